Background: an optimization exercise with open tools, aiming at small area, a short achievable clock period and few clock cycles. Do not read the settings as production practice.
RTL that was checked went through simulation tests only; none was proved equivalent to the original.
The runs stand in the order in which they began. Some may have run side by side, so a run need not build on the results above it, and the first need not be the original design.
Some runs may be left out. An edit can pass the tests and still lose a function that they never use.
No functional check of the RTL was part of runs 3 to 7 and 9.

File: design/flow/run.sh
#!/bin/bash
# synth_recipe.tcl (not shown) runs the flow's synth.tcl, then flattens the netlist and writes it again
# the make line also repeats each setting of config.mk as NAME=value (left out here)
make -C /OpenROAD-flow-scripts/flow DESIGN_CONFIG=/design/flow/config.mk WORK_HOME=/design/flow/orfs CLKGATE_MAP_FILE= SYNTH_SCRIPT=/design/flow/synth_recipe.tcl finish
File: design/flow/config.mk
export PLATFORM = sky130hd
export DESIGN_NAME = sched_queue
export DESIGN_NICKNAME = sched_queue
export VERILOG_FILES = /design/flow/design.v
export SDC_FILE = /design/flow/constraint.sdc
export NUM_CORES = 4
export LEC_CHECK = 0
export CAP_MARGIN = 20
export CORE_MARGIN = 2
export CORE_UTILIZATION = 40
export SLEW_MARGIN = 20
File: design/flow/constraint.sdc
create_clock -name core_clock -period 52.0 [get_ports {clk}]
set_input_delay 10.4000 -clock core_clock [delete_from_list [all_inputs] [get_ports {clk}]]
set_output_delay 10.4000 -clock core_clock [all_outputs]
set_load 0.01 [all_outputs]
File: design/flow/design.v
module sched_queue (
    input  wire        clk,
    input  wire        rst,
    input  wire        tick,         
    input  wire        step_valid,   
    input  wire [63:0] step_ht,
    input  wire        cmd_valid,    
    input  wire [63:0] cmd_at,
    input  wire [3:0]  cmd_class,    
    input  wire        cmd_strict,
    input  wire [19:0] cmd_lead,
    input  wire [7:0]  cmd_tag,
    output wire        ready,
    output wire [63:0] ht_now,
    output reg         rsp_valid,
    output reg  [2:0]  rsp_status,
    output reg  [7:0]  rsp_tag,
    output reg         rsp_high,
    output wire        ex_valid,
    output wire [7:0]  ex_tag,
    output wire        ex_late
);
    localparam NENT     = 8;
    localparam IW       = 3;             
    localparam HIGH_ON  = 7;             
    localparam HIGH_OFF = 6;             
    localparam [2:0] ST_QUEUED    = 3'd0;
    localparam [2:0] ST_BUSY      = 3'd1;
    localparam [2:0] ST_BAD_PARAM = 3'd2;
    localparam [2:0] ST_LATE      = 3'd3;
    localparam [2:0] ST_NOW       = 3'd4;
    reg [63:0] ht;
    reg [IW:0] count;
    reg        high_armed;
    reg [NENT-1:0] e_valid;
    reg [63:0]     e_tick  [0:NENT-1];
    reg [3:0]      e_class [0:NENT-1];
    reg            e_late  [0:NENT-1];
    reg [7:0]      e_tag   [0:NENT-1];
    reg [NENT-1:0] due;
    reg            any_due;
    reg [IW-1:0]   sel;
    reg [63:0]     best_tick;
    reg [3:0]      best_class;
    integer i;
    always @(*) begin
        any_due    = 1'b0;
        sel        = {IW{1'b0}};
        best_tick  = 64'd0;
        best_class = 4'd0;
        for (i = 0; i < NENT; i = i + 1) begin
            due[i] = e_valid[i] && (e_tick[i] <= ht);
            if (due[i]) begin
                if (!any_due ||
                    e_tick[i] < best_tick ||
                    (e_tick[i] == best_tick && e_class[i] < best_class)) begin
                    sel        = i[IW-1:0];
                    best_tick  = e_tick[i];
                    best_class = e_class[i];
                end
                any_due = 1'b1;
            end
        end
    end
    assign ready    = !any_due;
    assign ht_now   = ht;
    assign ex_valid = any_due;
    assign ex_tag   = e_tag[sel];
    assign ex_late  = e_late[sel] || (e_tick[sel] < ht);
    wire [64:0] limit    = {1'b0, ht} + 65'h400_0000_0000;    
    wire [64:0] earliest = {1'b0, ht} + {45'd0, cmd_lead};
    wire        too_far  = {1'b0, cmd_at} > limit;
    wire        is_late  = {1'b0, cmd_at} < earliest;
    wire        bad_cls  = (cmd_class == 4'd0) || (cmd_class > 4'd10);
    wire        full     = (count == NENT);
    reg [2:0] status;
    always @(*) begin
        if (cmd_at == 64'd0)             status = ST_NOW;
        else if (bad_cls || too_far)     status = ST_BAD_PARAM;
        else if (is_late && cmd_strict)  status = ST_LATE;
        else if (full)                   status = ST_BUSY;
        else                             status = ST_QUEUED;
    end
    wire take_op = ready && !rst;
    wire insert  = take_op && cmd_valid && (status == ST_QUEUED);
    integer j;
    always @(posedge clk) begin
        if (rst) begin
            ht         <= 64'd0;
            count      <= {(IW+1){1'b0}};
            e_valid    <= {NENT{1'b0}};
            high_armed <= 1'b1;
            rsp_valid  <= 1'b0;
            rsp_status <= 3'd0;
            rsp_tag    <= 8'd0;
            rsp_high   <= 1'b0;
        end else begin
            rsp_valid <= 1'b0;
            rsp_high  <= 1'b0;
            if (count < HIGH_OFF)
                high_armed <= 1'b1;
            if (any_due) begin
                for (j = 0; j < NENT - 1; j = j + 1) begin
                    if (j >= sel) begin
                        e_valid[j] <= e_valid[j+1];
                        e_tick[j]  <= e_tick[j+1];
                        e_class[j] <= e_class[j+1];
                        e_late[j]  <= e_late[j+1];
                        e_tag[j]   <= e_tag[j+1];
                    end
                end
                e_valid[NENT-1] <= 1'b0;
                count <= count - 1'b1;
            end else begin
                if (cmd_valid) begin
                    rsp_valid  <= 1'b1;
                    rsp_status <= status;
                    rsp_tag    <= cmd_tag;
                end
                if (insert) begin
                    e_valid[count[IW-1:0]] <= 1'b1;
                    e_tick[count[IW-1:0]]  <= is_late ? earliest[63:0] : cmd_at;
                    e_class[count[IW-1:0]] <= cmd_class;
                    e_late[count[IW-1:0]]  <= is_late;
                    e_tag[count[IW-1:0]]   <= cmd_tag;
                    count <= count + 1'b1;
                    if (high_armed && (count + 1'b1 == HIGH_ON)) begin
                        rsp_high   <= 1'b1;
                        high_armed <= 1'b0;
                    end
                end
                if (step_valid)
                    ht <= step_ht;
                else if (tick)
                    ht <= ht + 64'd1;
            end
        end
    end
endmodule
==> out/metrics.cfg, run 1 <==
[run_status]
status=finished clean

[floorplan]
start_util=0.403
die_x_um=420
dieArea_um2=176000
rows=152
core_area_um2=172000
pin_count=254
die_h_um=420

[clock_tree]
clk_latency_ns=0.76
cts_root_buf=clkbuf_16
cts_tree=built
clkSlewWorstSetupHoldPaths_ns=0.06
numCtsBuffers=90
clk_path_buf_depth=3
cts_hold_buf=0
post-cts-setup-buffer-count=0
cts_htree_levels=3
cts_sinks=706
cts_resized=0

[sta]
slew_headroom=0.105
final.setup_skew_ns=0.0336
layout_min_cycle_time_ns=50.35
hold_viol=0
post-route-period-util=0.968
slew_viol_final=0
setup_viol=0
rsz0062_at_grt=false
fmax_ghz=0.0199
worstMarginPinSlew_ns=1.34
tns_ns=0

[global_route]
grt_usage=0.361
grt_overflow=0
grt_start_max_net_pins=151
antenna_found_initial=27
grt_pass1_vias=62700
grt_pass1_wl_um=458000

[yosys]
syn_inst=7862
yosysWarnings=1
yosysSeqAreaShare=0.293
synth_edf_count=616
synth.avg_cell_area_um2=8.81
synth_fp_nets=9229
async_reset_ff_frac=0
netlist_area_um2=69200
ys_seq_elements=706
synthFlopType=edfxtp_1
synth_cell_type_count=98

[critical_path]
critical_path_class=reg -> out
required_ns=41.60
cp_data_arrival_time_ns=39.95
endpoint_kind=output pin
crit_top_cell=o21ai_0
start_kind=flip-flop
crit_fanout=150
crit_path_top_delay_cell=o41ai_1
max_stage_delay_ns=1.04

[layout]
fill_cells=16600
area_delta_synth_final_pct=12.3
nNetsFinal=9373
final_cell_mix=1239 x nand2_1, 1199 x ha_1, 701 x o21ai_0
final_common_cell=nand2_1
fin_cells=10400
drive_above_1_share=0.0683

[drt]
avgRoutedWirePerCell_um=31.3
via_per_inst=6.40
vias=66500
firstDrtPassIters=6
drt-total-wl_um=326000
drtIter0Drc=8320
ant_nets=0
drcViolationCount=0

[place]
port_buffers=253
dp_hpwl_um=251000
place_congestion=1.04
dp.cells=10200

[min_path]
hold_path.class=reg -> reg

[run]
maxCapViolCount=0

-- logic make-up after synthesis --
logic type	Yosys count	synth area share
DFF	706	0.293
xor gates and xnor gates	85	0.0108
AOI/OAI and AO/OA	2378	0.213
adders and majority gates	1201	0.217
muxes	456	0.0715
buffers and inverters	632	0.0372
and+or+nand+nor	2404	0.157
-- final timing paths --
kind / startpoint / endpoint / slack, ns / cells after the start
hold reg to reg: rsp_status[1] / rsp_status[1] / 0.49 / 2
hold / removal: rsp_status[1] / rsp_status[1] / 0.49 / 2
setup / recovery: ht[59] / ex_late / 1.65 / 120
setup reg to reg: ht[59] / e_tag[4][7] / 15.48 / 104
-- synthesized netlist by cell type, drive strengths merged (9+ instances only) --
cell / n / area [µm²]
a2111oi: 29 / 254
a211o: 24 / 210
a211oi: 79 / 598
a21boi: 12 / 90.1
a21o: 218 / 1640
a21oi: 443 / 2220
a221o: 11 / 110
a221oi: 22 / 193
a22oi: 28 / 210
a31oi: 31 / 200
and2: 11 / 68.8
and3: 37 / 231
and4: 23 / 201
buf: 117 / 644
clkbuf: 236 / 886
dfxtp: 90 / 1800
edfxtp: 616 / 18500
ha: 1199 / 15000
inv: 274 / 1030
mux2: 171 / 2050
mux2i: 285 / 2900
nand2: 1243 / 4670
nand2b: 42 / 263
nand3: 156 / 791
nand4: 232 / 1450
nor2: 385 / 1450
nor2b: 56 / 350
nor3: 92 / 470
nor4: 61 / 418
o2111ai: 16 / 146
o211ai: 114 / 1010
o21a: 265 / 1990
o21ai: 964 / 4830
o21bai: 11 / 82.6
o31ai: 19 / 143
o41ai: 9 / 78.8
or2: 13 / 81.3
or3: 23 / 144
xnor2: 75 / 657
xor2: 10 / 87.6
-- worst max-delay path: cells and delay by family (launching register included) --
kind | cells | cell delay [ns]
flops | 1 | 0.63
mux | 2 | 0.82
fa+ha+maj | 9 | 2.94
simple gates | 41 | 10.11
buf+inv | 12 | 6.28
compound gates | 56 | 17.41
-- layer usage --
metal	vias up	GRT usage	routed length [µm]
met5	-	0	71
met4	12	0.178	17800
met3	730	0.0772	35800
met2	3870	0.535	136000
met1	32000	0.495	136000
li1	29800	-	-
-- metrics by stage --
stage | util | hold WS [ns] | setup slack, ns | instance area, µm²
finish | 0.453 | 0.495 | 1.65 | 77700
floorplan | - | 0.446 | 16.50 | 69200
global route | 0.453 | 0.530 | 1.16 | 77700
CTS | 0.452 | 0.497 | 3.67 | 77700
detailed placement | 0.435 | 0.483 | 4.53 | 74600
global placement | 0.434 | 0.463 | 4.72 | 74600
-- final cells by class --
cell class	count	area [µm²]	area share
Clock inverter	60	709	0.00913
Tap cell	2310	2890	0.0372
Sequential cell	706	20300	0.261
Inverter	279	1050	0.0135
Multi-Input combinational cell	6524	46700	0.601
Clock buffer	107	2340	0.0301
Antenna cell	5	12.5	0.000161
Timing Repair Buffer	405	3750	0.0482
-- sequential cells by signal (all words and copies together), names as in the netlist --
register,cells
count,4
e_class,32
e_late,8
e_tag,64
e_tick,512
e_valid,8
high_armed,1
ht,64
rsp_high,1
rsp_status,3
rsp_tag,8
rsp_valid,1
Testbench counts, summed over its fixed seeds: cycles 32,438.
Power of run 1 is not shown: the default activity estimate is doubtful for this run.
==> inputs of run 2 (changes only) <==
==> design/flow/design.v (replaced) <==
module sched_queue (
    input  wire        clk,
    input  wire        rst,
    input  wire        tick,
    input  wire        step_valid,
    input  wire [63:0] step_ht,
    input  wire        cmd_valid,
    input  wire [63:0] cmd_at,
    input  wire [3:0]  cmd_class,
    input  wire        cmd_strict,
    input  wire [19:0] cmd_lead,
    input  wire [7:0]  cmd_tag,
    output wire        ready,
    output wire [63:0] ht_now,
    output reg         rsp_valid,
    output reg  [2:0]  rsp_status,
    output reg  [7:0]  rsp_tag,
    output reg         rsp_high,
    output wire        ex_valid,
    output wire [7:0]  ex_tag,
    output wire        ex_late
);
    localparam N  = 8;
    localparam EW = 63;                  
    localparam [2:0] ST_QUEUED    = 3'd0;
    localparam [2:0] ST_BUSY      = 3'd1;
    localparam [2:0] ST_BAD_PARAM = 3'd2;
    localparam [2:0] ST_LATE      = 3'd3;
    localparam [2:0] ST_NOW       = 3'd4;
    reg [EW-1:0] ht;
    reg          armed;
    reg [N-1:0]  v;
    reg [EW-1:0] e_tick  [0:N-1];
    reg [3:0]    e_class [0:N-1];
    reg          e_late  [0:N-1];
    reg [7:0]    e_tag   [0:N-1];
    reg [N-1:0]  p [0:N-1];
    reg [N-1:0]  q [0:N-1];
    integer a, b;
    reg [N-1:0]  head;
    reg [EW-1:0] head_e;
    reg [7:0]    head_tag;
    reg          head_late;
    reg          other_eq;
    reg          prec;
    always @(*) begin
        for (a = 0; a < N; a = a + 1) begin
            head[a] = v[a];
            for (b = 0; b < N; b = b + 1) begin
                if (b != a) begin
                    prec = (b < a) ? p[b][a] : !p[a][b];
                    if (v[b] && prec) head[a] = 1'b0;
                end
            end
        end
        head_e    = {EW{1'b0}};
        head_tag  = 8'd0;
        head_late = 1'b0;
        for (a = 0; a < N; a = a + 1) begin
            head_e    = head_e    | ({EW{head[a]}} & e_tick[a]);
            head_tag  = head_tag  | ({8{head[a]}}  & e_tag[a]);
            head_late = head_late | (head[a] & e_late[a]);
        end
        other_eq = 1'b0;
        for (a = 0; a < N; a = a + 1)
            for (b = a + 1; b < N; b = b + 1)
                if (q[a][b] && v[a] && v[b] && (head[a] || head[b]))
                    other_eq = 1'b1;
    end
    wire head_eq = (head_e == ht);
    wire head_lt = (head_e <  ht);
    wire head_due = (|v) && (head_eq || head_lt);
    wire two_plus = |(v & (v - 1'b1));
    assign ex_valid = head_due;
    assign ex_tag   = head_tag;
    assign ex_late  = head_late || head_lt;
    assign ready    = !(head_due && (other_eq || (head_lt && two_plus)));
    assign ht_now   = {1'b0, ht};
    wire [EW-1:0] earliest = ht + {{(EW-20){1'b0}}, cmd_lead};
    wire [EW-1:0] limit    = ht + {{(EW-43){1'b0}}, 1'b1, 42'd0};
    wire          too_far  = cmd_at[63] || (cmd_at[EW-1:0] > limit);
    wire          is_late  = !cmd_at[63] && (cmd_at[EW-1:0] < earliest);
    wire          bad_cls  = (cmd_class == 4'd0) || (cmd_class > 4'd10);
    wire          at_zero  = (cmd_at == 64'd0);
    wire [N-1:0]  popping  = head & {N{head_due}};
    wire [N-1:0]  v_left   = v & ~popping;
    wire          full     = &v_left;
    reg [2:0] status;
    always @(*) begin
        if (at_zero)                     status = ST_NOW;
        else if (bad_cls || too_far)     status = ST_BAD_PARAM;
        else if (is_late && cmd_strict)  status = ST_LATE;
        else if (full)                   status = ST_BUSY;
        else                             status = ST_QUEUED;
    end
    wire take_op = ready;
    wire insert  = take_op && cmd_valid && (status == ST_QUEUED);
    wire [EW-1:0] new_e = is_late ? earliest : cmd_at[EW-1:0];
    reg [3:0] occ;
    always @(*) begin
        occ = 4'd0;
        for (a = 0; a < N; a = a + 1)
            occ = occ + {3'd0, v_left[a]};
    end
    wire armed_now = armed || (occ < 4'd6);
    wire high      = insert && armed_now && (occ == 4'd6);
    reg [N-1:0] slot;
    reg         found;
    always @(*) begin
        slot  = {N{1'b0}};
        found = 1'b0;
        for (a = 0; a < N; a = a + 1)
            if (!v_left[a] && !found) begin
                slot[a] = 1'b1;
                found   = 1'b1;
            end
    end
    reg [N-1:0] new_first;
    reg [N-1:0] new_same;
    always @(*) begin
        for (a = 0; a < N; a = a + 1) begin
            new_same[a]  = (new_e == e_tick[a]);
            new_first[a] = (new_e < e_tick[a]) ||
                           (new_same[a] && (cmd_class < e_class[a]));
        end
    end
    always @(posedge clk) begin
        if (rst) begin
            ht        <= {EW{1'b0}};
            v         <= {N{1'b0}};
            armed     <= 1'b1;
            rsp_valid <= 1'b0;
        end else begin
            armed     <= armed_now && !high;
            rsp_valid <= take_op && cmd_valid;
            v         <= v_left | (slot & {N{insert}});
            if (take_op) begin
                if (step_valid)
                    ht <= step_ht[EW-1:0];
                else if (tick)
                    ht <= ht + 1'b1;
            end
        end
    end
    always @(posedge clk) begin
        rsp_status <= status;
        rsp_tag    <= cmd_tag;
        rsp_high   <= high;
    end
    always @(posedge clk) begin
        for (a = 0; a < N; a = a + 1) begin
            if (slot[a]) begin
                e_tick[a]  <= new_e;
                e_class[a] <= cmd_class;
                e_late[a]  <= is_late;
                e_tag[a]   <= cmd_tag;
            end
        end
        for (a = 0; a < N; a = a + 1)
            for (b = a + 1; b < N; b = b + 1) begin
                if (slot[a]) begin
                    p[a][b] <= new_first[b];
                    q[a][b] <= new_same[b];
                end else if (slot[b]) begin
                    p[a][b] <= !new_first[a];
                    q[a][b] <= new_same[a];
                end
            end
    end
endmodule
==> out/metrics.cfg, run 2 <==
[drt]
firstDrtPassIters=6  ; unchanged
drcViolationCount=0  ; unchanged
via_per_inst=6.07  ; -5.0%
ant_nets=0  ; unchanged
drt-total-wl_um=193000  ; -41%
vias=42100  ; -37%
avgRoutedWirePerCell_um=27.8  ; -11%
drtIter0Drc=5123  ; -38%

[layout]
area_delta_synth_final_pct=15.7
final_cell_mix=743 x ha_1, 664 x edfxtp_1, 638 x inv_1
largest_reg_flops=504  ; -1.6%
largest_register=e_tick
largestRegisters=e_tick (504), e_tag (64), ht (63)
fin_cells=6923  ; -33%
final_util=0.466  ; +0.0135
nNetsFinal=6128  ; -35%
final_common_cell=ha_1
drive_above_1_share=0.0600  ; -0.00826

[global_route]
grt_overflow=0  ; unchanged
antenna_found_initial=6  ; -78%
grt_usage=0.297  ; -0.0641
grt_start_max_net_pins=95  ; -37%
grt_pass1_vias=40700  ; -35%
grt_pass1_wl_um=278000  ; -39%

[sta]
tns_ns=0  ; unchanged
slew_viol_final=0  ; unchanged
worstMarginPinSlew_ns=1.13  ; -0.215 ns
slew_headroom=0.242  ; +0.137
layout_min_cycle_time_ns=21.76  ; -28.59 ns
setup_viol=0  ; unchanged
fmax_ghz=0.0460  ; +130%
hold_viol=0  ; unchanged
rsz0062_at_grt=false
hold_slack_ns=0.531  ; +0.0364 ns
final.setup_skew_ns=0.0363  ; +0.00278 ns
post-route-period-util=0.418  ; -0.550

[floorplan]
dieArea_um2=127000  ; -28%
pin_count=254  ; unchanged
rows=129  ; -15%
die_h_um=357  ; -15%
die_x_um=357  ; -15%
start_util=0.403  ; about the same
core_area_um2=124000  ; -28%

[place]
place_congestion=1.01  ; -3.0%
dp.cells=6759  ; -34%
port_buffers=251  ; -0.79%
dp_hpwl_um=143000  ; -43%

[clock_tree]
clk_path_buf_depth=3  ; unchanged
cts_root_buf=clkbuf_16
numCtsBuffers=89  ; -1.1%
post-cts-setup-buffer-count=0  ; unchanged
cts_tree=built
clk_latency_ns=0.68  ; -0.08 ns
cts_htree_levels=3  ; unchanged
cts_resized=0  ; unchanged
cts_hold_buf=0  ; unchanged
clkSlewWorstSetupHoldPaths_ns=0.06  ; about the same
cts_sinks=749  ; +6.1%

[yosys]
syn_inst=4905  ; -38%
ys_seq_elements=749  ; +6.1%
synthFlopType=edfxtp_1
synth_cell_type_count=99  ; +1.0%
synth_area_leaders=edfxtp_1 40%, ha_1 19%, inv_1 4.9%, a22oi_1 3.8%, dfxtp_1 3.4%
netlist_area_um2=49800  ; -28%
yosysWarnings=7  ; +6
synth_fp_nets=5820  ; -37%
yosysSeqAreaShare=0.435  ; +0.141
synth.avg_cell_area_um2=10.2  ; +15%
synth_most_common_cell=ha_1
synth_edf_count=664  ; +7.8%
synth_top_cell_by_area=edfxtp_1
synth_commonest_cells=744 x ha_1, 664 x edfxtp_1, 645 x inv_1
yosysTopAreaCellShare=0.400  ; +0.133
async_reset_ff_frac=0  ; unchanged

[critical_path]
crit_path_top_delay_cell=a2111oi_1
cp_data_arrival_time_ns=22.26  ; -17.69 ns
critical_path_class=in -> reg
required_ns=52.50  ; +10.90 ns
crit_fanout=94  ; -37%
rrSetupSlack_ns=39.87  ; +24.39 ns
start_kind=input port
max_stage_delay_ns=0.83  ; -0.21 ns
endpoint_kind=flip-flop

[run_status]
status=finished clean

[run]
maxCapViolCount=0  ; unchanged

[min_path]
hold_path.class=reg -> reg

==> run 2: changes by cell type after synthesis, moves of 201 or more <==
| cell | delta |
|---|---|
| nor2_1 | -201 |
| inv_1 | +380 |
| o21a_1 | -233 |
| mux2i_1 | -268 |
| nand2_1 | -964 |
| o21ai_0 | -412 |
| a22oi_1 | +221 |
| ha_1 | -455 |
| o21ai_1 | -229 |
==> run 2: worst paths after layout <==
check | from | endpoint | depth (start not counted)
min | armed | armed | 2
max reg2reg | ht[0] | p[1][5] | 35
max | cmd_lead[0] | p[1][5] | 36
min reg2reg | armed | armed | 2
==> run 2: layout make-up <==
cell class,instances,area [µm²]
timing repair buffer,373,3420
sequential,749,21600
clock inverter,48,472
tap,1637,2050
fill,11600,66000
inverter,649,2450
clock buffer,109,2370
antenna,7,17.5
multi-input combinational,3351,25200
==> run 2: logic make-up after synthesis <==
family | share of synthesized area
AND/OR/NAND/NOR | 0.117
buffers and inverters | 0.0615
XOR/XNOR | 0.0141
multiplexers | 0.00146
flip-flops | 0.435
AO/OA/AOI/OAI | 0.182
other | 0.0000753
adder cells (fa/ha/maj) | 0.189
==> run 2: per-stage QoR <==
stage	setup slack (ns)	instance area [µm²]
2_1_floorplan	34.05	49800
3_3_place_gp	29.60	54700
3_5_place_dp	29.82	54700
4_1_cts	30.48	57600
5_1_grt	29.79	57600
6_report	30.24	57600
==> run 2: layer usage <==
metal / wire [µm] / track usage
met1: 78700 / 0.397
met4: 12500 / 0.177
met5: 17 / 0
met2: 83500 / 0.454
met3: 18100 / 0.0483
==> run 2: worst max-delay path, delay by kind of cell <==
kind | cells | cell delay (ns)
AO/OA/AOI/OAI | 15 | 5.04
XOR/XNOR | 1 | 0.21
adder cells (fa/ha/maj) | 4 | 1.24
buffers and inverters | 5 | 1.94
AND/OR/NAND/NOR | 11 | 3.26
Testbench counts for the RTL of run 2, summed over its fixed seeds: cycles 26,092.
Power of run 2 is not shown: the default activity estimate is doubtful for this run.
==> inputs of run 3 (changes only) <==
--- a/design/flow/design.v
+++ b/design/flow/design.v
@@ -31,3 +31,8 @@
     reg          armed;
-    reg [N-1:0]  v;
+    reg [N-1:0]  v;                      
+    reg [N-1:0]  f;                      
+    reg [EW-1:0] k_e;                    
+    reg [3:0]    k_c;
+    reg [N-1:0]  oh;                     
+    reg [EW-1:0] oh_e;                   
     reg [EW-1:0] e_tick  [0:N-1];
@@ -39,19 +44,38 @@
     integer a, b;
-    reg [N-1:0]  head;
-    reg [EW-1:0] head_e;
-    reg [7:0]    head_tag;
-    reg          head_late;
-    reg          other_eq;
-    reg          prec;
-    always @(*) begin
-        for (a = 0; a < N; a = a + 1) begin
-            head[a] = v[a];
-            for (b = 0; b < N; b = b + 1) begin
-                if (b != a) begin
-                    prec = (b < a) ? p[b][a] : !p[a][b];
-                    if (v[b] && prec) head[a] = 1'b0;
-                end
-            end
-        end
-        head_e    = {EW{1'b0}};
+    reg [N-1:0] nf;                      
+    reg [N-1:0] ns;                      
+    always @(*) begin
+        for (a = 0; a < N; a = a + 1) begin
+            ns[a] = (k_e == e_tick[a]);
+            nf[a] = (k_e < e_tick[a]) || (ns[a] && (k_c < e_class[a]));
+        end
+    end
+    wire [N-1:0] old      = v & ~f;
+    wire         has_old  = |old;
+    wire         has_f    = |f;
+    wire         more_old = |(old & ~oh);
+    wire         f_first  = !has_old || |(nf & oh);
+    wire         head_f   = has_f && f_first;
+    wire oh_eq = (oh_e == ht);
+    wire oh_lt = (oh_e <  ht);
+    wire k_eq  = (k_e == ht);
+    wire k_lt  = (k_e <  ht);
+    wire oh_due = has_old && (oh_eq || oh_lt);
+    wire k_due  = has_f && (k_eq || k_lt);
+    reg other_eq;
+    always @(*) begin
+        other_eq = 1'b0;
+        for (a = 0; a < N; a = a + 1)
+            for (b = a + 1; b < N; b = b + 1)
+                if (q[a][b] && old[a] && old[b] && (oh[a] || oh[b]))
+                    other_eq = 1'b1;
+    end
+    wire [N-1:0] head     = head_f ? f : oh;
+    wire         head_due = head_f ? k_due : oh_due;
+    wire         head_lt  = head_f ? k_lt  : oh_lt;
+    wire         second   = head_f ? oh_due
+                                   : (k_due || other_eq || (oh_lt && more_old));
+    reg [7:0] head_tag;
+    reg       head_late;
+    always @(*) begin
         head_tag  = 8'd0;
@@ -59,16 +83,6 @@
         for (a = 0; a < N; a = a + 1) begin
-            head_e    = head_e    | ({EW{head[a]}} & e_tick[a]);
-            head_tag  = head_tag  | ({8{head[a]}}  & e_tag[a]);
+            head_tag  = head_tag  | ({8{head[a]}} & e_tag[a]);
             head_late = head_late | (head[a] & e_late[a]);
         end
-        other_eq = 1'b0;
-        for (a = 0; a < N; a = a + 1)
-            for (b = a + 1; b < N; b = b + 1)
-                if (q[a][b] && v[a] && v[b] && (head[a] || head[b]))
-                    other_eq = 1'b1;
-    end
-    wire head_eq = (head_e == ht);
-    wire head_lt = (head_e <  ht);
-    wire head_due = (|v) && (head_eq || head_lt);
-    wire two_plus = |(v & (v - 1'b1));
+    end
     assign ex_valid = head_due;
@@ -76,13 +90,19 @@
     assign ex_late  = head_late || head_lt;
-    assign ready    = !(head_due && (other_eq || (head_lt && two_plus)));
+    assign ready    = !(head_due && second);
     assign ht_now   = {1'b0, ht};
+    wire [63:0] lead64   = {44'd0, cmd_lead};
+    wire [63:0] ht64     = {1'b0, ht};
+    wire [63:0] nat      = ~cmd_at;
+    wire [63:0] csa_s    = ht64 ^ lead64 ^ nat;
+    wire [63:0] csa_c    = (ht64 & lead64) | (ht64 & nat) | (lead64 & nat);
+    wire [64:0] late_sum = {1'b0, csa_s} + {csa_c, 1'b0};
+    wire        is_late  = late_sum[64];
     wire [EW-1:0] earliest = ht + {{(EW-20){1'b0}}, cmd_lead};
-    wire [EW-1:0] limit    = ht + {{(EW-43){1'b0}}, 1'b1, 42'd0};
-    wire          too_far  = cmd_at[63] || (cmd_at[EW-1:0] > limit);
-    wire          is_late  = !cmd_at[63] && (cmd_at[EW-1:0] < earliest);
-    wire          bad_cls  = (cmd_class == 4'd0) || (cmd_class > 4'd10);
-    wire          at_zero  = (cmd_at == 64'd0);
-    wire [N-1:0]  popping  = head & {N{head_due}};
-    wire [N-1:0]  v_left   = v & ~popping;
-    wire          full     = &v_left;
+    wire [63:0] limit    = {1'b0, ht} + 64'h400_0000_0000;
+    wire        too_far  = cmd_at > limit;
+    wire        bad_cls  = (cmd_class == 4'd0) || (cmd_class > 4'd10);
+    wire        at_zero  = (cmd_at == 64'd0);
+    wire [N-1:0] popping = head & {N{head_due}};
+    wire [N-1:0] v_left  = v & ~popping;
+    wire         full    = &v_left;
     reg [2:0] status;
@@ -117,10 +137,20 @@
     end
-    reg [N-1:0] new_first;
-    reg [N-1:0] new_same;
-    always @(*) begin
-        for (a = 0; a < N; a = a + 1) begin
-            new_same[a]  = (new_e == e_tick[a]);
-            new_first[a] = (new_e < e_tick[a]) ||
-                           (new_same[a] && (cmd_class < e_class[a]));
-        end
+    reg [N-1:0]  oh_next;
+    reg [EW-1:0] oh_e_next;
+    reg          prec;
+    always @(*) begin
+        for (a = 0; a < N; a = a + 1) begin
+            oh_next[a] = v_left[a];
+            for (b = 0; b < N; b = b + 1) begin
+                if (b != a) begin
+                    if (f[a])      prec = !nf[b];
+                    else if (f[b]) prec = nf[a];
+                    else           prec = (b < a) ? p[b][a] : !p[a][b];
+                    if (v_left[b] && prec) oh_next[a] = 1'b0;
+                end
+            end
+        end
+        oh_e_next = {EW{1'b0}};
+        for (a = 0; a < N; a = a + 1)
+            oh_e_next = oh_e_next | ({EW{oh_next[a]}} & e_tick[a]);
     end
@@ -130,2 +160,4 @@
             v         <= {N{1'b0}};
+            f         <= {N{1'b0}};
+            oh        <= {N{1'b0}};
             armed     <= 1'b1;
@@ -136,2 +168,4 @@
             v         <= v_left | (slot & {N{insert}});
+            f         <= slot & {N{insert}};
+            oh        <= oh_next;
             if (take_op) begin
@@ -148,2 +182,5 @@
         rsp_high   <= high;
+        k_e        <= new_e;
+        k_c        <= cmd_class;
+        oh_e       <= oh_e_next;
     end
@@ -160,8 +197,8 @@
             for (b = a + 1; b < N; b = b + 1) begin
-                if (slot[a]) begin
-                    p[a][b] <= new_first[b];
-                    q[a][b] <= new_same[b];
-                end else if (slot[b]) begin
-                    p[a][b] <= !new_first[a];
-                    q[a][b] <= new_same[a];
+                if (f[a]) begin
+                    p[a][b] <= nf[b];
+                    q[a][b] <= ns[b];
+                end else if (f[b]) begin
+                    p[a][b] <= !nf[a];
+                    q[a][b] <= ns[a];
                 end
==> out/metrics.cfg, run 3 <==
[clock_tree]
cts_sinks=895  ; +19%
cts_hold_buf=0  ; unchanged
cts_htree_levels=3  ; unchanged
cts_tree=built
numCtsBuffers=101  ; +13%
cts_root_buf=clkbuf_16
cts_resized=0  ; unchanged
clk_latency_ns=0.74  ; +0.06 ns
clkSlewWorstSetupHoldPaths_ns=0.06  ; about the same
clk_path_buf_depth=3  ; unchanged
post-cts-setup-buffer-count=0  ; unchanged

[yosys]
synth_top_cell_by_area=edfxtp_1
synth_commonest_cells=870 x ha_1, 776 x inv_1, 664 x edfxtp_1
netlist_area_um2=57000  ; +14%
synth_area_leaders=edfxtp_1 35%, ha_1 19%, dfxtp_1 8.1%, inv_1 5.1%, a21oi_1 3.7%
synth_most_common_cell=ha_1
synthFlopType=edfxtp_1
synth_cell_type_count=82  ; -17%
async_reset_ff_frac=0  ; unchanged
synth_fp_nets=6734  ; +16%
yosysSeqAreaShare=0.431  ; -0.00333
synth.avg_cell_area_um2=10.0  ; -1.1%
syn_inst=5674  ; +16%
yosysTopAreaCellShare=0.350  ; -0.0503
synth_edf_count=664  ; unchanged
ys_seq_elements=895  ; +19%
yosysWarnings=7  ; unchanged

[critical_path]
start_kind=flip-flop
required_ns=41.60  ; -10.90 ns
endpoint_kind=output pin
cp_data_arrival_time_ns=7.39  ; -14.87 ns
critical_path_class=reg -> out
crit_fanout=10  ; -89%

[sta]
hold_viol=0  ; unchanged
rsz0062_at_grt=false
final.setup_skew_ns=0.0422  ; +0.00584 ns
setup_viol=0  ; unchanged
slew_viol_final=0  ; unchanged
worstMarginPinSlew_ns=1.20  ; +0.0752 ns
slew_headroom=0.190  ; -0.0517
layout_min_cycle_time_ns=17.79  ; -3.97 ns
tns_ns=0  ; unchanged
post-route-period-util=0.342  ; -0.0764
fmax_ghz=0.0562  ; +22%

[global_route]
grt_pass1_vias=45700  ; +12%
antenna_found_initial=15  ; +9
grt_start_max_net_pins=72  ; -24%
grt_pass1_wl_um=316000  ; +14%
grt_overflow=0  ; unchanged
grt_usage=0.296  ; -0.00114

[layout]
largestRegisters=e_tick (504), e_tag (64)
fill_cells=13200  ; +13%
largest_reg_flops=504  ; unchanged
final_common_cell=ha_1
drive_above_1_share=0.0551  ; -0.00497
largest_register=e_tick
area_delta_synth_final_pct=14.9
final_cell_mix=869 x ha_1, 776 x inv_1, 664 x edfxtp_1
nNetsFinal=7000  ; +14%

[run_status]
status=finished clean

[floorplan]
core_area_um2=141000  ; +14%
start_util=0.403  ; about the same
die_h_um=381  ; +6.9%
pin_count=254  ; unchanged
die_x_um=381  ; +6.9%
rows=138  ; +7.0%
dieArea_um2=145000  ; +14%

[min_path]
hold_path.class=reg -> reg

[drt]
drt-total-wl_um=221000  ; +15%
vias=48200  ; +15%
drtIter0Drc=5898  ; +15%
drcViolationCount=0  ; unchanged
firstDrtPassIters=9  ; +3
ant_nets=0  ; unchanged
avgRoutedWirePerCell_um=27.9  ; +0.13%
via_per_inst=6.08  ; about the same

[place]
place_congestion=0.970  ; -3.5%
port_buffers=251  ; unchanged
dp_hpwl_um=165000  ; +16%

[run]
maxCapViolCount=0  ; unchanged

run 3: cell types whose count changed after synthesis, sizes merged, moves of 18 or more:
cell / before / now
a211oi: 42 / 60
nand3: 135 / 111
nand4: 203 / 249
dfxtp: 85 / 231
inv: 649 / 776
fa: 5 / 24
a32oi: 1 / 64
clkbuf: 118 / 154
o21ai: 322 / 242
ha: 744 / 870
a21oi: 291 / 422
nor2: 186 / 276
nand2: 278 / 359
run 3: final cells by class:
| type | instances | area (µm²) | area share |
|---|---|---|---|
| Tap cell | 1890 | 2360 | 0.0361 |
| Timing Repair Buffer | 347 | 3230 | 0.0494 |
| Sequential cell | 895 | 24600 | 0.375 |
| Clock buffer | 133 | 2840 | 0.0434 |
| Clock inverter | 58 | 624 | 0.00954 |
| Antenna cell | 6 | 15.0 | 0.000229 |
| Multi-Input combinational cell | 3817 | 28900 | 0.442 |
| Inverter | 778 | 2920 | 0.0446 |
run 3: kinds of logic after synthesis:
kind of cell | share of synthesized area
XOR/XNOR | 0.0120
AO/OA/AOI/OAI | 0.173
AND/OR/NAND/NOR | 0.119
flip-flops | 0.431
multiplexers | 0.00154
adder cells (fa/ha/maj) | 0.200
other | 0.0000658
buffers and inverters | 0.0641
run 3: through the flow:
stage / std cells / hold slack (ns) / utilization / area, µm² / setup slack (ns)
after floorplan: 5674 / 0.422 / - / 57000 / 37.77
after global placement: 7723 / 0.438 / 0.438 / 61900 / 34.10
after detailed placement: 7724 / 0.448 / 0.438 / 62000 / 33.89
after CTS: 7915 / 0.456 / 0.463 / 65400 / 34.35
after global routing: 7921 / 0.483 / 0.463 / 65500 / 34.04
final: 7924 / 0.452 / 0.463 / 65500 / 34.21
run 3: per-layer routing:
metal  part of all wire  track usage  vias up
met5            0.00019            0        -
met4              0.051        0.142        6
met3               0.11       0.0674      428
met2               0.41        0.429     2631
met1               0.42        0.415    23500
li1                   -            -    21600
run 3: final timing paths:
path                            cells past startpoint  slack, ns  startpoint            end
worst min-delay path                                2       0.45       armed       rsp_high
worst max-delay path                               14      34.21     k_e[25]      ex_tag[3]
worst max register to register                     20      43.52     k_e[25]  e_tick[6][11]
worst min register to register                      2       0.45       armed       rsp_high
run 3: critical path, cell delays in order, from the launching register on:
cell             delay, ns
dfxtp_1               0.64
ha_1                  0.27
nand4_1               0.30
nor4_1                0.85
nand4_1               0.56
a21oi_1               0.68
a2111oi_2             0.26
a32oi_1               0.23
nand4b_1              0.37
o21ai_1               0.79
nand2_1               0.11
o21ai_1               0.60
a22oi_1               0.25
nand4_1               0.19
clkdlybuf4s50_1       0.56
Power of run 3 is not shown: the default activity estimate is doubtful for this run.
==> inputs of run 4 (changes only) <==
--- a/design/flow/design.v
+++ b/design/flow/design.v
@@ -36,3 +36,3 @@
     reg [N-1:0]  oh;                     
-    reg [EW-1:0] oh_e;                   
+    reg [EW-1:0] oh_en;                  
     reg [EW-1:0] e_tick  [0:N-1];
@@ -44,8 +44,27 @@
     integer a, b;
+    function automatic [1:0] cmp_lt_eq(input [63:0] xn, input [63:0] y);
+        reg [63:0] l, e;
+        integer k, w;
+        begin
+            for (k = 0; k < 64; k = k + 1) begin
+                l[k] = xn[k] & y[k];
+                e[k] = xn[k] ^ y[k];
+            end
+            for (w = 1; w < 64; w = w * 2)
+                for (k = 0; k < 64; k = k + 2 * w) begin
+                    l[k] = l[k+w] | (e[k+w] & l[k]);
+                    e[k] = e[k+w] & e[k];
+                end
+            cmp_lt_eq = {l[0], e[0]};
+        end
+    endfunction
+    wire [63:0] k_en = ~{1'b0, k_e};
     reg [N-1:0] nf;                      
     reg [N-1:0] ns;                      
-    always @(*) begin
-        for (a = 0; a < N; a = a + 1) begin
-            ns[a] = (k_e == e_tick[a]);
-            nf[a] = (k_e < e_tick[a]) || (ns[a] && (k_c < e_class[a]));
+    reg [1:0]   c;
+    always @(*) begin
+        for (a = 0; a < N; a = a + 1) begin
+            c     = cmp_lt_eq(k_en, {1'b0, e_tick[a]});
+            ns[a] = c[0];
+            nf[a] = c[1] || (c[0] && (k_c < e_class[a]));
         end
@@ -58,6 +77,8 @@
     wire         head_f   = has_f && f_first;
-    wire oh_eq = (oh_e == ht);
-    wire oh_lt = (oh_e <  ht);
-    wire k_eq  = (k_e == ht);
-    wire k_lt  = (k_e <  ht);
+    wire [1:0] oh_c = cmp_lt_eq({1'b1, oh_en}, {1'b0, ht});
+    wire [1:0] k_c2 = cmp_lt_eq(k_en, {1'b0, ht});
+    wire oh_eq = oh_c[0];
+    wire oh_lt = oh_c[1];
+    wire k_eq  = k_c2[0];
+    wire k_lt  = k_c2[1];
     wire oh_due = has_old && (oh_eq || oh_lt);
@@ -101,3 +122,4 @@
     wire [63:0] limit    = {1'b0, ht} + 64'h400_0000_0000;
-    wire        too_far  = cmd_at > limit;
+    wire [1:0]  far_c    = cmp_lt_eq(~limit, cmd_at);
+    wire        too_far  = far_c[1];
     wire        bad_cls  = (cmd_class == 4'd0) || (cmd_class > 4'd10);
@@ -184,3 +206,3 @@
         k_c        <= cmd_class;
-        oh_e       <= oh_e_next;
+        oh_en      <= ~oh_e_next;
     end
--- a/design/flow/config.mk
+++ b/design/flow/config.mk
@@ -7,5 +7,5 @@
 export LEC_CHECK = 0
-export CAP_MARGIN = 20
+export CAP_MARGIN = 70
 export CORE_MARGIN = 2
 export CORE_UTILIZATION = 40
-export SLEW_MARGIN = 20
+export SLEW_MARGIN = 70
==> out/metrics.cfg, run 4 <==
[clock_tree]
cts_hold_buf=0  ; unchanged
clk_latency_ns=0.73  ; about the same
numCtsBuffers=101  ; unchanged
cts_root_buf=clkbuf_16
cts_resized=0  ; unchanged
clk_path_buf_depth=3  ; unchanged
clkSlewWorstSetupHoldPaths_ns=0.06  ; about the same
cts_tree=built
post-cts-setup-buffer-count=0  ; unchanged
cts_sinks=895  ; unchanged
cts_htree_levels=3  ; unchanged

[place]
port_buffers=251  ; unchanged
dp_hpwl_um=169000  ; +2.5%
place_congestion=0.955  ; -1.5%

[drt]
avgRoutedWirePerCell_um=29.2  ; +4.7%
via_per_inst=6.21  ; +2.1%
ant_nets=0  ; unchanged
drt-total-wl_um=218000  ; -1.5%
drcViolationCount=0  ; unchanged
drtIter0Drc=5624  ; -4.6%
firstDrtPassIters=6  ; -3
vias=46300  ; -3.9%

[layout]
regArea_um2=24600  ; +0.25%
largest_register=e_tick
fill_cells=12500  ; -5.4%
multi_input_area_um2=30300  ; +4.9%
final_cell_mix=868 x ha_1, 664 x edfxtp_1, 322 x nand2_1
area_delta_synth_final_pct=20.0
nNetsFinal=6623  ; -5.4%
drive_above_1_share=0.133  ; +0.0776
final_common_cell=ha_1
largestRegisters=e_tick (504), e_tag (64)
largest_reg_flops=504  ; unchanged

[yosys]
yosysWarnings=7  ; unchanged
synth_most_common_cell=ha_1
synth.avg_cell_area_um2=10.7  ; +7.0%
synth_area_leaders=edfxtp_1 36%, ha_1 20%, dfxtp_1 8.3%, a22oi_1 4.3%, a21oi_1 3.1%
yosysTopAreaCellShare=0.360  ; +0.00951
async_reset_ff_frac=0  ; unchanged
netlist_area_um2=55500  ; -2.6%
synth_top_cell_by_area=edfxtp_1
synth_cell_type_count=101  ; +23%
ys_seq_elements=895  ; unchanged
syn_inst=5162  ; -9.0%
synth_fp_nets=6221  ; -7.6%
synth_edf_count=664  ; unchanged
yosysSeqAreaShare=0.443  ; +0.0117
synthFlopType=edfxtp_1
synth_commonest_cells=869 x ha_1, 664 x edfxtp_1, 338 x a21oi_1

[floorplan]
start_util=0.403  ; +0.000532
rows=136  ; -1.4%
die_x_um=376  ; -1.3%
die_h_um=376  ; -1.3%
dieArea_um2=142000  ; -2.6%
core_area_um2=137000  ; -2.8%
pin_count=254  ; unchanged

[sta]
worstMarginPinSlew_ns=0.502  ; -0.702 ns
setup_viol=0  ; unchanged
slew_viol_final=0  ; unchanged
layout_min_cycle_time_ns=16.84  ; -0.952 ns
post-route-period-util=0.324  ; -0.0183
final.setup_skew_ns=0.0385  ; -0.00364 ns
rsz0062_at_grt=false
hold_viol=0  ; unchanged
tns_ns=0  ; unchanged
fmax_ghz=0.0594  ; +5.7%
slew_headroom=0.665  ; +0.474

[critical_path]
start_kind=flip-flop
required_ns=41.60  ; about the same
cp_data_arrival_time_ns=6.44  ; -0.95 ns
critical_path_class=reg -> out
endpoint_kind=output pin
crit_fanout=11  ; +1
rrSetupSlack_ns=44.00  ; +0.48 ns

[global_route]
grt_pass1_vias=44200  ; -3.3%
grt_overflow=0  ; unchanged
grt_pass1_wl_um=310000  ; -1.9%
grt_usage=0.299  ; +0.00354
grt_start_max_net_pins=70  ; -2.8%
antenna_found_initial=20  ; +5

[run]
maxCapViolCount=0  ; unchanged

[min_path]
hold_path.class=reg -> reg

[run_status]
status=finished clean

[run 4: cell types whose count changed after synthesis, moves of 22 or more]
| cell | previous run | this run |
|---|---|---|
| a22oi_1 | 238 | 319 |
| o22ai_1 | 43 | 21 |
| and3_1 | 18 | 48 |
| o21ai_0 | 231 | 255 |
| nand4_1 | 249 | 158 |
| a21oi_1 | 422 | 338 |
| inv_1 | 776 | 323 |
| a21o_1 | 140 | 197 |
| nand2_1 | 359 | 325 |
| nand3_1 | 111 | 140 |
| a32oi_1 | 64 | 0 |
| and4_1 | 17 | 80 |
[run 4: per-stage QoR]
step	util	setup WS, ns	std cells	cell area [µm²]	hold slack, ns
2_1_floorplan	-	37.34	5162	55500	0.437
3_3_place_gp	0.438	33.74	7132	60300	0.457
3_5_place_dp	0.455	35.39	7240	62600	0.473
4_1_cts	0.481	35.27	7431	66100	0.484
5_1_grt	0.484	34.90	7450	66600	0.531
6_report	0.484	35.16	7455	66600	0.504
[run 4: cell type report]
cell class | count | share of cell area
antenna | 9 | 0.000338
sequential | 895 | 0.370
tap | 1794 | 0.0337
multi-input combinational | 3764 | 0.456
clock inverter | 54 | 0.0101
timing repair buffer | 473 | 0.0683
clock buffer | 137 | 0.0434
inverter | 329 | 0.0187
[run 4: critical path, cell delays in order, from the launching register on]
cell,delay [ns]
dfxtp_1,0.31
clkinv_1,0.34
ha_1,0.46
nand4_1,0.23
nor4bb_4,0.52
nand3_1,0.37
nor3_4,0.46
a221oi_1,0.18
o311a_2,0.28
o22a_1,0.31
and4_2,0.38
nor2_4,0.21
buf_4,0.23
o21ai_1,0.07
buf_4,0.20
a22o_1,0.25
a221oi_1,0.21
nand3_1,0.15
clkdlybuf4s50_1,0.51
[run 4: worst paths after layout]
kind	from	endpoint	cells past startpoint
min	armed	armed	2
max reg2reg	k_e[58]	e_tick[6][10]	25
max	k_e[58]	ex_late	18
min reg2reg	armed	armed	2
[run 4: routing by layer]
layer,vias to the layer above,track usage,part of all wire
li1,20700,-,-
met1,22700,0.411,0.42
met2,2462,0.470,0.44
met3,431,0.0544,0.097
met4,4,0.111,0.042
met5,-,0,0.00013
[run 4: logic make-up after synthesis]
| kind of cell | after synthesis | synth area share |
|---|---|---|
| other cells | 1 | 0.0000676 |
| simple gates | 1291 | 0.120 |
| xor+xnor | 75 | 0.0118 |
| fa+ha+maj | 893 | 0.205 |
| compound gates | 1483 | 0.180 |
| buf+inv | 503 | 0.0366 |
| mux | 21 | 0.00402 |
| flops | 895 | 0.443 |
Power of run 4 is not shown: the default activity estimate is doubtful for this run.
==> inputs of run 5 (changes only) <==
--- a/design/flow/design.v
+++ b/design/flow/design.v
@@ -33,6 +33,2 @@
     reg [N-1:0]  f;                      
-    reg [EW-1:0] k_e;                    
-    reg [3:0]    k_c;
-    reg [N-1:0]  oh;                     
-    reg [EW-1:0] oh_en;                  
     reg [EW-1:0] e_tick  [0:N-1];
@@ -43,2 +39,18 @@
     reg [N-1:0]  q [0:N-1];
+    reg [EW-1:0] k_at;                   
+    reg [EW-1:0] k_ea;                   
+    reg [3:0]    k_c;                    
+    reg [7:0]    k_tag;
+    reg          k_late;                 
+    reg          k_due;                  
+    reg          k_lt;                   
+    reg          k_unk;                  
+    reg          k_first;                
+    reg [N-1:0]  oh;
+    reg          oh_due;                 
+    reg          oh_lt;                  
+    reg [7:0]    oh_tag;
+    reg          oh_late;
+    reg          oh_same;                
+    reg          oh_more;                
     integer a, b;
@@ -60,3 +72,12 @@
     endfunction
-    wire [63:0] k_en = ~{1'b0, k_e};
+    wire exec_f   = !k_unk && k_due && (!oh_due || k_first);
+    wire exec_o   = !k_unk && oh_due && !exec_f;
+    wire second   = (k_due && oh_due) || (oh_due && (oh_same || (oh_lt && oh_more)));
+    assign ex_valid = exec_f || exec_o;
+    assign ex_tag   = exec_f ? k_tag : oh_tag;
+    assign ex_late  = exec_f ? (k_late || k_lt) : (oh_late || oh_lt);
+    assign ready    = !k_unk && !second;
+    assign ht_now   = {1'b0, ht};
+    wire [EW-1:0] k_e  = k_late ? k_ea : k_at;    
+    wire [63:0]   k_en = ~{1'b0, k_e};
     reg [N-1:0] nf;                      
@@ -71,44 +92,2 @@
     end
-    wire [N-1:0] old      = v & ~f;
-    wire         has_old  = |old;
-    wire         has_f    = |f;
-    wire         more_old = |(old & ~oh);
-    wire         f_first  = !has_old || |(nf & oh);
-    wire         head_f   = has_f && f_first;
-    wire [1:0] oh_c = cmp_lt_eq({1'b1, oh_en}, {1'b0, ht});
-    wire [1:0] k_c2 = cmp_lt_eq(k_en, {1'b0, ht});
-    wire oh_eq = oh_c[0];
-    wire oh_lt = oh_c[1];
-    wire k_eq  = k_c2[0];
-    wire k_lt  = k_c2[1];
-    wire oh_due = has_old && (oh_eq || oh_lt);
-    wire k_due  = has_f && (k_eq || k_lt);
-    reg other_eq;
-    always @(*) begin
-        other_eq = 1'b0;
-        for (a = 0; a < N; a = a + 1)
-            for (b = a + 1; b < N; b = b + 1)
-                if (q[a][b] && old[a] && old[b] && (oh[a] || oh[b]))
-                    other_eq = 1'b1;
-    end
-    wire [N-1:0] head     = head_f ? f : oh;
-    wire         head_due = head_f ? k_due : oh_due;
-    wire         head_lt  = head_f ? k_lt  : oh_lt;
-    wire         second   = head_f ? oh_due
-                                   : (k_due || other_eq || (oh_lt && more_old));
-    reg [7:0] head_tag;
-    reg       head_late;
-    always @(*) begin
-        head_tag  = 8'd0;
-        head_late = 1'b0;
-        for (a = 0; a < N; a = a + 1) begin
-            head_tag  = head_tag  | ({8{head[a]}} & e_tag[a]);
-            head_late = head_late | (head[a] & e_late[a]);
-        end
-    end
-    assign ex_valid = head_due;
-    assign ex_tag   = head_tag;
-    assign ex_late  = head_late || head_lt;
-    assign ready    = !(head_due && second);
-    assign ht_now   = {1'b0, ht};
     wire [63:0] lead64   = {44'd0, cmd_lead};
@@ -126,5 +105,5 @@
     wire        at_zero  = (cmd_at == 64'd0);
-    wire [N-1:0] popping = head & {N{head_due}};
-    wire [N-1:0] v_left  = v & ~popping;
-    wire         full    = &v_left;
+    wire [N-1:0] pop    = (f & {N{exec_f}}) | (oh & {N{exec_o}});
+    wire [N-1:0] v_left = v & ~pop;
+    wire         full   = &v_left;
     reg [2:0] status;
@@ -139,3 +118,14 @@
     wire insert  = take_op && cmd_valid && (status == ST_QUEUED);
-    wire [EW-1:0] new_e = is_late ? earliest : cmd_at[EW-1:0];
+    wire [EW-1:0] ht_inc  = ht + 1'b1;
+    wire [EW-1:0] ht_next = !take_op   ? ht :
+                            step_valid ? step_ht[EW-1:0] :
+                            tick       ? ht_inc : ht;
+    wire       at_eqe  = !csa_c[63] && (&(csa_s ^ {csa_c[62:0], 1'b0}));
+    wire       at_lee  = is_late || at_eqe;                 
+    wire       at_eq1  = (cmd_at == {1'b0, ht_inc});       
+    wire       lead0   = (cmd_lead == 20'd0);
+    wire       lead1   = (cmd_lead == 20'd1);
+    wire       new_le  = tick ? ((lead0 && (at_lee || at_eq1)) || (lead1 && at_lee))
+                              : (lead0 && at_lee);
+    wire       new_lt  = tick && lead0 && at_lee;
     reg [3:0] occ;
@@ -161,3 +151,8 @@
     reg [EW-1:0] oh_e_next;
+    reg [7:0]    oh_tag_next;
+    reg          oh_late_next;
+    reg [3:0]    oh_cls_next;
+    reg          same_next;
     reg          prec;
+    reg          eqr;
     always @(*) begin
@@ -174,6 +169,24 @@
         end
-        oh_e_next = {EW{1'b0}};
-        for (a = 0; a < N; a = a + 1)
-            oh_e_next = oh_e_next | ({EW{oh_next[a]}} & e_tick[a]);
-    end
+        oh_e_next    = {EW{1'b0}};
+        oh_tag_next  = 8'd0;
+        oh_late_next = 1'b0;
+        oh_cls_next  = 4'd0;
+        for (a = 0; a < N; a = a + 1) begin
+            oh_e_next    = oh_e_next    | ({EW{oh_next[a] && !f[a]}} & e_tick[a]);
+            oh_tag_next  = oh_tag_next  | ({8{oh_next[a]}}  & e_tag[a]);
+            oh_late_next = oh_late_next | (oh_next[a] & e_late[a]);
+            oh_cls_next  = oh_cls_next  | ({4{oh_next[a]}}  & e_class[a]);
+        end
+        oh_e_next = oh_e_next | ({EW{|(oh_next & f)}} & k_e);
+        same_next = 1'b0;
+        for (a = 0; a < N; a = a + 1)
+            for (b = a + 1; b < N; b = b + 1) begin
+                if (f[a])      eqr = ns[b];
+                else if (f[b]) eqr = ns[a];
+                else           eqr = q[a][b];
+                if (eqr && v_left[a] && v_left[b] && (oh_next[a] || oh_next[b]))
+                    same_next = 1'b1;
+            end
+    end
+    wire [1:0] oh_c = cmp_lt_eq(~{1'b0, oh_e_next}, {1'b0, ht_next});
     always @(posedge clk) begin
@@ -183,6 +196,11 @@
             f         <= {N{1'b0}};
-            oh        <= {N{1'b0}};
             armed     <= 1'b1;
             rsp_valid <= 1'b0;
+            k_due     <= 1'b0;
+            k_unk     <= 1'b0;
+            oh_due    <= 1'b0;
+            oh_same   <= 1'b0;
+            oh_more   <= 1'b0;
         end else begin
+            ht        <= ht_next;
             armed     <= armed_now && !high;
@@ -191,9 +209,7 @@
             f         <= slot & {N{insert}};
-            oh        <= oh_next;
-            if (take_op) begin
-                if (step_valid)
-                    ht <= step_ht[EW-1:0];
-                else if (tick)
-                    ht <= ht + 1'b1;
-            end
+            k_due     <= insert && !step_valid && new_le;
+            k_unk     <= insert && step_valid;
+            oh_due    <= (|v_left) && (oh_c[1] || oh_c[0]);
+            oh_same   <= same_next;
+            oh_more   <= |(v_left & ~oh_next);
         end
@@ -204,5 +220,13 @@
         rsp_high   <= high;
-        k_e        <= new_e;
+        k_at       <= cmd_at[EW-1:0];
+        k_ea       <= earliest;
         k_c        <= cmd_class;
-        oh_en      <= ~oh_e_next;
+        k_tag      <= cmd_tag;
+        k_late     <= is_late;
+        k_lt       <= new_lt;
+        k_first    <= new_lt || (cmd_class < oh_cls_next);
+        oh         <= oh_next;
+        oh_lt      <= oh_c[1];
+        oh_tag     <= oh_tag_next;
+        oh_late    <= oh_late_next;
     end
@@ -210,4 +234,5 @@
         for (a = 0; a < N; a = a + 1) begin
+            if (f[a])
+                e_tick[a]  <= k_e;
             if (slot[a]) begin
-                e_tick[a]  <= new_e;
                 e_class[a] <= cmd_class;
--- a/design/flow/config.mk
+++ b/design/flow/config.mk
@@ -7,5 +7,5 @@
 export LEC_CHECK = 0
-export CAP_MARGIN = 70
+export CAP_MARGIN = 20
 export CORE_MARGIN = 2
 export CORE_UTILIZATION = 40
-export SLEW_MARGIN = 70
+export SLEW_MARGIN = 20
==> out/metrics.cfg, run 5 <==
[run_status]
status=finished clean

[critical_path]
r2r-end=oh_due
rrSetupSlack_ns=40.29  ; -3.71 ns
critPathTopFamily=simple AND/OR/NAND/NOR gates
crit_fanout=15  ; +4
worst-path-stages=16  ; -2
endpoint_kind=flip-flop
rr_startpoint=k_late
start_kind=input port
rr_worst_depth=30  ; +20%
cp_data_arrival_time_ns=16.96  ; +10.52 ns
crit_path_top_delay_cell=nand2b_1
critical_path_class=in -> reg
max_stage_delay_ns=0.76  ; +0.24 ns
path_cells=clkdlybuf4s50_1, inv_1, ha_1, ha_1, nand4_1, or2_2, nor3_1, nand3_1, or4_1, inv_1, nand3_1, o221ai_1, o21ai_0, and4_1, nand2b_1, a21oi_1
crit_start=cmd_at[62]
required_ns=52.49  ; +10.89 ns
path_buf_inv=3  ; -1

[layout]
largest_register=e_tick
area_delta_synth_final_pct=14.8
final_cell_mix=813 x ha_1, 636 x edfxtp_1, 367 x a21oi_1
final_common_cell=ha_1
largestRegisters=e_tick (504), e_tag (64)
fill_cells=13100  ; +4.9%
fin_cells=7467  ; +0.16%
nNetsFinal=6505  ; -1.8%
drive_above_1_share=0.0808  ; -0.0519
largest_reg_flops=504  ; unchanged
antenna_cells=0  ; -9

[place]
dp.cells=7272  ; +0.44%
dp_hpwl_um=157000  ; -7.3%
port_buffers=251  ; unchanged
place_congestion=0.991  ; +3.7%
pre_cts_slack_ns=35.01  ; -0.383 ns

[global_route]
grt_overflow=0  ; unchanged
grt_pass1_vias=45500  ; +3.0%
grt_usage=0.285  ; -0.0144
antenna_found_initial=3  ; -85%
grt_pass1_wl_um=307000  ; -0.95%
grt_start_max_net_pins=73  ; +4.3%

[sta]
final.setup_skew_ns=0.0262  ; -0.0123 ns
fmax_ghz=0.0607  ; +2.2%
fin_ws_ns=35.53  ; +0.367 ns
slew_headroom=0.182  ; -0.483
rsz0062_at_grt=false
tns_ns=0  ; unchanged
post-route-period-util=0.317  ; -0.00705
layout_min_cycle_time_ns=16.47  ; -0.367 ns
setup_viol=0  ; unchanged
hold_slack_ns=0.449  ; -0.0546 ns
worstMarginPinSlew_ns=1.22  ; +0.715 ns
slew_viol_final=0  ; unchanged
hold_viol=0  ; unchanged

[drt]
via_per_inst=6.19  ; -0.31%
drcViolationCount=0  ; unchanged
drtIter0Drc=5837  ; +3.8%
firstDrtPassIters=9  ; +3
ant_nets=0  ; unchanged
vias=46200  ; -0.15%
avgRoutedWirePerCell_um=28.4  ; -2.6%
drt-total-wl_um=212000  ; -2.4%

[yosys]
ys_seq_elements=913  ; +2.0%
synth_area_leaders=edfxtp_1 34%, ha_1 18%, dfxtp_1 9.8%, a21oi_1 3.2%, a222oi_1 2.7%
synth_fp_nets=6293  ; +1.2%
syn_inst=5289  ; +2.5%
synth_cell_type_count=96  ; -5.0%
yosysWarnings=7  ; unchanged
synthFlopType=edfxtp_1
synth_commonest_cells=813 x ha_1, 636 x edfxtp_1, 367 x a21oi_1
synth_most_common_cell=ha_1
async_reset_ff_frac=0  ; unchanged
synth_edf_count=636  ; -4.2%
synth.avg_cell_area_um2=10.7  ; -0.53%
netlist_area_um2=56500  ; +1.9%
yosysTopAreaCellShare=0.338  ; -0.0217
synth_top_cell_by_area=edfxtp_1
yosysSeqAreaShare=0.436  ; -0.00694

[floorplan]
start_util=0.404  ; +0.000751
die_h_um=380  ; +0.95%
die_x_um=380  ; +0.95%
dieArea_um2=144000  ; +1.9%
pin_count=254  ; unchanged
rows=137  ; +0.74%
core_area_um2=140000  ; +1.7%

[min_path]
hold_start=e_tag[5][7]
hold_path.class=reg -> reg
hold_end=oh_tag[7]
hold_depth=2  ; unchanged

[clock_tree]
post-cts-setup-buffer-count=0  ; unchanged
cts_htree_levels=3  ; unchanged
cts_tree=built
clk_latency_ns=0.73  ; about the same
clk_path_buf_depth=3  ; unchanged
cts_hold_buf=0  ; unchanged
clkSlewWorstSetupHoldPaths_ns=0.06  ; about the same
cts_sinks=913  ; +2.0%
numCtsBuffers=103  ; +2.0%
cts_resized=0  ; unchanged
cts_root_buf=clkbuf_16

[run]
maxCapViolCount=0  ; unchanged

-- run 5: worst max path at each step --
stage,endpoint
after global routing,k_due
final,k_due
after floorplan,k_due
after CTS,k_due
after global placement,k_due
after detailed placement,k_due
-- run 5: layout make-up --
class	count	area [µm²]	area share
timing repair buffer	331	3110	0.0479
clock buffer	140	2970	0.0458
sequential	913	24700	0.380
clock inverter	55	716	0.0110
inverter	332	1250	0.0192
multi-input combinational	3820	29800	0.460
tap	1876	2350	0.0362
-- run 5: metrics by stage --
step,utilization,cell area (µm²)
floorplan,-,56500
global placement,0.437,61200
detailed placement,0.438,61200
CTS,0.464,64900
global route,0.464,64900
finish,0.464,64900
-- run 5: cells by family after synthesis --
kind of cell / synth area share
mux: 0.0163
buf+inv: 0.0384
fa+ha+maj: 0.189
compound gates: 0.168
simple gates: 0.124
xor+xnor: 0.0284
flops: 0.436
other cells: 0.0000663
-- run 5: tightest hold or removal path: cells and delay by family, from the launching register on --
| family | cells | cell delay (ns) |
|---|---|---|
| DFF | 1 | 0.32 |
| and+or+nand+nor | 2 | 0.10 |
-- run 5: layer usage --
layer	share of wire	wire length, µm	global-route usage
met5	0.00016	35	0
met1	0.41	86800	0.375
met2	0.45	95800	0.455
met3	0.083	17500	0.0392
met4	0.057	12200	0.152
Power of run 5 is not shown: the default activity estimate is doubtful for this run.
==> inputs of run 6 (changes only) <==
--- a/design/flow/config.mk
+++ b/design/flow/config.mk
@@ -9,3 +9,4 @@
 export CORE_MARGIN = 2
-export CORE_UTILIZATION = 40
+export CORE_UTILIZATION = 60
+export PLACE_DENSITY = 0.7
 export SLEW_MARGIN = 20
==> out/metrics.cfg, run 6 <==
[run_status]
status=finished clean

[critical_path]
crit_path_top_delay_cell=clkdlybuf4s50_1
r2r-end=oh_due
rr_worst_depth=32  ; +6.7%
rr_startpoint=k_late
rrSetupSlack_ns=40.61  ; +0.32 ns
cp_data_arrival_time_ns=16.67  ; -0.29 ns
critical_path_class=in -> reg
start_kind=input port
path_cells=clkdlybuf4s50_1, inv_1, ha_1, ha_1, nand4_1, or2_2, nor3_1, nand3_1, or4_1, inv_1, nand3_1, o221ai_1, o21ai_0, and4_1, nand2b_1, nor2_1
crit_start=cmd_at[62]
crit_fanout=15  ; unchanged
max_stage_delay_ns=0.77  ; about the same
endpoint_kind=flip-flop
cp-endpoint=k_unk
required_ns=52.53  ; +0.04 ns

[drt]
firstDrtPassIters=10  ; +1
vias=46900  ; +1.4%
drcViolationCount=0  ; unchanged
drtIter0Drc=6571  ; +13%
via_per_inst=6.87  ; +11%
avgRoutedWirePerCell_um=29.4  ; +3.5%
ant_nets=0  ; unchanged
drt-total-wl_um=201000  ; -5.4%

[clock_tree]
cts_tree=built
cts_resized=0  ; unchanged
clk_path_buf_depth=3  ; unchanged
cts_sinks=913  ; unchanged
clkSlewWorstSetupHoldPaths_ns=0.06  ; about the same
numCtsBuffers=97  ; -5.8%
cts_htree_levels=3  ; unchanged
cts_root_buf=clkbuf_16
post-cts-setup-buffer-count=0  ; unchanged
cts_hold_buf=0  ; unchanged
clk_latency_ns=0.71  ; -0.02 ns

[yosys]
netlist_area_um2=56500  ; unchanged
yosysSeqAreaShare=0.436  ; unchanged
synth.avg_cell_area_um2=10.7  ; unchanged
synth_top_cell_by_area=edfxtp_1
synthFlopType=edfxtp_1
synth_cell_type_count=96  ; unchanged
ys_seq_elements=913  ; unchanged
synth_edf_count=636  ; unchanged
synth_area_leaders=edfxtp_1 34%, ha_1 18%, dfxtp_1 9.8%, a21oi_1 3.2%, a222oi_1 2.7%
async_reset_ff_frac=0  ; unchanged
synth_fp_nets=6293  ; unchanged
synth_commonest_cells=813 x ha_1, 636 x edfxtp_1, 367 x a21oi_1
synth_most_common_cell=ha_1
yosysWarnings=7  ; unchanged
syn_inst=5289  ; unchanged
yosysTopAreaCellShare=0.338  ; unchanged

[layout]
largestRegisters=e_tick (504), e_tag (64)
regArea_um2=24700  ; unchanged
final_util=0.683  ; +0.219
fill_cells=7258  ; -44%
largest_reg_flops=504  ; unchanged
area_delta_synth_final_pct=12.7
drive_above_1_share=0.0763  ; -0.00450
multi_input_area_um2=29800  ; about the same
final_cell_mix=813 x ha_1, 636 x edfxtp_1, 367 x a21oi_1
final_common_cell=ha_1
largest_register=e_tick
final_cell_area_um2=63700  ; -1.8%
nNetsFinal=6488  ; -0.26%

[sta]
layout_min_cycle_time_ns=16.14  ; -0.332 ns
rsz0062_at_grt=false
hold_viol=0  ; unchanged
tns_ns=0  ; unchanged
setup_viol=0  ; unchanged
slew_headroom=0.224  ; +0.0415
fmax_ghz=0.0620  ; +2.1%
final.setup_skew_ns=0.0350  ; +0.00882 ns
post-route-period-util=0.310  ; -0.00638
worstMarginPinSlew_ns=1.16  ; -0.0588 ns
fin_ws_ns=35.86  ; +0.332 ns
slew_viol_final=0  ; unchanged

[floorplan]
start_util=0.606  ; +0.202
rows=112  ; -18%
die_x_um=311  ; -18%
core_area_um2=93300  ; -33%
pin_count=254  ; unchanged
die_h_um=311  ; -18%
dieArea_um2=96700  ; -33%

[global_route]
grt_pass1_wl_um=294000  ; -4.1%
grt_pass1_vias=45100  ; -0.90%
grt_usage=0.407  ; +0.122
grt_overflow=0  ; unchanged
grt_start_max_net_pins=68  ; -6.8%
antenna_found_initial=8  ; +5

[place]
dp_hpwl_um=149000  ; -5.3%
pre_cts_slack_ns=35.38  ; +0.372 ns
place_congestion=1.03  ; +3.8%
port_buffers=251  ; unchanged
dpl_cell_area_um2=60300  ; -1.5%

[run]
maxCapViolCount=0  ; unchanged

[min_path]
hold_path.class=reg -> reg

## run 6: cell counts after synthesis
No cell type changed its count.
## run 6: area by class of cell
cell class	count	share of cell area
multi-input cells	3820	0.468
clock inverters	65	0.0124
inverters	332	0.0196
repair buffers	320	0.0474
diodes	3	0.000118
clock buffers	117	0.0407
flip-flops and latches	913	0.387
well taps	1254	0.0246
## run 6: worst max-delay path: cells and delay by family
| family | cells | cell delay [ns] |
|---|---|---|
| AND/OR/NAND/NOR | 9 | 3.81 |
| buffers and inverters | 3 | 1.00 |
| adder cells (fa/ha/maj) | 2 | 0.61 |
| AO/OA/AOI/OAI | 2 | 0.82 |
## run 6: how the worst min path moves through the flow
stage / from / slack [ns] / depth (start not counted) / endpoint
after global routing: e_late[5] / 0.47 / 2 / oh_late
after floorplan: q[0][4] / 0.41 / 2 / q[0][4]
after CTS: e_tag[5][1] / 0.45 / 2 / oh_tag[1]
final: e_tag[5][1] / 0.45 / 2 / oh_tag[1]
after global placement: e_late[5] / 0.42 / 2 / oh_late
after detailed placement: e_tag[5][1] / 0.44 / 2 / oh_tag[1]
## run 6: kinds of logic (layout without fill, tap and decap cells)
family | after synthesis | in the layout | synth area share
xor+xnor | 183 | 183 | 0.0284
simple gates | 1396 | 1396 | 0.124
fa+ha+maj | 838 | 838 | 0.189
mux | 83 | 83 | 0.0163
flops | 913 | 913 | 0.436
buf+inv | 556 | 834 | 0.0384
compound gates | 1319 | 1319 | 0.168
other cells | 1 | 4 | 0.0000663
## run 6: layer usage
metal	vias up	global-route usage	wire length [µm]	share of wire
met5	-	0	28	0.00014
met4	4	0.201	11500	0.057
met3	553	0.0804	22700	0.11
met2	2963	0.621	87500	0.44
met1	22700	0.555	79100	0.39
li1	20700	-	-	-
## run 6: through the flow
stage	instances	hold slack, ns
after global routing	6823	0.470
after global placement	6639	0.423
final	6824	0.448
after CTS	6821	0.454
after floorplan	5289	0.412
after detailed placement	6639	0.435
Power of run 6 is not shown: the default activity estimate is doubtful for this run.
==> inputs of run 7 (changes only) <==
--- a/design/flow/design.v
+++ b/design/flow/design.v
@@ -15,5 +15,5 @@
     output reg         rsp_valid,
-    output reg  [2:0]  rsp_status,
+    output wire [2:0]  rsp_status,
     output reg  [7:0]  rsp_tag,
-    output reg         rsp_high,
+    output wire        rsp_high,
     output wire        ex_valid,
@@ -30,5 +30,16 @@
     reg [EW-1:0] ht;
-    reg          armed;
-    reg [N-1:0]  v;                      
-    reg [N-1:0]  f;                      
+    reg          armed_r;                
+    reg [N-1:0]  v_r;                    
+    reg [N-1:0]  f_try;                  
+    reg          c_take;                 
+    reg          c_ok;                   
+    reg          c_now, c_bad, c_lstrict, c_busy;
+    reg          c_high;                 
+    reg          c_lee;                  
+    reg          c_eq1;                  
+    reg          c_l0;                   
+    reg          c_l1;                   
+    reg          c_tick;
+    reg          c_step;
+    reg          c_cls;                  
     reg [EW-1:0] e_tick  [0:N-1];
@@ -44,6 +55,2 @@
     reg          k_late;                 
-    reg          k_due;                  
-    reg          k_lt;                   
-    reg          k_unk;                  
-    reg          k_first;                
     reg [N-1:0]  oh;
@@ -72,2 +79,33 @@
     endfunction
+    function automatic carry_out(input [63:0] x, input [63:0] y);
+        reg [63:0] g, p;
+        integer k, w;
+        begin
+            for (k = 0; k < 64; k = k + 1) begin
+                g[k] = x[k] & y[k];
+                p[k] = x[k] ^ y[k];
+            end
+            for (w = 1; w < 64; w = w * 2)
+                for (k = 0; k < 64; k = k + 2 * w) begin
+                    g[k] = g[k+w] | (p[k+w] & g[k]);
+                    p[k] = p[k+w] & p[k];
+                end
+            carry_out = g[0];
+        end
+    endfunction
+    wire         k_val   = c_take && c_ok;           
+    wire [N-1:0] f       = f_try & {N{c_ok}};
+    wire [N-1:0] v       = v_r | f;
+    wire         k_unk   = k_val && c_step;          
+    wire         k_due   = k_val && !c_step &&
+                           ((c_l0 && (c_lee || (c_tick && c_eq1))) ||
+                            (c_l1 && c_tick && c_lee));
+    wire         k_lt    = c_tick && c_l0 && c_lee;
+    wire         k_first = k_lt || c_cls;            
+    assign rsp_status = c_now     ? ST_NOW :
+                        c_bad     ? ST_BAD_PARAM :
+                        c_lstrict ? ST_LATE :
+                        c_busy    ? ST_BUSY : ST_QUEUED;
+    assign rsp_high   = c_high && c_ok;
+    wire   armed      = armed_r && !rsp_high;
     wire exec_f   = !k_unk && k_due && (!oh_due || k_first);
@@ -97,5 +135,6 @@
     wire [63:0] csa_c    = (ht64 & lead64) | (ht64 & nat) | (lead64 & nat);
-    wire [64:0] late_sum = {1'b0, csa_s} + {csa_c, 1'b0};
-    wire        is_late  = late_sum[64];
-    wire [EW-1:0] earliest = ht + {{(EW-20){1'b0}}, cmd_lead};
+    wire        is_late  = csa_c[63] || carry_out(csa_s, {csa_c[62:0], 1'b0});
+    wire [20:0]    ea_lo    = {1'b0, ht[19:0]} + {1'b0, cmd_lead};
+    wire [EW-21:0] ht_hi1   = ht[EW-1:20] + 1'b1;
+    wire [EW-1:0]  earliest = {ea_lo[20] ? ht_hi1 : ht[EW-1:20], ea_lo[19:0]};
     wire [63:0] limit    = {1'b0, ht} + 64'h400_0000_0000;
@@ -108,12 +147,5 @@
     wire         full   = &v_left;
-    reg [2:0] status;
-    always @(*) begin
-        if (at_zero)                     status = ST_NOW;
-        else if (bad_cls || too_far)     status = ST_BAD_PARAM;
-        else if (is_late && cmd_strict)  status = ST_LATE;
-        else if (full)                   status = ST_BUSY;
-        else                             status = ST_QUEUED;
-    end
     wire take_op = ready;
-    wire insert  = take_op && cmd_valid && (status == ST_QUEUED);
+    wire take    = take_op && cmd_valid && !full;
+    wire pass    = !at_zero && !bad_cls && !too_far && !(is_late && cmd_strict);
     wire [EW-1:0] ht_inc  = ht + 1'b1;
@@ -127,5 +159,2 @@
     wire       lead1   = (cmd_lead == 20'd1);
-    wire       new_le  = tick ? ((lead0 && (at_lee || at_eq1)) || (lead1 && at_lee))
-                              : (lead0 && at_lee);
-    wire       new_lt  = tick && lead0 && at_lee;
     reg [3:0] occ;
@@ -137,3 +166,3 @@
     wire armed_now = armed || (occ < 4'd6);
-    wire high      = insert && armed_now && (occ == 4'd6);
+    wire high_c    = armed_now && (occ == 4'd6);
     reg [N-1:0] slot;
@@ -194,8 +223,8 @@
             ht        <= {EW{1'b0}};
-            v         <= {N{1'b0}};
-            f         <= {N{1'b0}};
-            armed     <= 1'b1;
+            v_r       <= {N{1'b0}};
+            f_try     <= {N{1'b0}};
+            c_take    <= 1'b0;
+            armed_r   <= 1'b1;
+            c_high    <= 1'b0;
             rsp_valid <= 1'b0;
-            k_due     <= 1'b0;
-            k_unk     <= 1'b0;
             oh_due    <= 1'b0;
@@ -205,8 +234,8 @@
             ht        <= ht_next;
-            armed     <= armed_now && !high;
+            armed_r   <= armed_now;
+            c_high    <= take && high_c;
             rsp_valid <= take_op && cmd_valid;
-            v         <= v_left | (slot & {N{insert}});
-            f         <= slot & {N{insert}};
-            k_due     <= insert && !step_valid && new_le;
-            k_unk     <= insert && step_valid;
+            v_r       <= v_left;
+            f_try     <= slot & {N{take}};
+            c_take    <= take;
             oh_due    <= (|v_left) && (oh_c[1] || oh_c[0]);
@@ -217,5 +246,15 @@
     always @(posedge clk) begin
-        rsp_status <= status;
+        c_ok       <= pass;
+        c_now      <= at_zero;
+        c_bad      <= bad_cls || too_far;
+        c_lstrict  <= is_late && cmd_strict;
+        c_busy     <= full;
+        c_lee      <= at_lee;
+        c_eq1      <= at_eq1;
+        c_l0       <= lead0;
+        c_l1       <= lead1;
+        c_tick     <= tick;
+        c_step     <= step_valid;
+        c_cls      <= cmd_class < oh_cls_next;
         rsp_tag    <= cmd_tag;
-        rsp_high   <= high;
         k_at       <= cmd_at[EW-1:0];
@@ -225,4 +264,2 @@
         k_late     <= is_late;
-        k_lt       <= new_lt;
-        k_first    <= new_lt || (cmd_class < oh_cls_next);
         oh         <= oh_next;
@@ -234,3 +271,3 @@
         for (a = 0; a < N; a = a + 1) begin
-            if (f[a])
+            if (f_try[a])
                 e_tick[a]  <= k_e;
==> out/metrics.cfg, run 7 <==
[global_route]
met3_usage=0.115  ; +0.0349
antenna_found_initial=10  ; +2
grt_overflow=0  ; unchanged
gr-max-usage-layer=met2
grt_usage=0.422  ; +0.0151
use_met1=0.552  ; -0.00255
grt_pass1_vias=46000  ; +2.1%
grt.met2_usage=0.629  ; +0.00712
grt_start_max_net_pins=64  ; -5.9%
grt_pass1_wl_um=305000  ; +3.7%

[layout]
largest_register=e_tick
nNetsFinal=6803  ; +4.9%
drive_above_1_share=0.0634  ; -0.0130
fin_cells=7155  ; +4.9%
final_common_cell=ha_1
largestRegisters=e_tick (504), e_tag (64)
area_delta_synth_final_pct=13.9
largest_reg_flops=504  ; unchanged
final_cell_mix=814 x ha_1, 636 x edfxtp_1, 452 x inv_1
final_cell_area_um2=65300  ; +2.4%

[clock_tree]
cts_tree=built
clkSlewWorstSetupHoldPaths_ns=0.06  ; about the same
post-cts-setup-buffer-count=0  ; unchanged
cts_sinks=919  ; +0.66%
cts_root_buf=clkbuf_16
numCtsBuffers=100  ; +3.1%
clk_path_buf_depth=3  ; unchanged
clk_latency_ns=0.73  ; +0.02 ns
cts_hold_buf=0  ; unchanged
cts_resized=0  ; unchanged
cts_htree_levels=3  ; unchanged

[critical_path]
cp_data_arrival_time_ns=16.19  ; -0.48 ns
required_ns=52.61  ; +0.08 ns
crit_path_top_delay_cell=clkinv_1
start_kind=input port
path_buf_inv=4  ; +1
rrSetupSlack_ns=40.41  ; -0.20 ns
crit_fanout=34  ; +19
endpoint_kind=flip-flop
rr_worst_depth=31  ; -3.1%
path_cells=clkdlybuf4s50_1, buf_4, clkinv_1, nor2_2, buf_4, a32oi_1, o21ai_0, ha_1, a21o_1, a21o_1, a21o_1, a21oi_1, nor2b_1, o21ai_0, nand2b_1, a21oi_1, o31ai_1, a21oi_1, o21ai_0, o21a_1
r2r-end=oh_due
rr_startpoint=k_late
critical_path_class=in -> reg
max_stage_delay_ns=0.66  ; -0.11 ns
critPathTopFamily=compound AO/OA/AOI/OAI gates

[yosys]
yosysTopAreaCellShare=0.333  ; -0.00462
synth_edf_count=636  ; unchanged
synthFlopType=edfxtp_1
synth_area_leaders=edfxtp_1 33%, ha_1 18%, dfxtp_1 9.9%, a21oi_1 3.1%, inv_1 3.0%
synth_compound_area_frac=0.171  ; +0.00270
synth_top_cell_by_area=edfxtp_1
synthMuxAreaShare=0.0115  ; -0.00479
synthAdderAreaFrac=0.186  ; -0.00236
synth_fp_nets=6527  ; +3.7%
synth.avg_cell_area_um2=10.4  ; -2.9%
synth_commonest_cells=814 x ha_1, 636 x edfxtp_1, 452 x inv_1
synth-xor-area-share=0.0284  ; +0.0000709
netlist_area_um2=57300  ; +1.4%
async_reset_ff_frac=0  ; unchanged
ys_seq_elements=919  ; +0.66%
synth_cell_type_count=91  ; -5.2%
synth_most_common_cell=ha_1
yosysSeqAreaShare=0.432  ; -0.00386
synth_comb_area_leader=adder cells
syn_inst=5522  ; +4.4%
yosysWarnings=7  ; unchanged
synthSimpleGateAreaFrac=0.124  ; +0.000320

[place]
dpl_cell_area_um2=61700  ; +2.3%
dp.cells=6961  ; +4.9%
port_buffers=251  ; unchanged
dp_hpwl_um=155000  ; +4.1%
place_congestion=1.04  ; +1.5%

[sta]
slew_viol_final=0  ; unchanged
fmax_ghz=0.0642  ; +3.6%
slew_headroom=0.167  ; -0.0569
layout_min_cycle_time_ns=15.58  ; -0.562 ns
setup_viol=0  ; unchanged
worstMarginPinSlew_ns=1.24  ; +0.0810 ns
rsz0062_at_grt=false
hold_slack_ns=0.457  ; +0.00890 ns
post-route-period-util=0.300  ; -0.0108
final.setup_skew_ns=0.0322  ; -0.00280 ns
hold_viol=0  ; unchanged
tns_ns=0  ; unchanged

[min_path]
hold_depth=2  ; unchanged
hold_start=e_tag[0][3]
hold_end=oh_tag[3]
hold_path.class=reg -> reg

[floorplan]
dieArea_um2=98000  ; +1.4%
rows=113  ; +0.89%
die_h_um=313  ; +0.68%
die_x_um=313  ; +0.68%
start_util=0.604  ; -0.00158
pin_count=254  ; unchanged
core_area_um2=94900  ; +1.7%

[drt]
drt-total-wl_um=211000  ; +5.2%
avgRoutedWirePerCell_um=29.5  ; +0.37%
via_per_inst=6.83  ; -0.62%
drcViolationCount=0  ; unchanged
firstDrtPassIters=9  ; -1
drtIter0Drc=7289  ; +11%
ant_nets=0  ; unchanged
vias=48900  ; +4.2%

[run_status]
status=finished clean

[run]
maxCapViolCount=0  ; unchanged

-- run 7: cell count changes after synthesis, moves of 28 or more --
cell / before / now
a221oi_2: 60 / 3
a21o_1: 150 / 121
o22ai_1: 28 / 96
nor2_1: 238 / 294
o2111a_1: 1 / 66
mux2_2: 74 / 1
a221oi_1: 23 / 84
nand3_1: 221 / 138
buf_2: 32 / 4
a222oi_1: 155 / 95
inv_1: 329 / 452
o21ai_0: 210 / 239
mux2i_1: 9 / 65
-- run 7: kinds of logic (layout without fill, tap and decap cells) --
logic type / Yosys count / in the layout
AOI/OAI and AO/OA: 1410 / 1410
DFF: 919 / 919
xor gates and xnor gates: 186 / 186
other: 1 / 5
adders and majority gates: 839 / 839
muxes: 66 / 66
buffers and inverters: 678 / 1042
and+or+nand+nor: 1423 / 1423
-- run 7: through the flow --
step	utilization	setup WS (ns)
global route	0.688	36.49
finish	0.688	36.42
detailed placement	0.650	36.02
CTS	0.687	36.75
global placement	0.650	36.03
floorplan	-	38.35
-- run 7: worst max path at each step --
stage                           start        to  slack, ns  cells past startpoint
after CTS                        tick    oh_due      36.75                     20
after floorplan           cmd_lead[0]  k_ea[59]      38.35                     16
after detailed placement         tick    oh_due      36.02                     20
after global placement           tick    oh_due      36.03                     20
after global routing             tick    oh_due      36.49                     20
final                            tick    oh_due      36.42                     20
-- run 7: final cells by class --
| class | instances | area, µm² |
|---|---|---|
| inverters | 457 | 1720 |
| clock inverters | 52 | 673 |
| flip-flops and latches | 919 | 24800 |
| repair buffers | 395 | 3580 |
| well taps | 1265 | 1580 |
| multi-input cells | 3925 | 30000 |
| fillers | 7307 | 29600 |
| diodes | 4 | 10.0 |
| clock buffers | 138 | 2880 |
-- run 7: metal layers --
layer  share of wire  up-vias
li1                -    21600
met1            0.38    23200
met2            0.43     3289
met3            0.12      756
met4           0.071        6
met5         0.00025        -
-- run 7: worst min-delay path, cell delays in order (launching register included) --
cell      delay (ns)
edfxtp_1        0.32
a22oi_1         0.06
nand3_1         0.06
Power of run 7 is not shown: the default activity estimate is doubtful for this run.
==> inputs of run 8 (changes only) <==
--- a/design/flow/design.v
+++ b/design/flow/design.v
@@ -15,5 +15,5 @@
     output reg         rsp_valid,
-    output wire [2:0]  rsp_status,
+    output reg  [2:0]  rsp_status,
     output reg  [7:0]  rsp_tag,
-    output wire        rsp_high,
+    output reg         rsp_high,
     output wire        ex_valid,
@@ -30,16 +30,5 @@
     reg [EW-1:0] ht;
-    reg          armed_r;                
-    reg [N-1:0]  v_r;                    
-    reg [N-1:0]  f_try;                  
-    reg          c_take;                 
-    reg          c_ok;                   
-    reg          c_now, c_bad, c_lstrict, c_busy;
-    reg          c_high;                 
-    reg          c_lee;                  
-    reg          c_eq1;                  
-    reg          c_l0;                   
-    reg          c_l1;                   
-    reg          c_tick;
-    reg          c_step;
-    reg          c_cls;                  
+    reg          armed;
+    reg [N-1:0]  v;                      
+    reg [N-1:0]  f;                      
     reg [EW-1:0] e_tick  [0:N-1];
@@ -50,7 +39,10 @@
     reg [N-1:0]  q [0:N-1];
-    reg [EW-1:0] k_at;                   
-    reg [EW-1:0] k_ea;                   
-    reg [3:0]    k_c;                    
+    reg [EW-1:0] k_e;                    
+    reg [3:0]    k_c;
     reg [7:0]    k_tag;
     reg          k_late;                 
+    reg          k_due;                  
+    reg          k_lt;                   
+    reg          k_unk;                  
+    reg          k_first;                
     reg [N-1:0]  oh;
@@ -79,33 +71,2 @@
     endfunction
-    function automatic carry_out(input [63:0] x, input [63:0] y);
-        reg [63:0] g, p;
-        integer k, w;
-        begin
-            for (k = 0; k < 64; k = k + 1) begin
-                g[k] = x[k] & y[k];
-                p[k] = x[k] ^ y[k];
-            end
-            for (w = 1; w < 64; w = w * 2)
-                for (k = 0; k < 64; k = k + 2 * w) begin
-                    g[k] = g[k+w] | (p[k+w] & g[k]);
-                    p[k] = p[k+w] & p[k];
-                end
-            carry_out = g[0];
-        end
-    endfunction
-    wire         k_val   = c_take && c_ok;           
-    wire [N-1:0] f       = f_try & {N{c_ok}};
-    wire [N-1:0] v       = v_r | f;
-    wire         k_unk   = k_val && c_step;          
-    wire         k_due   = k_val && !c_step &&
-                           ((c_l0 && (c_lee || (c_tick && c_eq1))) ||
-                            (c_l1 && c_tick && c_lee));
-    wire         k_lt    = c_tick && c_l0 && c_lee;
-    wire         k_first = k_lt || c_cls;            
-    assign rsp_status = c_now     ? ST_NOW :
-                        c_bad     ? ST_BAD_PARAM :
-                        c_lstrict ? ST_LATE :
-                        c_busy    ? ST_BUSY : ST_QUEUED;
-    assign rsp_high   = c_high && c_ok;
-    wire   armed      = armed_r && !rsp_high;
     wire exec_f   = !k_unk && k_due && (!oh_due || k_first);
@@ -118,4 +79,3 @@
     assign ht_now   = {1'b0, ht};
-    wire [EW-1:0] k_e  = k_late ? k_ea : k_at;    
-    wire [63:0]   k_en = ~{1'b0, k_e};
+    wire [63:0] k_en = ~{1'b0, k_e};
     reg [N-1:0] nf;                      
@@ -135,6 +95,5 @@
     wire [63:0] csa_c    = (ht64 & lead64) | (ht64 & nat) | (lead64 & nat);
-    wire        is_late  = csa_c[63] || carry_out(csa_s, {csa_c[62:0], 1'b0});
-    wire [20:0]    ea_lo    = {1'b0, ht[19:0]} + {1'b0, cmd_lead};
-    wire [EW-21:0] ht_hi1   = ht[EW-1:20] + 1'b1;
-    wire [EW-1:0]  earliest = {ea_lo[20] ? ht_hi1 : ht[EW-1:20], ea_lo[19:0]};
+    wire [64:0] late_sum = {1'b0, csa_s} + {csa_c, 1'b0};
+    wire        is_late  = late_sum[64];
+    wire [EW-1:0] earliest = ht + {{(EW-20){1'b0}}, cmd_lead};
     wire [63:0] limit    = {1'b0, ht} + 64'h400_0000_0000;
@@ -147,5 +106,13 @@
     wire         full   = &v_left;
+    reg [2:0] status;
+    always @(*) begin
+        if (at_zero)                     status = ST_NOW;
+        else if (bad_cls || too_far)     status = ST_BAD_PARAM;
+        else if (is_late && cmd_strict)  status = ST_LATE;
+        else if (full)                   status = ST_BUSY;
+        else                             status = ST_QUEUED;
+    end
     wire take_op = ready;
-    wire take    = take_op && cmd_valid && !full;
-    wire pass    = !at_zero && !bad_cls && !too_far && !(is_late && cmd_strict);
+    wire insert  = take_op && cmd_valid && (status == ST_QUEUED);
+    wire [EW-1:0] new_e = is_late ? earliest : cmd_at[EW-1:0];
     wire [EW-1:0] ht_inc  = ht + 1'b1;
@@ -154,4 +121,4 @@
                             tick       ? ht_inc : ht;
-    wire       at_eqe  = !csa_c[63] && (&(csa_s ^ {csa_c[62:0], 1'b0}));
-    wire       at_lee  = is_late || at_eqe;                 
+    wire [1:0] at_c    = cmp_lt_eq(~{1'b0, ht}, cmd_at);   
+    wire       at_le0  = !at_c[1];                         
     wire       at_eq1  = (cmd_at == {1'b0, ht_inc});       
@@ -159,2 +126,5 @@
     wire       lead1   = (cmd_lead == 20'd1);
+    wire       new_le  = tick ? ((lead0 || lead1) && (at_le0 || at_eq1))
+                              : (lead0 && at_le0);
+    wire       new_lt  = tick && lead0 && at_le0;
     reg [3:0] occ;
@@ -166,3 +136,3 @@
     wire armed_now = armed || (occ < 4'd6);
-    wire high_c    = armed_now && (occ == 4'd6);
+    wire high      = insert && armed_now && (occ == 4'd6);
     reg [N-1:0] slot;
@@ -203,3 +173,3 @@
         for (a = 0; a < N; a = a + 1) begin
-            oh_e_next    = oh_e_next    | ({EW{oh_next[a] && !f[a]}} & e_tick[a]);
+            oh_e_next    = oh_e_next    | ({EW{oh_next[a]}} & e_tick[a]);
             oh_tag_next  = oh_tag_next  | ({8{oh_next[a]}}  & e_tag[a]);
@@ -208,3 +178,2 @@
         end
-        oh_e_next = oh_e_next | ({EW{|(oh_next & f)}} & k_e);
         same_next = 1'b0;
@@ -223,8 +192,8 @@
             ht        <= {EW{1'b0}};
-            v_r       <= {N{1'b0}};
-            f_try     <= {N{1'b0}};
-            c_take    <= 1'b0;
-            armed_r   <= 1'b1;
-            c_high    <= 1'b0;
+            v         <= {N{1'b0}};
+            f         <= {N{1'b0}};
+            armed     <= 1'b1;
             rsp_valid <= 1'b0;
+            k_due     <= 1'b0;
+            k_unk     <= 1'b0;
             oh_due    <= 1'b0;
@@ -234,8 +203,8 @@
             ht        <= ht_next;
-            armed_r   <= armed_now;
-            c_high    <= take && high_c;
+            armed     <= armed_now && !high;
             rsp_valid <= take_op && cmd_valid;
-            v_r       <= v_left;
-            f_try     <= slot & {N{take}};
-            c_take    <= take;
+            v         <= v_left | (slot & {N{insert}});
+            f         <= slot & {N{insert}};
+            k_due     <= insert && !step_valid && new_le;
+            k_unk     <= insert && step_valid;
             oh_due    <= (|v_left) && (oh_c[1] || oh_c[0]);
@@ -246,17 +215,6 @@
     always @(posedge clk) begin
-        c_ok       <= pass;
-        c_now      <= at_zero;
-        c_bad      <= bad_cls || too_far;
-        c_lstrict  <= is_late && cmd_strict;
-        c_busy     <= full;
-        c_lee      <= at_lee;
-        c_eq1      <= at_eq1;
-        c_l0       <= lead0;
-        c_l1       <= lead1;
-        c_tick     <= tick;
-        c_step     <= step_valid;
-        c_cls      <= cmd_class < oh_cls_next;
+        rsp_status <= status;
         rsp_tag    <= cmd_tag;
-        k_at       <= cmd_at[EW-1:0];
-        k_ea       <= earliest;
+        rsp_high   <= high;
+        k_e        <= new_e;
         k_c        <= cmd_class;
@@ -264,2 +222,4 @@
         k_late     <= is_late;
+        k_lt       <= new_lt;
+        k_first    <= new_lt || (cmd_class < oh_cls_next);
         oh         <= oh_next;
@@ -271,5 +231,4 @@
         for (a = 0; a < N; a = a + 1) begin
-            if (f_try[a])
-                e_tick[a]  <= k_e;
             if (slot[a]) begin
+                e_tick[a]  <= new_e;
                 e_class[a] <= cmd_class;
--- a/design/flow/config.mk
+++ b/design/flow/config.mk
@@ -9,4 +9,3 @@
 export CORE_MARGIN = 2
-export CORE_UTILIZATION = 60
-export PLACE_DENSITY = 0.7
+export CORE_UTILIZATION = 40
 export SLEW_MARGIN = 20
==> out/metrics.cfg, run 8 <==
[run_status]
status=finished clean

[floorplan]
pin_count=254  ; unchanged
rows=136  ; +20%
dieArea_um2=140000  ; +43%
die_x_um=375  ; +20%
core_area_um2=137000  ; +44%
start_util=0.402  ; -0.203
die_h_um=375  ; +20%

[sta]
layout_min_cycle_time_ns=15.95  ; +0.378 ns
setup_viol=0  ; unchanged
post-route-period-util=0.307  ; +0.00727
hold_viol=0  ; unchanged
rsz0062_at_grt=false
tns_ns=0  ; unchanged
hold_slack_ns=0.465  ; +0.00836 ns
slew_headroom=0.0686  ; -0.0980
slew_viol_final=0  ; unchanged
fmax_ghz=0.0627  ; -2.4%
worstMarginPinSlew_ns=1.38  ; +0.146 ns
final.setup_skew_ns=0.0378  ; +0.00560 ns

[drt]
wl_met1_um=86900  ; +8.7%
wl_met3_um=19700  ; -25%
drcViolationCount=0  ; unchanged
via_per_inst=6.23  ; -8.8%
dr_wl_met2_um=90300  ; +0.11%
ant_nets=0  ; unchanged
drt-total-wl_um=208000  ; -1.8%
avgRoutedWirePerCell_um=27.8  ; -5.8%
vias=46400  ; -5.0%
top_layer=met5
firstDrtPassIters=9  ; unchanged
drtIter0Drc=5833  ; -20%

[yosys]
synth_cell_type_count=93  ; +2.2%
netlist_area_um2=55000  ; -4.0%
synth_compound_area_frac=0.165  ; -0.00597
yosysSeqAreaShare=0.425  ; -0.00700
synth_fp_nets=6380  ; -2.3%
synth-xor-area-share=0.0303  ; +0.00183
synth.avg_cell_area_um2=10.3  ; -1.1%
synth_most_common_cell=ha_1
async_reset_ff_frac=0  ; unchanged
yosysWarnings=7  ; unchanged
yosysTopAreaCellShare=0.347  ; +0.0140
synth_commonest_cells=833 x ha_1, 636 x edfxtp_1, 458 x a21oi_1
ys_seq_elements=850  ; -7.5%
synth_comb_area_leader=adder cells
synthMuxAreaShare=0.00387  ; -0.00768
synthSimpleGateAreaFrac=0.137  ; +0.0128
syn_inst=5357  ; -3.0%
synth_edf_count=636  ; unchanged
synthFlopType=edfxtp_1
synth_area_leaders=edfxtp_1 35%, ha_1 19%, dfxtp_1 7.8%, a21oi_1 4.2%, a222oi_1 2.8%
synthAdderAreaFrac=0.198  ; +0.0118
synth_top_cell_by_area=edfxtp_1

[place]
dp_hpwl_um=153000  ; -1.3%
port_buffers=251  ; unchanged
place_congestion=0.989  ; -5.3%

[layout]
largest_register=e_tick
largestRegisters=e_tick (504), e_tag (64)
drive_above_1_share=0.0578  ; -0.00557
nNetsFinal=6600  ; -3.0%
largest_reg_flops=504  ; unchanged
final_common_cell=ha_1
final_cell_mix=832 x ha_1, 636 x edfxtp_1, 451 x a21oi_1
area_delta_synth_final_pct=14.7

[global_route]
grt_overflow=0  ; unchanged
grt_pass1_vias=44200  ; -3.9%
grt_start_max_net_pins=71  ; +11%
grt_pass1_wl_um=299000  ; -2.1%
grt_usage=0.286  ; -0.136
antenna_found_initial=4  ; -6

[clock_tree]
post-cts-setup-buffer-count=0  ; unchanged
numCtsBuffers=94  ; -6.0%
clk_latency_ns=0.72  ; about the same
cts_hold_buf=0  ; unchanged
cts_resized=0  ; unchanged
cts_tree=built
cts_htree_levels=3  ; unchanged
clk_path_buf_depth=3  ; unchanged
cts_sinks=850  ; -7.5%
clkSlewWorstSetupHoldPaths_ns=0.07  ; about the same
cts_root_buf=clkbuf_16

[critical_path]
rr_startpoint=k_e[30]
cp-endpoint=e_tick[3][34]
required_ns=52.32  ; -0.29 ns
endpoint_kind=flip-flop
cp_data_arrival_time_ns=16.28  ; +0.09 ns
rrSetupSlack_ns=42.20  ; +1.79 ns
critical_path_class=in -> reg
crit_start=cmd_at[9]
r2r-end=oh_due
rr_worst_depth=30  ; -3.2%
start_kind=input port
crit_fanout=70  ; +110%

[run]
maxCapViolCount=0  ; unchanged

[min_path]
hold_path.class=reg -> reg

run 8: cell types whose count changed after synthesis, sizes merged, moves of 53 or more:
cell    change
a221oi     -64
a21oi     +105
nand3      +74
dfxtp      -69
o22ai      -59
mux2i      -55
inv       -104
nor2b      -62
o2111a     -65
a222oi     +61
and2       +53
run 8: cell families after synthesis:
family / Yosys count
AO/OA/AOI/OAI: 1380
flip-flops: 850
multiplexers: 20
adder cells (fa/ha/maj): 857
other: 1
AND/OR/NAND/NOR: 1485
buffers and inverters: 574
XOR/XNOR: 190
run 8: metrics by stage:
| stage | utilization | instances | worst slack, ns | cell area [µm²] |
|---|---|---|---|---|
| after floorplan | - | 5357 | 38.15 | 55000 |
| after global placement | 0.436 | 7272 | 35.58 | 59700 |
| after global routing | 0.461 | 7451 | 36.01 | 63100 |
| after CTS | 0.460 | 7449 | 36.28 | 63000 |
| final | 0.461 | 7453 | 36.05 | 63100 |
| after detailed placement | 0.436 | 7273 | 35.55 | 59700 |
run 8: area by class of cell:
class,count,area (µm²)
fill,12700,73900
multi-input combinational,3933,29600
sequential,850,23400
timing repair buffer,343,3210
clock buffer,122,2600
tap,1794,2240
inverter,355,1340
clock inverter,54,733
antenna,2,5.00
run 8: worst max-delay path, cell delays in order:
cell	delay [ns]
clkdlybuf4s50_1	0.79
fa_1	0.71
inv_1	0.05
ha_1	0.28
nand4_1	0.09
nor2_1	0.15
nand3_1	0.11
o221ai_1	0.46
a211o_1	0.32
a221o_1	0.27
a21o_4	0.34
buf_4	0.70
buf_4	0.53
nor2_1	0.07
a21oi_1	0.90
run 8: how the worst min path moves through the flow:
stage          startpoint        to  slack, ns  cells after the start
2_1_floorplan       armed  rsp_high       0.42                      2
5_1_grt           q[0][2]   q[0][2]       0.49                      2
3_3_place_gp      q[0][2]   q[0][2]       0.43                      2
6_report          q[0][2]   q[0][2]       0.47                      2
3_5_place_dp      q[0][2]   q[0][2]       0.44                      2
4_1_cts           q[0][2]   q[0][2]       0.46                      2
run 8: routing by layer:
metal	vias up	GRT usage
li1	20900	-
met1	22500	0.397
met2	2572	0.438
met3	444	0.0442
met4	2	0.134
met5	-	0
Testbench counts for the RTL of run 8, summed over its fixed seeds: cycles 26,019.
Power of run 8 is not shown: the default activity estimate is doubtful for this run.
==> inputs of run 9 (changes only) <==
==> design/flow/design.v: back to that of run 7 <==
==> design/flow/flow/run.sh (new file) <==
#!/bin/bash
set -euo pipefail
export BUFFER_PORTS_ARGS="-buffer_cell sky130_fd_sc_hd__buf_2"
bash standard.sh > standard_flow.log 2>&1
==> design/flow/standard.sh (new file) <==
#!/bin/bash
# synth_recipe.tcl (not shown) runs the flow's synth.tcl, then flattens the netlist and writes it again
# the make line also repeats each setting of config.mk as NAME=value (left out here)
make -C /OpenROAD-flow-scripts/flow DESIGN_CONFIG=/design/flow/config.mk WORK_HOME=/design/flow/orfs CLKGATE_MAP_FILE= SYNTH_SCRIPT=/design/flow/synth_recipe.tcl "${@:-finish}"
--- a/design/flow/config.mk
+++ b/design/flow/config.mk
@@ -9,3 +9,4 @@
 export CORE_MARGIN = 2
-export CORE_UTILIZATION = 40
+export CORE_UTILIZATION = 60
+export PLACE_DENSITY = 0.7
 export SLEW_MARGIN = 20
removed: design/flow/run.sh
==> out/metrics.cfg, run 9 <==
[run_status]
status=finished clean

[clock_tree]
cts_sinks=919  ; +8.1%
post-cts-setup-buffer-count=0  ; unchanged
cts_resized=0  ; unchanged
cts_root_buf=clkbuf_16
cts_htree_levels=3  ; unchanged
cts_tree=built
clk_path_buf_depth=3  ; unchanged
cts_hold_buf=0  ; unchanged
clk_latency_ns=0.70  ; -0.02 ns
numCtsBuffers=100  ; +6.4%
clkSlewWorstSetupHoldPaths_ns=0.06  ; about the same

[sta]
fin_ws_ns=36.75  ; +0.704 ns
final.setup_skew_ns=0.0248  ; -0.0130 ns
slew_headroom=0.181  ; +0.112
layout_min_cycle_time_ns=15.25  ; -0.704 ns
slew_viol_final=0  ; unchanged
fmax_ghz=0.0656  ; +4.6%
rsz0062_at_grt=false
setup_viol=0  ; unchanged
worstMarginPinSlew_ns=1.22  ; -0.167 ns
tns_ns=0  ; unchanged
post-route-period-util=0.293  ; -0.0135
hold_viol=0  ; unchanged

[yosys]
synth_edf_count=636  ; unchanged
synth.avg_cell_area_um2=10.4  ; +1.1%
async_reset_ff_frac=0  ; unchanged
synth_cell_type_count=91  ; -2.2%
synth_most_common_cell=ha_1
ys_seq_elements=919  ; +8.1%
synth_commonest_cells=814 x ha_1, 636 x edfxtp_1, 452 x inv_1
synth_top_cell_by_area=edfxtp_1
synth_area_leaders=edfxtp_1 33%, ha_1 18%, dfxtp_1 9.9%, a21oi_1 3.1%, inv_1 3.0%
netlist_area_um2=57300  ; +4.2%
synth_fp_nets=6527  ; +2.3%
synthFlopType=edfxtp_1
syn_inst=5522  ; +3.1%
yosysWarnings=7  ; unchanged
yosysSeqAreaShare=0.432  ; +0.00700
yosysTopAreaCellShare=0.333  ; -0.0140

[drt]
firstDrtPassIters=9  ; unchanged
vias=48700  ; +5.0%
drt-total-wl_um=205000  ; -1.2%
avgRoutedWirePerCell_um=28.7  ; +3.1%
wl_met1_um=77400  ; -11%
drcViolationCount=0  ; unchanged
top_layer=met5
via_per_inst=6.82  ; +9.5%
ant_nets=0  ; unchanged
drtIter0Drc=7459  ; +28%
dr_wl_met2_um=87300  ; -3.3%
wl_met3_um=25400  ; +29%

[critical_path]
path_cells=buf_2, buf_4, clkinv_1, nor2_2, buf_4, a32oi_1, o21ai_0, ha_1, a21o_1, a21o_1, a21o_1, a21oi_1, nor2b_1, o21ai_0, nand2b_1, a21oi_1, o31ai_1, a21oi_1, o21ai_0, o21a_1
rr_startpoint=k_late
path_buf_inv=4  ; unchanged
endpoint_kind=flip-flop
rr_worst_depth=24  ; -20%
critPathTopFamily=compound AO/OA/AOI/OAI gates
r2r-end=oh_due
worst-path-stages=20  ; +5
max_stage_delay_ns=0.67  ; -0.23 ns
required_ns=52.59  ; +0.27 ns
cp-endpoint=oh_due
crit_fanout=34  ; -51%
rrSetupSlack_ns=40.57  ; -1.63 ns
crit_path_top_delay_cell=o21ai_0
critical_path_class=in -> reg
crit_start=tick
cp_data_arrival_time_ns=15.84  ; -0.44 ns
start_kind=input port

[floorplan]
die_h_um=313  ; -16%
die_x_um=313  ; -16%
core_area_um2=94900  ; -31%
start_util=0.604  ; +0.203
pin_count=254  ; unchanged
dieArea_um2=98000  ; -30%
rows=113  ; -17%

[global_route]
grt_usage=0.410  ; +0.124
grt_start_max_net_pins=69  ; -2.8%
grt_overflow=0  ; unchanged
grt_pass1_vias=45900  ; +3.8%
antenna_found_initial=8  ; +4
grt_pass1_wl_um=299000  ; about the same

[layout]
largest_register=e_tick
drive_above_1_share=0.104  ; +0.0465
final_util=0.671  ; +0.211
largest_reg_flops=504  ; unchanged
area_delta_synth_final_pct=11.2
final_cell_area_um2=63700  ; +0.96%
final_common_cell=ha_1
final_cell_mix=814 x ha_1, 636 x edfxtp_1, 452 x inv_1
largestRegisters=e_tick (504), e_tag (64)
nNetsFinal=6798  ; +3.0%

[place]
port_buffers=251  ; unchanged
pre_cts_slack_ns=36.42  ; +0.866 ns
dp_hpwl_um=151000  ; -1.3%
dpl_cell_area_um2=60400  ; +1.2%
place_congestion=1.04  ; +5.2%

[min_path]
hold_path.class=reg -> reg

[run]
maxCapViolCount=0  ; unchanged

run 9: changes by cell type after synthesis, moves of 65 or more:
cell,delta
a21oi_1,-104
inv_1,+103
dfxtp_1,+69
nand3_1,-74
o2111a_1,+65
run 9: layout make-up:
| cell class | count | area [µm²] |
|---|---|---|
| inverter | 457 | 1720 |
| clock buffer | 136 | 2780 |
| clock inverter | 49 | 473 |
| tap | 1265 | 1580 |
| sequential | 919 | 24800 |
| antenna | 3 | 7.51 |
| multi-input combinational | 3925 | 30000 |
| fill | 7504 | 31200 |
| timing repair buffer | 390 | 2310 |
run 9: stage by stage:
| stage | hold WS [ns] | std cells |
|---|---|---|
| after floorplan | 0.436 | 5522 |
| after global placement | 0.452 | 6955 |
| after detailed placement | 0.454 | 6955 |
| after CTS | 0.467 | 7140 |
| after global routing | 0.472 | 7142 |
| final | 0.464 | 7144 |
run 9: metal layers:
layer	vias to the layer above	GRT usage
met5	-	0
met3	722	0.0985
met2	3295	0.613
li1	21500	-
met1	23200	0.543
met4	4	0.244
run 9: worst min path at each step:
stage	start	to	depth (start not counted)
2_1_floorplan	q[2][3]	q[2][3]	2
3_3_place_gp	armed_r	armed_r	1
3_5_place_dp	e_tag[0][4]	oh_tag[4]	2
4_1_cts	e_tag[0][4]	oh_tag[4]	2
5_1_grt	e_tag[0][3]	oh_tag[3]	2
6_report	e_tag[0][4]	oh_tag[4]	2
run 9: logic make-up after synthesis:
kind of cell	after synthesis	share of synthesized area
multiplexers	66	0.0115
flip-flops	919	0.432
AO/OA/AOI/OAI	1410	0.171
buffers and inverters	678	0.0463
XOR/XNOR	186	0.0284
AND/OR/NAND/NOR	1423	0.124
other	1	0.0000654
adder cells (fa/ha/maj)	839	0.186
run 9: worst min-delay path, cell delays in order, from the launching register on:
cell,delay [ns]
edfxtp_1,0.32
a22oi_1,0.06
nand3_1,0.06
Power of run 9 is not shown: the default activity estimate is doubtful for this run.
==> inputs of run 10 (changes only) <==
--- a/design/flow/design.v
+++ b/design/flow/design.v
@@ -51,3 +51,4 @@
     reg [EW-1:0] k_at;                   
-    reg [EW-1:0] k_ea;                   
+    reg [20:0]   k_ea_lo;                
+    reg [EW-21:0] k_ht_hi;               
     reg [3:0]    k_c;                    
@@ -118,3 +119,5 @@
     assign ht_now   = {1'b0, ht};
-    wire [EW-1:0] k_e  = k_late ? k_ea : k_at;    
+    wire [EW-21:0] k_ea_hi = k_ea_lo[20] ? k_ht_hi + 1'b1 : k_ht_hi;
+    wire [EW-1:0]  k_ea    = {k_ea_hi, k_ea_lo[19:0]};
+    wire [EW-1:0]  k_e     = k_late ? k_ea : k_at;    
     wire [63:0]   k_en = ~{1'b0, k_e};
@@ -137,4 +140,2 @@
     wire [20:0]    ea_lo    = {1'b0, ht[19:0]} + {1'b0, cmd_lead};
-    wire [EW-21:0] ht_hi1   = ht[EW-1:20] + 1'b1;
-    wire [EW-1:0]  earliest = {ea_lo[20] ? ht_hi1 : ht[EW-1:20], ea_lo[19:0]};
     wire [63:0] limit    = {1'b0, ht} + 64'h400_0000_0000;
@@ -220,2 +221,4 @@
     wire [1:0] oh_c = cmp_lt_eq(~{1'b0, oh_e_next}, {1'b0, ht_next});
+    wire       oh_le_n = oh_c[1] || oh_c[0];
+    wire       oh_lt_n = oh_c[1];
     always @(posedge clk) begin
@@ -240,3 +243,3 @@
             c_take    <= take;
-            oh_due    <= (|v_left) && (oh_c[1] || oh_c[0]);
+            oh_due    <= (|v_left) && oh_le_n;
             oh_same   <= same_next;
@@ -260,3 +263,4 @@
         k_at       <= cmd_at[EW-1:0];
-        k_ea       <= earliest;
+        k_ea_lo    <= ea_lo;
+        k_ht_hi    <= ht[EW-1:20];
         k_c        <= cmd_class;
@@ -265,3 +269,3 @@
         oh         <= oh_next;
-        oh_lt      <= oh_c[1];
+        oh_lt      <= oh_lt_n;
         oh_tag     <= oh_tag_next;
==> out/metrics.cfg, run 10 <==
[layout]
largest_reg_flops=504  ; unchanged
multi_input_area_um2=30000  ; about the same
largestRegisters=e_tick (504), e_tag (64)
nNetsFinal=6673  ; -1.8%
final_common_cell=ha_1
regArea_um2=24800  ; about the same
fill_cells=7287  ; -2.9%
largest_register=e_tick
drive_above_1_share=0.108  ; +0.00378
final_cell_mix=814 x ha_1, 636 x edfxtp_1, 352 x a21oi_1
area_delta_synth_final_pct=11.9

[min_path]
hold_end=armed_r
hold_path.class=reg -> reg
hold_start=armed_r
hold_depth=1  ; -1

[yosys]
netlist_area_um2=56800  ; -0.85%
synth_edf_count=636  ; unchanged
synth_area_leaders=edfxtp_1 34%, ha_1 18%, dfxtp_1 10%, a21oi_1 3.1%, a222oi_1 2.8%
synth_cell_type_count=92  ; +1.1%
ys_seq_elements=920  ; +0.11%
synth_commonest_cells=814 x ha_1, 636 x edfxtp_1, 353 x a21oi_1
synthFlopType=edfxtp_1
yosysSeqAreaShare=0.436  ; +0.00404
syn_inst=5365  ; -2.8%
synth_fp_nets=6370  ; -2.4%
synth.avg_cell_area_um2=10.6  ; +2.1%
yosysTopAreaCellShare=0.336  ; +0.00285
async_reset_ff_frac=0  ; unchanged
synth_top_cell_by_area=edfxtp_1
synth_most_common_cell=ha_1
yosysWarnings=7  ; unchanged

[clock_tree]
cts_sinks=920  ; +0.11%
clk_latency_ns=0.72  ; +0.02 ns
cts_root_buf=clkbuf_16
clkSlewWorstSetupHoldPaths_ns=0.06  ; about the same
cts_htree_levels=3  ; unchanged
post-cts-setup-buffer-count=0  ; unchanged
cts_tree=built
numCtsBuffers=98  ; -2.0%
cts_hold_buf=0  ; unchanged
clk_path_buf_depth=3  ; unchanged
cts_resized=0  ; unchanged

[sta]
layout_min_cycle_time_ns=14.22  ; -1.03 ns
slew_headroom=0.152  ; -0.0290
hold_viol=0  ; unchanged
rsz0062_at_grt=false
fmax_ghz=0.0703  ; +7.2%
slew_viol_final=0  ; unchanged
setup_viol=0  ; unchanged
worstMarginPinSlew_ns=1.26  ; +0.0431 ns
final.setup_skew_ns=0.0320  ; +0.00725 ns
tns_ns=0  ; unchanged
post-route-period-util=0.274  ; -0.0197

[floorplan]
die_x_um=312  ; -0.42%
core_area_um2=93600  ; -1.3%
die_h_um=312  ; -0.42%
dieArea_um2=97200  ; -0.84%
start_util=0.607  ; +0.00294
pin_count=254  ; unchanged
rows=112  ; -0.88%

[place]
port_buffers=251  ; unchanged
place_congestion=1.01  ; -2.6%
dp_hpwl_um=155000  ; +2.6%

[critical_path]
critPathTopFamily=compound AO/OA/AOI/OAI gates
rr_startpoint=k_ht_hi[0]
rr_worst_depth=40  ; +67%
required_ns=52.60  ; about the same
path_cells=buf_2, inv_1, buf_4, nand2_1, buf_4, nor2_1, nand2_1, o32ai_1, a21oi_1, ha_1, a21oi_1, nor2b_1, o21ai_0, nand2b_1, a21oi_1, nor2b_1, o21ai_0, nand2b_1, a21oi_1, o31ai_1, a211o_1, o21a_1
start_kind=input port
max_stage_delay_ns=0.50  ; -0.17 ns
worst-path-stages=22  ; +10%
rrSetupSlack_ns=39.09  ; -1.48 ns
crit_path_top_delay_cell=a211o_1
path_buf_inv=4  ; unchanged
critical_path_class=in -> reg
r2r-end=oh_due
cp_data_arrival_time_ns=14.83  ; -1.01 ns
crit_fanout=21  ; -38%
endpoint_kind=flip-flop
crit_top_cell=a21oi_1

[global_route]
antenna_found_initial=7  ; -1
grt_pass1_vias=46400  ; +1.1%
grt_overflow=0  ; unchanged
grt_pass1_wl_um=307000  ; +2.7%
grt_usage=0.425  ; +0.0145
grt_start_max_net_pins=70  ; +1.4%

[drt]
drcViolationCount=0  ; unchanged
drt-total-wl_um=211000  ; +2.7%
firstDrtPassIters=10  ; +1
ant_nets=0  ; unchanged
vias=48500  ; -0.54%
drtIter0Drc=7322  ; -1.8%
avgRoutedWirePerCell_um=30.0  ; +4.6%
via_per_inst=6.91  ; +1.3%

[run]
maxCapViolCount=0  ; unchanged

[run_status]
status=finished clean

[run 10: cell types whose count changed in the layout (fill, tap and decap cells not counted), moves of 39 or more]
| cell | change |
|---|---|
| nand3_1 | +52 |
| o22ai_1 | -62 |
| a21boi_0 | +44 |
| a222oi_1 | +62 |
| nand2_1 | -39 |
| a221oi_1 | -59 |
| inv_1 | -110 |
[run 10: cell type report]
| class | count | share of cell area |
|---|---|---|
| well taps | 1254 | 0.0247 |
| clock inverters | 52 | 0.00986 |
| multi-input cells | 3904 | 0.472 |
| diodes | 4 | 0.000157 |
| clock buffers | 134 | 0.0456 |
| flip-flops and latches | 920 | 0.390 |
| repair buffers | 395 | 0.0368 |
| inverters | 349 | 0.0206 |
[run 10: stage by stage]
stage               hold WS (ns)  worst slack, ns  utilization  instances  instance area [µm²]
floorplan                  0.407            38.48            -       5365                56800
global placement           0.443            37.28        0.641       6821                60000
detailed placement         0.457            37.22        0.641       6821                60000
CTS                        0.471            37.98        0.679       7007                63600
global route               0.484            37.53        0.679       7008                63600
finish                     0.474            37.78        0.679       7012                63600
[run 10: layer usage]
layer | vias to the layer above | part of all wire | track usage
met2 | 3251 | 0.43 | 0.631
li1 | 21300 | - | -
met4 | 8 | 0.065 | 0.240
met3 | 633 | 0.12 | 0.105
met5 | - | 0.00025 | 0
met1 | 23200 | 0.38 | 0.567
[run 10: how the worst max path moves through the flow]
stage,end,startpoint,slack (ns)
2_1_floorplan,oh_due,tick,38.48
3_3_place_gp,oh_due,step_valid,37.28
3_5_place_dp,oh_due,step_valid,37.22
6_report,oh_due,step_valid,37.78
5_1_grt,oh_due,step_valid,37.53
4_1_cts,oh_due,step_valid,37.98
[run 10: cells by family after synthesis]
kind of cell	synth area share
flops	0.436
compound gates	0.182
mux	0.00546
other cells	0.0000660
buf+inv	0.0373
xor+xnor	0.0284
simple gates	0.123
fa+ha+maj	0.188
Testbench counts for the RTL of run 10, summed over its fixed seeds: cycles 26,019.
Power of run 10 is not shown: the default activity estimate is doubtful for this run.
==> inputs of run 11 (changes only) <==
--- a/design/flow/design.v
+++ b/design/flow/design.v
@@ -96,24 +96,17 @@
     endfunction
-    wire         k_val   = c_take && c_ok;           
     wire [N-1:0] f       = f_try & {N{c_ok}};
     wire [N-1:0] v       = v_r | f;
-    wire         k_unk   = k_val && c_step;          
-    wire         k_due   = k_val && !c_step &&
-                           ((c_l0 && (c_lee || (c_tick && c_eq1))) ||
-                            (c_l1 && c_tick && c_lee));
-    wire         k_lt    = c_tick && c_l0 && c_lee;
-    wire         k_first = k_lt || c_cls;            
-    assign rsp_status = c_now     ? ST_NOW :
-                        c_bad     ? ST_BAD_PARAM :
-                        c_lstrict ? ST_LATE :
-                        c_busy    ? ST_BUSY : ST_QUEUED;
-    assign rsp_high   = c_high && c_ok;
-    wire   armed      = armed_r && !rsp_high;
-    wire exec_f   = !k_unk && k_due && (!oh_due || k_first);
-    wire exec_o   = !k_unk && oh_due && !exec_f;
-    wire second   = (k_due && oh_due) || (oh_due && (oh_same || (oh_lt && oh_more)));
-    assign ex_valid = exec_f || exec_o;
-    assign ex_tag   = exec_f ? k_tag : oh_tag;
-    assign ex_late  = exec_f ? (k_late || k_lt) : (oh_late || oh_lt);
-    assign ready    = !k_unk && !second;
+    wire         exec_f, exec_o, armed;
+    sched_queue_out u_out (
+        .c_take(c_take), .c_ok(c_ok), .c_step(c_step), .c_tick(c_tick),
+        .c_l0(c_l0), .c_l1(c_l1), .c_lee(c_lee), .c_eq1(c_eq1), .c_cls(c_cls),
+        .c_now(c_now), .c_bad(c_bad), .c_lstrict(c_lstrict), .c_busy(c_busy),
+        .c_high(c_high), .armed_r(armed_r),
+        .k_tag(k_tag), .k_late(k_late),
+        .oh_due(oh_due), .oh_lt(oh_lt), .oh_same(oh_same), .oh_more(oh_more),
+        .oh_tag(oh_tag), .oh_late(oh_late),
+        .exec_f(exec_f), .exec_o(exec_o), .armed(armed),
+        .ready(ready), .ex_valid(ex_valid), .ex_tag(ex_tag), .ex_late(ex_late),
+        .rsp_status(rsp_status), .rsp_high(rsp_high)
+    );
     assign ht_now   = {1'b0, ht};
@@ -122,2 +115,3 @@
     wire [EW-1:0]  k_e     = k_late ? k_ea : k_at;    
+    wire [EW-1:0]  ht_inc  = ht + 1'b1;
     wire [63:0]   k_en = ~{1'b0, k_e};
@@ -133,14 +127,12 @@
     end
-    wire [63:0] lead64   = {44'd0, cmd_lead};
-    wire [63:0] ht64     = {1'b0, ht};
-    wire [63:0] nat      = ~cmd_at;
-    wire [63:0] csa_s    = ht64 ^ lead64 ^ nat;
-    wire [63:0] csa_c    = (ht64 & lead64) | (ht64 & nat) | (lead64 & nat);
-    wire        is_late  = csa_c[63] || carry_out(csa_s, {csa_c[62:0], 1'b0});
-    wire [20:0]    ea_lo    = {1'b0, ht[19:0]} + {1'b0, cmd_lead};
-    wire [63:0] limit    = {1'b0, ht} + 64'h400_0000_0000;
-    wire [1:0]  far_c    = cmp_lt_eq(~limit, cmd_at);
-    wire        too_far  = far_c[1];
-    wire        bad_cls  = (cmd_class == 4'd0) || (cmd_class > 4'd10);
-    wire        at_zero  = (cmd_at == 64'd0);
+    wire        is_late, at_lee, at_eq1, too_far, bad_cls, at_zero;
+    wire        lead0, lead1;
+    wire [20:0] ea_lo;
+    sched_queue_check u_check (
+        .ht(ht), .ht_inc(ht_inc), .cmd_at(cmd_at), .cmd_lead(cmd_lead),
+        .cmd_class(cmd_class),
+        .is_late(is_late), .at_lee(at_lee), .at_eq1(at_eq1),
+        .too_far(too_far), .bad_cls(bad_cls), .at_zero(at_zero),
+        .lead0(lead0), .lead1(lead1), .ea_lo(ea_lo)
+    );
     wire [N-1:0] pop    = (f & {N{exec_f}}) | (oh & {N{exec_o}});
@@ -151,3 +143,2 @@
     wire pass    = !at_zero && !bad_cls && !too_far && !(is_late && cmd_strict);
-    wire [EW-1:0] ht_inc  = ht + 1'b1;
     wire [EW-1:0] ht_next = !take_op   ? ht :
@@ -155,7 +146,2 @@
                             tick       ? ht_inc : ht;
-    wire       at_eqe  = !csa_c[63] && (&(csa_s ^ {csa_c[62:0], 1'b0}));
-    wire       at_lee  = is_late || at_eqe;                 
-    wire       at_eq1  = (cmd_at == {1'b0, ht_inc});       
-    wire       lead0   = (cmd_lead == 20'd0);
-    wire       lead1   = (cmd_lead == 20'd1);
     reg [3:0] occ;
@@ -220,5 +206,9 @@
     end
-    wire [1:0] oh_c = cmp_lt_eq(~{1'b0, oh_e_next}, {1'b0, ht_next});
-    wire       oh_le_n = oh_c[1] || oh_c[0];
-    wire       oh_lt_n = oh_c[1];
+    wire        oh_le_n, oh_lt_n;
+    sched_queue_due u_due (
+        .e(oh_e_next), .ht(ht), .ht_inc(ht_inc), .step_ht(step_ht[EW-1:0]),
+        .do_step(take_op && step_valid),
+        .do_tick(take_op && tick && !step_valid),
+        .le(oh_le_n), .lt(oh_lt_n)
+    );
     always @(posedge clk) begin
@@ -295 +285,157 @@
 endmodule
+module sched_queue_check (
+    input  wire [62:0] ht,
+    input  wire [62:0] ht_inc,
+    input  wire [63:0] cmd_at,
+    input  wire [19:0] cmd_lead,
+    input  wire [3:0]  cmd_class,
+    output wire        is_late,      
+    output wire        at_lee,       
+    output wire        at_eq1,       
+    output wire        too_far,      
+    output wire        bad_cls,
+    output wire        at_zero,
+    output wire        lead0,
+    output wire        lead1,
+    output wire [20:0] ea_lo         
+);
+    function automatic [1:0] cmp_lt_eq(input [63:0] xn, input [63:0] y);
+        reg [63:0] l, e;
+        integer k, w;
+        begin
+            for (k = 0; k < 64; k = k + 1) begin
+                l[k] = xn[k] & y[k];
+                e[k] = xn[k] ^ y[k];
+            end
+            for (w = 1; w < 64; w = w * 2)
+                for (k = 0; k < 64; k = k + 2 * w) begin
+                    l[k] = l[k+w] | (e[k+w] & l[k]);
+                    e[k] = e[k+w] & e[k];
+                end
+            cmp_lt_eq = {l[0], e[0]};
+        end
+    endfunction
+    function automatic carry_out(input [63:0] x, input [63:0] y);
+        reg [63:0] g, p;
+        integer k, w;
+        begin
+            for (k = 0; k < 64; k = k + 1) begin
+                g[k] = x[k] & y[k];
+                p[k] = x[k] ^ y[k];
+            end
+            for (w = 1; w < 64; w = w * 2)
+                for (k = 0; k < 64; k = k + 2 * w) begin
+                    g[k] = g[k+w] | (p[k+w] & g[k]);
+                    p[k] = p[k+w] & p[k];
+                end
+            carry_out = g[0];
+        end
+    endfunction
+    wire [63:0] lead64 = {44'd0, cmd_lead};
+    wire [63:0] ht64   = {1'b0, ht};
+    wire [63:0] nat    = ~cmd_at;
+    wire [63:0] csa_s  = ht64 ^ lead64 ^ nat;
+    wire [63:0] csa_c  = (ht64 & lead64) | (ht64 & nat) | (lead64 & nat);
+    assign is_late = csa_c[63] || carry_out(csa_s, {csa_c[62:0], 1'b0});
+    wire   at_eqe  = !csa_c[63] && (&(csa_s ^ {csa_c[62:0], 1'b0}));
+    assign at_lee  = is_late || at_eqe;
+    assign at_eq1  = (cmd_at == {1'b0, ht_inc});
+    assign ea_lo   = {1'b0, ht[19:0]} + {1'b0, cmd_lead};
+    wire [63:0] limit = {1'b0, ht} + 64'h400_0000_0000;
+    wire [1:0]  far_c = cmp_lt_eq(~limit, cmd_at);
+    assign too_far = far_c[1];
+    assign bad_cls = (cmd_class == 4'd0) || (cmd_class > 4'd10);
+    assign at_zero = (cmd_at == 64'd0);
+    assign lead0   = (cmd_lead == 20'd0);
+    assign lead1   = (cmd_lead == 20'd1);
+endmodule
+module sched_queue_due (
+    input  wire [62:0] e,
+    input  wire [62:0] ht,
+    input  wire [62:0] ht_inc,
+    input  wire [62:0] step_ht,
+    input  wire        do_step,
+    input  wire        do_tick,      
+    output wire        le,           
+    output wire        lt            
+);
+    function automatic [1:0] cmp_lt_eq(input [63:0] xn, input [63:0] y);
+        reg [63:0] l, e;
+        integer k, w;
+        begin
+            for (k = 0; k < 64; k = k + 1) begin
+                l[k] = xn[k] & y[k];
+                e[k] = xn[k] ^ y[k];
+            end
+            for (w = 1; w < 64; w = w * 2)
+                for (k = 0; k < 64; k = k + 2 * w) begin
+                    l[k] = l[k+w] | (e[k+w] & l[k]);
+                    e[k] = e[k+w] & e[k];
+                end
+            cmp_lt_eq = {l[0], e[0]};
+        end
+    endfunction
+    function automatic carry_out(input [63:0] x, input [63:0] y);
+        reg [63:0] g, p;
+        integer k, w;
+        begin
+            for (k = 0; k < 64; k = k + 1) begin
+                g[k] = x[k] & y[k];
+                p[k] = x[k] ^ y[k];
+            end
+            for (w = 1; w < 64; w = w * 2)
+                for (k = 0; k < 64; k = k + 2 * w) begin
+                    g[k] = g[k+w] | (p[k+w] & g[k]);
+                    p[k] = p[k+w] & p[k];
+                end
+            carry_out = g[0];
+        end
+    endfunction
+    wire [63:0] en = ~{1'b0, e};
+    wire [1:0]  c  = cmp_lt_eq(en, {1'b0, ht});
+    wire [1:0]  cs = cmp_lt_eq(en, {1'b0, step_ht});
+    wire        e1 = (e == ht_inc);
+    assign le = do_step ? (cs[1] || cs[0]) : (c[1] || c[0] || (do_tick && e1));
+    assign lt = do_step ? cs[1] : (c[1] || (do_tick && c[0]));
+endmodule
+module sched_queue_out (
+    input  wire       c_take, c_ok, c_step, c_tick,
+    input  wire       c_l0, c_l1, c_lee, c_eq1, c_cls,
+    input  wire       c_now, c_bad, c_lstrict, c_busy, c_high, armed_r,
+    input  wire [7:0] k_tag,
+    input  wire       k_late,
+    input  wire       oh_due, oh_lt, oh_same, oh_more,
+    input  wire [7:0] oh_tag,
+    input  wire       oh_late,
+    output wire       exec_f,        
+    output wire       exec_o,        
+    output wire       armed,
+    output wire       ready,
+    output wire       ex_valid,
+    output wire [7:0] ex_tag,
+    output wire       ex_late,
+    output wire [2:0] rsp_status,
+    output wire       rsp_high
+);
+    wire k_val   = c_take && c_ok;           
+    wire k_unk   = k_val && c_step;          
+    wire k_due   = k_val && !c_step &&
+                   ((c_l0 && (c_lee || (c_tick && c_eq1))) ||
+                    (c_l1 && c_tick && c_lee));
+    wire k_lt    = c_tick && c_l0 && c_lee;
+    wire k_first = k_lt || c_cls;            
+    assign rsp_status = c_now     ? 3'd4 :   
+                        c_bad     ? 3'd2 :   
+                        c_lstrict ? 3'd3 :   
+                        c_busy    ? 3'd1 :   
+                                    3'd0;    
+    assign rsp_high   = c_high && c_ok;
+    assign armed      = armed_r && !rsp_high;
+    assign exec_f   = !k_unk && k_due && (!oh_due || k_first);
+    assign exec_o   = !k_unk && oh_due && !exec_f;
+    wire   second   = (k_due && oh_due) || (oh_due && (oh_same || (oh_lt && oh_more)));
+    assign ex_valid = exec_f || exec_o;
+    assign ex_tag   = exec_f ? k_tag : oh_tag;
+    assign ex_late  = exec_f ? (k_late || k_lt) : (oh_late || oh_lt);
+    assign ready    = !k_unk && !second;
+endmodule
--- a/design/flow/config.mk
+++ b/design/flow/config.mk
@@ -12 +12,2 @@
 export SLEW_MARGIN = 20
+export SYNTH_HIERARCHICAL = 1
==> out/metrics.cfg, run 11 <==
[run_status]
status=finished clean

[critical_path]
endpoint_kind=flip-flop
rr_worst_depth=37  ; -7.5%
r2r-end=oh_due
cp_data_arrival_time_ns=14.46  ; -0.37 ns
required_ns=52.59  ; about the same
critical_path_class=reg -> reg
max_stage_delay_ns=0.97  ; +0.47 ns
crit_fanout=43  ; +100%
rrSetupSlack_ns=38.13  ; -0.96 ns
crit_top_cell=buf_4
crit_path_top_delay_cell=nor4_1
rr_startpoint=k_ht_hi[0]
start_kind=flip-flop

[sta]
worstMarginPinSlew_ns=1.22  ; -0.0365 ns
post-route-period-util=0.267  ; -0.00673
slew_headroom=0.182  ; +0.0294
tns_ns=0  ; unchanged
fmax_ghz=0.0721  ; +2.5%
fin_ws_ns=38.13  ; +0.350 ns
rsz0062_at_grt=false
layout_min_cycle_time_ns=13.87  ; -0.350 ns
setup_viol=0  ; unchanged
final.setup_skew_ns=0.0515  ; +0.0195 ns
hold_viol=0  ; unchanged
slew_viol_final=0  ; unchanged
hold_slack_ns=0.445  ; -0.0291 ns

[yosys]
synth_most_common_cell=ha_1
synth_cell_type_count=105  ; +14%
synth_commonest_cells=875 x ha_1, 636 x edfxtp_1, 470 x a21oi_1
yosysSeqAreaShare=0.420  ; -0.0165
synth.avg_cell_area_um2=10.3  ; -2.4%
synthFlopType=edfxtp_1
synth_area_leaders=edfxtp_1 32%, ha_1 19%, dfxtp_1 9.6%, a21oi_1 4.0%, nand2_1 2.9%
netlist_area_um2=59100  ; +3.9%
synth_edf_count=636  ; unchanged
yosysWarnings=15  ; +8
ys_seq_elements=920  ; unchanged
synth_fp_nets=6781  ; +6.5%
yosysTopAreaCellShare=0.323  ; -0.0128
async_reset_ff_frac=0  ; unchanged
synth_top_cell_by_area=edfxtp_1
syn_inst=5715  ; +6.5%

[clock_tree]
clk_path_buf_depth=3  ; unchanged
clk_latency_ns=0.73  ; about the same
numCtsBuffers=100  ; +2.0%
clkSlewWorstSetupHoldPaths_ns=0.06  ; about the same
cts_sinks=920  ; unchanged
post-cts-setup-buffer-count=0  ; unchanged
cts_htree_levels=3  ; unchanged
cts_tree=built
cts_root_buf=clkbuf_16
cts_resized=0  ; unchanged
cts_hold_buf=0  ; unchanged

[floorplan]
rows=115  ; +2.7%
die_x_um=318  ; +1.9%
start_util=0.603  ; -0.00425
pin_count=254  ; unchanged
core_area_um2=98000  ; +4.7%
dieArea_um2=101000  ; +3.9%
die_h_um=318  ; +1.9%

[place]
dp_hpwl_um=170000  ; +9.6%
place_congestion=1.09  ; +7.5%
pre_cts_slack_ns=37.95  ; +0.731 ns
port_buffers=251  ; unchanged

[global_route]
grt_usage=0.437  ; +0.0127
grt_pass1_wl_um=325000  ; +5.8%
antenna_found_initial=10  ; +3
grt_start_max_net_pins=97  ; +39%
grt_pass1_vias=47800  ; +3.0%
grt_overflow=0  ; unchanged

[layout]
final_cell_mix=875 x ha_1, 636 x edfxtp_1, 470 x a21oi_1
largest_reg_flops=504  ; unchanged
largestRegisters=e_tick (504), e_tag (64)
nNetsFinal=7080  ; +6.1%
final_common_cell=ha_1
drive_above_1_share=0.112  ; +0.00354
largest_register=e_tick
area_delta_synth_final_pct=11.4

[drt]
avgRoutedWirePerCell_um=30.7  ; +2.3%
drtIter0Drc=7218  ; -1.4%
drcViolationCount=0  ; unchanged
firstDrtPassIters=11  ; +1
vias=51600  ; +6.4%
drt-total-wl_um=227000  ; +7.8%
ant_nets=0  ; unchanged
via_per_inst=6.98  ; +0.91%

[min_path]
hold_start=e_late[7]
hold_end=oh_late
hold_path.class=reg -> reg
hold_depth=2  ; +1

[run]
maxCapViolCount=0  ; unchanged

[run 11: changes by cell type in the layout (fill, tap and decap cells not counted), moves of 54 or more]
cell      change
xor2_1       +54
o2111a_1     -67
nor2b_1      -71
nand4_1      +54
ha_1         +61
nand2_1     +132
a21oi_1     +118
a221oi_1     +80
a21o_1       -72
a222oi_1     -63
[run 11: layer usage]
layer	routed length [µm]	global-route usage	vias up
met5	61	0	-
met3	25900	0.0994	755
li1	-	-	22600
met1	84300	0.556	24800
met2	98800	0.672	3396
met4	18000	0.288	8
[run 11: stage by stage]
stage	std cells	util	instance area, µm²
floorplan	5715	-	59100
global placement	7198	0.636	62300
global route	7387	0.672	65800
finish	7391	0.672	65800
detailed placement	7198	0.636	62300
CTS	7386	0.671	65800
[run 11: how the worst max path moves through the flow]
| stage | start | endpoint | slack, ns | cells past startpoint |
|---|---|---|---|---|
| final | k_ht_hi[0] | oh_due | 38.13 | 37 |
| after global routing | k_ht_hi[0] | oh_due | 37.91 | 37 |
| after CTS | k_ht_hi[0] | oh_due | 38.64 | 36 |
| after global placement | step_valid | oh_due | 37.91 | 9 |
| after detailed placement | step_valid | oh_due | 37.95 | 9 |
| after floorplan | cmd_lead[9] | c_ok | 39.14 | 12 |
[run 11: cell type report]
cell class / count / area, µm²
repair buffers: 403 / 2400
clock buffers: 122 / 2700
well taps: 1287 / 1610
flip-flops and latches: 920 / 24800
fillers: 7722 / 32200
diodes: 4 / 10.0
clock inverters: 66 / 774
multi-input cells: 4210 / 32100
inverters: 379 / 1420
[run 11: critical path, delay by kind of cell, from the launching register on]
kind                       cells  cell delay [ns]
and+or+nand+nor               17             6.35
AOI/OAI and AO/OA             10             4.26
DFF                            1             0.38
adders and majority gates      3             0.86
buffers and inverters          7             1.80
[run 11: kinds of logic (layout without fill, tap and decap cells)]
logic type               after synthesis  count (layout)  share of synthesized area
multiplexers                          49              49                    0.00892
XOR/XNOR                             206             206                     0.0305
other                                  1               5                  0.0000635
adder cells (fa/ha/maj)              900             900                      0.194
flip-flops                           920             920                      0.420
AO/OA/AOI/OAI                       1498            1498                      0.175
AND/OR/NAND/NOR                     1556            1556                      0.133
buffers and inverters                585             970                     0.0388
[run 11: Yosys stat by module, one instance, submodules excluded]
module	flops+latches	area, µm²
sched_queue	920	48400
sched_queue_due	0	3770
sched_queue_check	0	6580
sched_queue_out	0	273
Testbench counts for the RTL of run 11, summed over its fixed seeds: cycles 26,019.
Power of run 11 is not shown: the default activity estimate is doubtful for this run.
==> inputs of run 12 (changes only) <==
==> design/flow/design.v: back to that of run 10 <==
--- a/design/flow/config.mk
+++ b/design/flow/config.mk
@@ -10,4 +10,5 @@
 export CORE_UTILIZATION = 60
+export CTS_CLUSTER_DIAMETER = 100
+export CTS_CLUSTER_SIZE = 20
 export PLACE_DENSITY = 0.7
 export SLEW_MARGIN = 20
-export SYNTH_HIERARCHICAL = 1
==> out/metrics.cfg, run 12 <==
[place]
dpl_cell_area_um2=60000  ; -3.7%
port_buffers=251  ; unchanged
dp.cells=6821  ; -5.2%
pre_cts_slack_ns=37.22  ; -0.731 ns
place_congestion=1.01  ; -7.0%
dp_hpwl_um=155000  ; -8.8%

[drt]
via_per_inst=6.95  ; -0.41%
avgRoutedWirePerCell_um=30.1  ; -1.9%
vias=48100  ; -6.7%
ant_nets=0  ; unchanged
drt-total-wl_um=209000  ; -8.1%
drcViolationCount=0  ; unchanged
firstDrtPassIters=11  ; unchanged
drtIter0Drc=7379  ; +2.2%

[clock_tree]
cts_sinks=920  ; unchanged
cts_tree=built
cts_resized=0  ; unchanged
cts_hold_buf=0  ; unchanged
cts_htree_levels=2  ; -1
clk_path_buf_depth=3  ; unchanged
cts_root_buf=clkbuf_16
post-cts-setup-buffer-count=0  ; unchanged
clk_latency_ns=0.67  ; -0.06 ns
numCtsBuffers=53  ; -47%
clkSlewWorstSetupHoldPaths_ns=0.08  ; +0.02 ns

[critical_path]
critical_path_class=in -> reg
cp_data_arrival_time_ns=14.86  ; +0.40 ns
max_stage_delay_ns=0.49  ; -0.48 ns
path_buf_inv=4  ; -3
required_ns=52.57  ; -0.02 ns
crit_top_cell=a21oi_1
rr_startpoint=k_ea_lo[20]
endpoint_kind=flip-flop
rrSetupSlack_ns=38.99  ; +0.86 ns
crit_path_top_delay_cell=a211o_1
path_cells=buf_2, inv_1, buf_4, nand2_1, buf_4, nor2_1, nand2_1, o32ai_1, a21oi_1, ha_1, a21oi_1, nor2b_1, o21ai_0, nand2b_1, a21oi_1, nor2b_1, o21ai_0, nand2b_1, a21oi_1, o31ai_1, a211o_1, o21a_1
worst-path-stages=22  ; -41%
crit_fanout=21  ; -51%
crit_start=step_valid
critPathTopFamily=compound AO/OA/AOI/OAI gates
cp-endpoint=oh_due
start_kind=input port
rr_worst_depth=35  ; -5.4%
r2r-end=oh_due

[yosys]
yosysSeqAreaShare=0.436  ; +0.0165
synth_fp_nets=6370  ; -6.1%
syn_inst=5365  ; -6.1%
synth_commonest_cells=814 x ha_1, 636 x edfxtp_1, 353 x a21oi_1
synth_area_leaders=edfxtp_1 34%, ha_1 18%, dfxtp_1 10%, a21oi_1 3.1%, a222oi_1 2.8%
synth.avg_cell_area_um2=10.6  ; +2.5%
yosysTopAreaCellShare=0.336  ; +0.0128
ys_seq_elements=920  ; unchanged
async_reset_ff_frac=0  ; unchanged
synthFlopType=edfxtp_1
synth_most_common_cell=ha_1
synth_edf_count=636  ; unchanged
netlist_area_um2=56800  ; -3.8%
yosysWarnings=7  ; -8
synth_top_cell_by_area=edfxtp_1
synth_cell_type_count=92  ; -12%

[sta]
hold_viol=0  ; unchanged
final.setup_skew_ns=0.0279  ; -0.0236 ns
rsz0062_at_grt=false
slew_headroom=0.159  ; -0.0228
setup_viol=0  ; unchanged
fmax_ghz=0.0700  ; -2.9%
layout_min_cycle_time_ns=14.29  ; +0.418 ns
fin_ws_ns=37.71  ; -0.418 ns
slew_viol_final=0  ; unchanged
post-route-period-util=0.275  ; +0.00804
tns_ns=0  ; unchanged
worstMarginPinSlew_ns=1.25  ; +0.0266 ns

[global_route]
grt_pass1_vias=45800  ; -4.2%
grt_usage=0.419  ; -0.0180
antenna_found_initial=8  ; -2
grt_start_max_net_pins=70  ; -28%
grt_pass1_wl_um=304000  ; -6.5%
grt_overflow=0  ; unchanged

[layout]
largest_reg_flops=504  ; unchanged
fin_cells=6925  ; -6.3%
largestRegisters=e_tick (504), e_tag (64)
regArea_um2=24800  ; about the same
final_common_cell=ha_1
final_cell_area_um2=61700  ; -6.3%
final_cell_mix=814 x ha_1, 636 x edfxtp_1, 352 x a21oi_1
nNetsFinal=6627  ; -6.4%
fill_cells=7545  ; -2.3%
multi_input_area_um2=30000  ; -6.5%
area_delta_synth_final_pct=8.53
drive_above_1_share=0.0916  ; -0.0200
largest_register=e_tick

[floorplan]
die_h_um=312  ; -1.9%
dieArea_um2=97200  ; -3.7%
die_x_um=312  ; -1.9%
rows=112  ; -2.6%
start_util=0.607  ; +0.00425
core_area_um2=93600  ; -4.5%
pin_count=254  ; unchanged

[run_status]
status=finished clean

[run]
maxCapViolCount=0  ; unchanged

[min_path]
hold_path.class=reg -> reg

run 12: cell count changes in the layout (fill, tap and decap cells not counted), moves of 61 or more:
cell,previous run,this run
nand2_1,461,329
a21oi_1,470,352
a221oi_1,104,24
a21o_1,52,124
nor2b_1,31,102
o2111a_1,0,67
a222oi_1,94,157
ha_1,875,814
run 12: layer usage:
layer / track usage / share of wire
met1: 0.565 / 0.39
met2: 0.626 / 0.43
met3: 0.0986 / 0.12
met4: 0.226 / 0.064
met5: 0 / 0.00020
run 12: worst min path at each step:
stage	startpoint	endpoint	slack, ns	cells after the start
after floorplan	ht[44]	k_ht_hi[24]	0.41	0
after global placement	q[6][7]	q[6][7]	0.44	2
final	e_tag[7][5]	oh_tag[5]	0.47	2
after CTS	ht[25]	k_ht_hi[5]	0.47	0
after global routing	ht[25]	k_ht_hi[5]	0.48	0
after detailed placement	armed_r	armed_r	0.46	1
run 12: cell type report:
type	count	area share
multi-input combinational	3904	0.487
clock inverter	7	0.00134
antenna	5	0.000203
timing repair buffer	394	0.0378
clock buffer	92	0.0249
sequential	920	0.402
inverter	349	0.0212
tap	1254	0.0254
run 12: worst reg2reg max path: cells and delay by family (launching register included):
| family | cells | cell delay, ns |
|---|---|---|
| AND/OR/NAND/NOR | 16 | 6.15 |
| flip-flops | 1 | 0.45 |
| buffers and inverters | 4 | 1.14 |
| AO/OA/AOI/OAI | 13 | 4.55 |
| adder cells (fa/ha/maj) | 2 | 0.68 |
run 12: through the flow:
step / hold WS [ns] / utilization
after floorplan: 0.407 / -
after global placement: 0.443 / 0.641
after detailed placement: 0.457 / 0.641
after CTS: 0.473 / 0.659
after global routing: 0.479 / 0.659
final: 0.470 / 0.659
run 12: kinds of logic after synthesis:
family / Yosys count / share of synthesized area
XOR/XNOR: 184 / 0.0284
AO/OA/AOI/OAI: 1457 / 0.182
multiplexers: 30 / 0.00546
adder cells (fa/ha/maj): 839 / 0.188
AND/OR/NAND/NOR: 1393 / 0.123
other: 1 / 0.0000660
buffers and inverters: 541 / 0.0373
flip-flops: 920 / 0.436
Testbench counts for the RTL of run 12, summed over its fixed seeds: cycles 26,019.
Power of run 12 is not shown: the default activity estimate is doubtful for this run.

## afterwards: timing with drivers on the ports
The flow's constraints put no driver on any port. The routed layouts listed below were extracted and timed again, unchanged, in two steps.
Step 1: set_driving_cell puts a clkbuf_16 on clk and a buf_2 on each other input, an assumption about the parent block.
Step 2, shift: input delay + t, output delay - t, t = (earliest + latest rising clock arrival at the registers) / 2. This alone moves slack from input paths to output paths.
Three values: ideal, step 1, step 2; two values: the first two.
run	t, ns	setup WS [ns]	pins driven straight from the clock port
run 1	0.837	1.647 / 1.553 / 2.390	1
run 2	0.744	30.239 / 30.284 / 29.539	1
run 3	0.801	34.211 / 34.125 / 33.845	1
run 4	0.784	35.163 / 35.086 / 35.119	1
run 5	0.796	35.529 / 35.575 / 34.778	1
run 6	0.772	35.861 / 35.914 / 35.142	1
run 7	0.788	36.423 / 36.477 / 35.690	1
run 8	0.775	36.045 / 36.096 / 35.321	1
run 9	0.754	36.750 / 36.787 / 36.032	1
run 10	0.779	37.776 / 37.835 / 37.056	1
run 11	0.780	38.126 / 38.126 / 37.605	1
run 12	0.736	37.707 / 37.766 / 37.030	1
After both steps every run listed still meets setup and hold. For run 5, which loses most, drivers alone change the setup slack by +0.046 ns; drivers and shift together by -0.751 ns.
